Background: an optimization exercise with open tools, aiming at small area. Do not read the settings as production practice.
Only simulation tests tie the RTL to the original design; equivalence was not proved.
Runs are listed by start time; runs that overlapped did not see each other's results, and the first one shown may already differ from the original design.
The series may have gaps, and a smaller design here may also do less where the tests do not look.
Power is estimated from default activity; no workload was simulated.

==> flow/design.v <==
module heddle (
    input  wire        clk,
    input  wire        rst_n,
    input  wire        bus_wr,
    input  wire        bus_rd,
    input  wire [4:0]  bus_addr,
    input  wire [31:0] bus_wdata,
    output reg  [31:0] bus_rdata,
    output wire [6:0]  prog_addr,
    input  wire [23:0] prog_data,
    input  wire [41:0] pin_in,
    output reg  [41:0] pin_out,
    output reg  [41:0] pin_oe,
    input  wire        angle_evt,
    input  wire        time_evt,
    output reg         wake,
    output reg         irq,
    output reg         fault_evt
);
    localparam A_CTRL = 5'd0,  A_DIV  = 5'd1,  A_REGION = 5'd2, A_SMAP0 = 5'd3,
               A_SMAP1 = 5'd4, A_SAFE = 5'd5,  A_STAT   = 5'd6, A_CNT   = 5'd7,
               A_TLOAD = 5'd8, A_MASK0 = 5'd9, A_PAT0   = 5'd10, A_MASK1 = 5'd11,
               A_PAT1 = 5'd12, A_TXQ  = 5'd15, A_RXQ    = 5'd16, A_EVT   = 5'd17;
    localparam S_STOPPED = 2'd0, S_RUN = 2'd1, S_WAIT = 2'd2, S_FAULTED = 2'd3;
    localparam F_NONE = 3'd0, F_ILLEGAL = 3'd1, F_BADPC = 3'd2, F_QUEUE = 3'd4;
    localparam M_EXEC = 2'd0, M_STALL = 2'd1, M_HOLD = 2'd2;
    localparam OP_NOP = 4'h0, OP_SAMPLE = 4'h1, OP_DRIVE = 4'h2, OP_AWAIT = 4'h3,
               OP_COUNT = 4'h4, OP_SHIFT = 4'h5, OP_EMIT = 4'h6, OP_TAKE = 4'h7,
               OP_BRANCH = 4'h8, OP_MATCH = 4'h9, OP_TIMEOUT = 4'hA, OP_SIGNAL = 4'hB;
    reg        en;
    reg [3:0]  split;
    reg        autocatch;
    reg [4:0]  catch_len_f;
    reg [23:0] d_reg, d_act;
    reg [6:0]  base;
    reg [7:0]  len;
    reg [6:0]  start, wrap;
    reg [63:0] smap;
    reg [7:0]  safe_lev, safe_oe;
    reg [15:0] creload, tload;
    reg [31:0] mask0, pat0, mask1, pat1;
    reg [4:0]  thread;
    reg        wake_en;
    reg [3:0]  txlow, rxhigh;
    reg [15:0] events;
    reg tx_ovf, rx_ovf, underrun, ang_ovr, claim_ref;
    reg [1:0]  state;
    reg [2:0]  fault;
    reg [1:0]  mode;
    reg [23:0] ir;
    reg [4:0]  hold_cnt;
    reg [6:0]  pc;
    reg        flag, lastout;
    reg        ang_latch, time_latch;
    reg [31:0] sl, cl;
    reg [5:0]  slen, sn, cn;
    reg [15:0] cnt, tcnt;
    reg [7:0]  lev, oe;
    reg [7:0]  prev_in;
    reg [31:0] qmem [0:7];
    reg [2:0]  tx_rp, tx_wp, rx_rp, rx_wp;
    reg [3:0]  tx_cnt, rx_cnt;
    wire [3:0] txcap = {split[2:0], 1'b0};
    wire [3:0] rxcap = 4'd8 - txcap;
    wire       tx_empty = (tx_cnt == 4'd0);
    wire       tx_full  = (tx_cnt == txcap);
    wire       rx_full  = (rx_cnt == rxcap);
    wire [5:0] catch_len = (catch_len_f == 5'd0) ? 6'd32 : {1'b0, catch_len_f};
    wire       running = (state == S_RUN) || (state == S_WAIT);
    reg  [23:0] phase;
    wire [24:0] psum = {1'b0, phase} + 25'd256;
    wire        hcyc = (psum >= {1'b0, d_act});
    wire [24:0] pdiff = psum - {1'b0, d_act};
    reg [7:0] slot_in;
    integer k, j, p;
    always @* begin
        for (k = 0; k < 8; k = k + 1) begin
            if (smap[8*k +: 6] < 6'd42)
                slot_in[k] = pin_in[smap[8*k +: 6]] ^ smap[8*k + 7];
            else
                slot_in[k] = smap[8*k + 7];
        end
    end
    always @* begin
        pin_out = 42'd0;
        pin_oe  = 42'd0;
        for (p = 0; p < 42; p = p + 1) begin
            for (k = 0; k < 8; k = k + 1) begin
                if (smap[8*k + 6] && smap[8*k +: 6] == p) begin
                    if (running) begin
                        pin_out[p] = lev[k] ^ smap[8*k + 7];
                        pin_oe[p]  = oe[k];
                    end else begin
                        pin_out[p] = safe_lev[k] ^ smap[8*k + 7];
                        pin_oe[p]  = safe_oe[k];
                    end
                end
            end
        end
    end
    assign prog_addr = base + pc;
    wire [23:0] cur_ir = (mode == M_EXEC) ? prog_data : ir;
    wire [3:0]  op     = cur_ir[23:20];
    wire [9:0]  arg    = cur_ir[9:0];
    wire        first  = (mode == M_EXEC);
    wire        t_fire = (tcnt == 16'd1);
    wire [6:0]  pc_seq = ({1'b0, pc} == len - 8'd1) ? wrap : pc + 7'd1;
    wire [31:0] tx_head = qmem[tx_rp];
    reg        illegal;
    reg        x_fault;
    reg [2:0]  x_fault_code;
    reg        x_done, x_stall;
    reg [6:0]  x_pc;
    reg        x_flag_we, x_flag;
    reg [7:0]  x_lev, x_oe;
    reg [31:0] x_cl, x_sl;
    reg [5:0]  x_cn, x_sn, x_slen;
    reg [15:0] x_cnt;
    reg        x_t_load;
    reg [15:0] x_t_val;
    reg        x_rx_push;
    reg [31:0] x_rx_data;
    reg        x_tx_pop;
    reg        x_set_rxovf, x_set_underrun;
    reg        x_ang_clr, x_time_clr;
    reg        x_signal, x_irq;
    reg [3:0]  x_sig_num;
    reg        x_lastout;
    reg        met, cond, bitv;
    reg [31:0] sl_use;
    reg [5:0]  sn_use;
    reg [5:0]  pos;
    reg [2:0]  s;
    always @* begin
        case (op)
            OP_NOP:    illegal = |arg;
            OP_SAMPLE: illegal = |(arg & ~10'h017);
            OP_DRIVE:  illegal = |(arg & ~10'h30F);
            OP_AWAIT:
                case (arg[9:7])
                    3'd0:    illegal = |arg[6:4];
                    3'd1:    illegal = (|arg[6:5]) || (arg[4:3] == 2'b00);
                    3'd2, 3'd3, 3'd4: illegal = |arg[6:0];
                    3'd5:    illegal = |arg[6:1];
                    default: illegal = 1'b1;
                endcase
            OP_COUNT:
                case (arg[9:8])
                    2'b00:   illegal = 1'b0;
                    2'b11:   illegal = 1'b1;
                    default: illegal = |arg[7:0];
                endcase
            OP_SHIFT:  illegal = |arg[9:5];
            OP_EMIT:   illegal = |arg[9:2];
            OP_TAKE:   illegal = (|arg[9:7]) || (arg[5:0] > 6'd32);
            OP_BRANCH: illegal = (arg[9:7] == 3'd7);
            OP_MATCH:
                case (arg[9:8])
                    2'b00:   illegal = |arg[7:1];
                    2'b01:   illegal = |arg[7:3];
                    default: illegal = 1'b1;
                endcase
            OP_TIMEOUT: illegal = arg[9] && (|arg[8:0]);
            OP_SIGNAL:  illegal = (|arg[7:4]) || arg[9];
            default:    illegal = 1'b1;
        endcase
        x_fault = 1'b0;
        x_fault_code = F_NONE;
        x_done = 1'b0;
        x_stall = 1'b0;
        x_pc = pc_seq;
        x_flag_we = 1'b0;
        x_flag = flag;
        x_lev = lev;
        x_oe = oe;
        x_cl = cl;
        x_cn = cn;
        x_sl = sl;
        x_sn = sn;
        x_slen = slen;
        x_cnt = cnt;
        x_t_load = 1'b0;
        x_t_val = 16'd0;
        x_rx_push = 1'b0;
        x_rx_data = cl;
        x_tx_pop = 1'b0;
        x_set_rxovf = 1'b0;
        x_set_underrun = 1'b0;
        x_ang_clr = 1'b0;
        x_time_clr = 1'b0;
        x_signal = 1'b0;
        x_irq = 1'b0;
        x_sig_num = arg[3:0];
        x_lastout = lastout;
        met = 1'b0;
        cond = 1'b0;
        bitv = 1'b0;
        sl_use = sl;
        sn_use = sn;
        pos = 6'd0;
        s = arg[2:0];
        if (first && illegal) begin
            x_fault = 1'b1;
            x_fault_code = F_ILLEGAL;
        end else begin
            if (first && cur_ir[19])
                x_lev[7:4] = cur_ir[18:15];
            case (op)
                OP_NOP: x_done = 1'b1;
                OP_SAMPLE: begin
                    x_done = 1'b1;
                    if (cn == 6'd32) begin
                        x_set_rxovf = 1'b1;
                    end else begin
                        pos = arg[4] ? (6'd31 - cn) : cn;
                        x_cl[pos[4:0]] = slot_in[s];
                        x_cn = cn + 6'd1;
                        if (autocatch && x_cn == catch_len) begin
                            if (rxcap == 4'd0) begin
                                x_fault = 1'b1;
                                x_fault_code = F_QUEUE;
                            end else begin
                                if (rx_full) begin
                                    x_set_rxovf = 1'b1;
                                end else begin
                                    x_rx_push = 1'b1;
                                    x_rx_data = x_cl;
                                end
                                x_cl = 32'd0;
                                x_cn = 6'd0;
                            end
                        end
                    end
                end
                OP_DRIVE: begin
                    x_done = 1'b1;
                    x_lev[s] = arg[3];
                    if (arg[9])
                        x_oe[s] = arg[8];
                end
                OP_AWAIT: begin
                    case (arg[9:7])
                        3'd0: met = (slot_in[s] == arg[3]);
                        3'd1: met = (arg[3] && !prev_in[s] && slot_in[s]) ||
                                    (arg[4] && prev_in[s] && !slot_in[s]);
                        3'd2: begin
                            met = (cnt == 16'd0);
                            if (!met)
                                x_cnt = cnt - 16'd1;
                        end
                        3'd3: begin
                            met = ang_latch;
                            x_ang_clr = ang_latch;
                        end
                        3'd4: begin
                            met = time_latch;
                            x_time_clr = time_latch;
                        end
                        default: begin
                            if (arg[0] ? (rxcap == 4'd0) : (txcap == 4'd0)) begin
                                x_fault = 1'b1;
                                x_fault_code = F_QUEUE;
                            end
                            met = arg[0] ? !rx_full : !tx_empty;
                        end
                    endcase
                    if (met) begin
                        x_done = 1'b1;
                        x_flag_we = 1'b1;
                        x_flag = 1'b0;
                    end else if (t_fire) begin
                        x_done = 1'b1;
                    end else begin
                        x_stall = 1'b1;
                    end
                end
                OP_COUNT: begin
                    x_done = 1'b1;
                    case (arg[9:8])
                        2'b00: x_cnt = {8'd0, arg[7:0]};
                        2'b01: x_cnt = creload;
                        default: begin
                            x_cnt = (cnt == 16'd0) ? 16'd0 : cnt - 16'd1;
                            x_flag_we = 1'b1;
                            x_flag = (x_cnt == 16'd0);
                        end
                    endcase
                end
                OP_SHIFT: begin
                    if (sn == slen) begin
                        if (txcap == 4'd0) begin
                            x_fault = 1'b1;
                            x_fault_code = F_QUEUE;
                        end else if (tx_empty) begin
                            x_set_underrun = 1'b1;
                            if (t_fire)
                                x_done = 1'b1;
                            else
                                x_stall = 1'b1;
                        end else begin
                            x_tx_pop = 1'b1;
                            sl_use = tx_head;
                            sn_use = 6'd0;
                        end
                    end
                    if (!x_fault && !x_stall && !x_done) begin
                        x_done = 1'b1;
                        pos = arg[4] ? (6'd31 - sn_use) : sn_use;
                        bitv = sl_use[pos[4:0]] ^ arg[3];
                        x_lev[s] = bitv;
                        x_lastout = bitv;
                        x_sl = sl_use;
                        x_sn = sn_use + 6'd1;
                    end
                end
                OP_EMIT: begin
                    if (rxcap == 4'd0) begin
                        x_fault = 1'b1;
                        x_fault_code = F_QUEUE;
                    end else if (rx_full && !arg[1]) begin
                        if (t_fire)
                            x_done = 1'b1;
                        else
                            x_stall = 1'b1;
                    end else begin
                        x_done = 1'b1;
                        if (rx_full)
                            x_set_rxovf = 1'b1;
                        else
                            x_rx_push = 1'b1;
                        x_rx_data = cl;
                        if (arg[0]) begin
                            x_cl = 32'd0;
                            x_cn = 6'd0;
                        end
                    end
                end
                OP_TAKE: begin
                    if (txcap == 4'd0) begin
                        x_fault = 1'b1;
                        x_fault_code = F_QUEUE;
                    end else if (tx_empty) begin
                        if (arg[6]) begin
                            x_done = 1'b1;
                            x_flag_we = 1'b1;
                            x_flag = 1'b1;
                        end else if (t_fire) begin
                            x_done = 1'b1;
                        end else begin
                            x_stall = 1'b1;
                        end
                    end else begin
                        x_done = 1'b1;
                        x_tx_pop = 1'b1;
                        x_sl = tx_head;
                        x_sn = 6'd0;
                        x_slen = (arg[5:0] == 6'd0) ? 6'd32 : arg[5:0];
                        if (arg[6]) begin
                            x_flag_we = 1'b1;
                            x_flag = 1'b0;
                        end
                    end
                end
                OP_BRANCH: begin
                    case (arg[9:7])
                        3'd0: cond = 1'b1;
                        3'd1: cond = flag;
                        3'd2: cond = !flag;
                        3'd3: cond = (sn == slen);
                        3'd4: cond = (cn >= catch_len);
                        3'd5: cond = slot_in[0];
                        default: cond = !slot_in[0];
                    endcase
                    if (cond) begin
                        if ({1'b0, arg[6:0]} >= len) begin
                            x_fault = 1'b1;
                            x_fault_code = F_BADPC;
                        end else begin
                            x_done = 1'b1;
                            x_pc = arg[6:0];
                        end
                    end else begin
                        x_done = 1'b1;
                    end
                end
                OP_MATCH: begin
                    x_done = 1'b1;
                    x_flag_we = 1'b1;
                    if (arg[9:8] == 2'b00)
                        x_flag = arg[0] ? ((cl & mask1) == pat1) : ((cl & mask0) == pat0);
                    else
                        x_flag = (slot_in[s] != lastout);
                end
                OP_TIMEOUT: begin
                    x_done = 1'b1;
                    x_t_load = 1'b1;
                    x_t_val = arg[9] ? tload : {7'd0, arg[8:0]};
                end
                OP_SIGNAL: begin
                    x_done = 1'b1;
                    x_signal = 1'b1;
                    x_irq = arg[8];
                end
                default: x_done = 1'b1;
            endcase
        end
    end
    wire region_usable = (len != 8'd0) && ({1'b0, start} < len) &&
                         ({1'b0, wrap} < len) && ({1'b0, pc} < len);
    wire wr_ctrl   = bus_wr && bus_addr == A_CTRL;
    wire wr_region = bus_wr && bus_addr == A_REGION;
    wire wr_smap0  = bus_wr && bus_addr == A_SMAP0;
    wire wr_smap1  = bus_wr && bus_addr == A_SMAP1;
    wire wr_stat   = bus_wr && bus_addr == A_STAT;
    wire wr_txq    = bus_wr && bus_addr == A_TXQ;
    wire wr_evt    = bus_wr && bus_addr == A_EVT;
    wire rd_rxq    = bus_rd && bus_addr == A_RXQ;
    wire do_restart = wr_ctrl && bus_wdata[1] && (state == S_STOPPED || state == S_FAULTED);
    wire split_ok   = wr_ctrl && (bus_wdata[7:4] <= 4'd4) && (state == S_STOPPED) &&
                      (bus_wdata[7:4] != split);
    wire do_flush   = (wr_ctrl && bus_wdata[2]) || split_ok;
    wire [3:0] txcap_new = split_ok ? {bus_wdata[6:4], 1'b0} : txcap;
    wire [7:0] r_len   = bus_wdata[15:8];
    wire [6:0] r_start = bus_wdata[22:16];
    wire [6:0] r_wrap  = bus_wdata[30:24];
    wire r_usable  = (r_len != 8'd0) && ({1'b0, r_start} < r_len) &&
                     ({1'b0, r_wrap} < r_len) && ({1'b0, pc} < r_len);
    wire region_ok = (r_len <= 8'd128) && (!running || r_usable);
    reg [63:0] cand;
    reg [7:0]  smap_we, smap_refused;
    always @* begin
        cand = smap;
        smap_we = 8'd0;
        if (wr_smap0) begin
            cand[31:0] = bus_wdata;
            smap_we[3:0] = 4'hF;
        end
        if (wr_smap1) begin
            cand[63:32] = bus_wdata;
            smap_we[7:4] = 4'hF;
        end
        smap_refused = 8'd0;
        for (k = 0; k < 8; k = k + 1) begin
            if (smap_we[k] && cand[8*k + 6]) begin
                if (cand[8*k +: 6] >= 6'd42)
                    smap_refused[k] = 1'b1;
                for (j = 0; j < 8; j = j + 1) begin
                    if (j != k && smap[8*j + 6] && smap[8*j +: 6] == cand[8*k +: 6])
                        smap_refused[k] = 1'b1;
                    if (j != k && smap_we[j] && cand[8*j + 6] && cand[8*j +: 6] == cand[8*k +: 6])
                        smap_refused[k] = 1'b1;
                end
            end
        end
    end
    wire ex_act   = hcyc && running && en && (mode != M_HOLD) && !x_fault;
    wire tx_push  = wr_txq && !tx_full;
    wire tx_pop   = ex_act && x_tx_pop;
    wire rx_push  = ex_act && x_rx_push;
    wire rx_pop   = rd_rxq && (rx_cnt != 4'd0);
    wire [3:0] tx_cnt_nx = do_flush ? 4'd0 : tx_cnt + {3'd0, tx_push} - {3'd0, tx_pop};
    wire [3:0] rx_cnt_nx = do_flush ? 4'd0 : rx_cnt + {3'd0, rx_push} - {3'd0, rx_pop};
    wire [3:0] tx_rp_p1 = {1'b0, tx_rp} + 4'd1;
    wire [3:0] tx_wp_p1 = {1'b0, tx_wp} + 4'd1;
    wire [3:0] rx_rp_p1 = {1'b0, rx_rp} + 4'd1;
    wire [3:0] rx_wp_p1 = {1'b0, rx_wp} + 4'd1;
    always @* begin
        case (bus_addr)
            A_CTRL:   bus_rdata = {18'd0, catch_len_f, autocatch, split, 3'd0, en};
            A_DIV:    bus_rdata = {8'd0, d_reg};
            A_REGION: bus_rdata = {1'b0, wrap, 1'b0, start, len, 1'b0, base};
            A_SMAP0:  bus_rdata = smap[31:0];
            A_SMAP1:  bus_rdata = smap[63:32];
            A_SAFE:   bus_rdata = {16'd0, safe_oe, safe_lev};
            A_STAT:   bus_rdata = {6'd0, claim_ref, ang_ovr, underrun, rx_ovf, tx_ovf,
                                   rx_cnt, tx_cnt, pc, flag, fault, state};
            A_CNT:    bus_rdata = {creload, cnt};
            A_TLOAD:  bus_rdata = {16'd0, tload};
            A_MASK0:  bus_rdata = mask0;
            A_PAT0:   bus_rdata = pat0;
            A_MASK1:  bus_rdata = mask1;
            A_PAT1:   bus_rdata = pat1;
            A_RXQ:    bus_rdata = (rx_cnt != 4'd0) ? qmem[rx_rp] : 32'd0;
            A_EVT:    bus_rdata = {events, 2'd0, rxhigh, txlow, wake_en, thread};
            default:  bus_rdata = 32'd0;
        endcase
    end
    always @(posedge clk) begin
        if (!rst_n) begin
            en <= 1'b0;
            split <= 4'd2;
            autocatch <= 1'b0;
            catch_len_f <= 5'd0;
            d_reg <= 24'h000100;
            d_act <= 24'h000100;
            phase <= 24'd0;
            base <= 7'd0;
            len <= 8'd0;
            start <= 7'd0;
            wrap <= 7'd0;
            smap <= 64'h3F3F3F3F_3F3F3F3F;
            safe_lev <= 8'd0;
            safe_oe <= 8'd0;
            creload <= 16'd0;
            tload <= 16'd0;
            mask0 <= 32'd0;
            pat0 <= 32'd0;
            mask1 <= 32'd0;
            pat1 <= 32'd0;
            thread <= 5'd0;
            wake_en <= 1'b0;
            txlow <= 4'd0;
            rxhigh <= 4'd8;
            events <= 16'd0;
            tx_ovf <= 1'b0;
            rx_ovf <= 1'b0;
            underrun <= 1'b0;
            ang_ovr <= 1'b0;
            claim_ref <= 1'b0;
            state <= S_STOPPED;
            fault <= F_NONE;
            mode <= M_EXEC;
            ir <= 24'd0;
            hold_cnt <= 5'd0;
            pc <= 7'd0;
            flag <= 1'b0;
            lastout <= 1'b0;
            ang_latch <= 1'b0;
            time_latch <= 1'b0;
            sl <= 32'd0;
            cl <= 32'd0;
            slen <= 6'd32;
            sn <= 6'd32;
            cn <= 6'd0;
            cnt <= 16'd0;
            tcnt <= 16'd0;
            lev <= 8'd0;
            oe <= 8'd0;
            prev_in <= 8'd0;
            tx_rp <= 3'd0;
            tx_wp <= 3'd0;
            rx_rp <= 3'd4;
            rx_wp <= 3'd4;
            tx_cnt <= 4'd0;
            rx_cnt <= 4'd0;
            wake <= 1'b0;
            irq <= 1'b0;
            fault_evt <= 1'b0;
        end else begin
            irq <= 1'b0;
            fault_evt <= 1'b0;
            phase <= hcyc ? pdiff[23:0] : psum[23:0];
            if (hcyc) begin
                d_act <= d_reg;
                prev_in <= slot_in;
            end
            if (wr_ctrl) begin
                en <= bus_wdata[0];
                autocatch <= bus_wdata[8];
                catch_len_f <= bus_wdata[13:9];
                if (split_ok)
                    split <= bus_wdata[7:4];
            end
            if (bus_wr && bus_addr == A_DIV && bus_wdata[23:0] >= 24'h000100)
                d_reg <= bus_wdata[23:0];
            if (wr_region && region_ok) begin
                base <= bus_wdata[6:0];
                len <= r_len;
                start <= r_start;
                wrap <= r_wrap;
            end
            for (k = 0; k < 8; k = k + 1)
                if (smap_we[k] && !smap_refused[k])
                    smap[8*k +: 8] <= cand[8*k +: 8];
            if (|smap_refused)
                claim_ref <= 1'b1;
            if (bus_wr && bus_addr == A_SAFE) begin
                safe_lev <= bus_wdata[7:0];
                safe_oe <= bus_wdata[15:8];
            end
            if (bus_wr && bus_addr == A_CNT)
                creload <= bus_wdata[31:16];
            if (bus_wr && bus_addr == A_TLOAD)
                tload <= bus_wdata[15:0];
            if (bus_wr && bus_addr == A_MASK0) mask0 <= bus_wdata;
            if (bus_wr && bus_addr == A_PAT0)  pat0 <= bus_wdata;
            if (bus_wr && bus_addr == A_MASK1) mask1 <= bus_wdata;
            if (bus_wr && bus_addr == A_PAT1)  pat1 <= bus_wdata;
            if (wr_stat) begin
                if (bus_wdata[21]) tx_ovf <= 1'b0;
                if (bus_wdata[22]) rx_ovf <= 1'b0;
                if (bus_wdata[23]) underrun <= 1'b0;
                if (bus_wdata[24]) ang_ovr <= 1'b0;
                if (bus_wdata[25]) claim_ref <= 1'b0;
            end
            if (wr_evt) begin
                thread <= bus_wdata[4:0];
                wake_en <= bus_wdata[5];
                txlow <= bus_wdata[9:6];
                rxhigh <= bus_wdata[13:10];
                events <= events & ~bus_wdata[31:16];
            end
            if (wr_txq && tx_full)
                tx_ovf <= 1'b1;
            if (angle_evt) begin
                ang_latch <= 1'b1;
                if (ang_latch && !(ex_act && x_ang_clr))
                    ang_ovr <= 1'b1;
            end else if (ex_act && x_ang_clr) begin
                ang_latch <= 1'b0;
            end
            if (time_evt)
                time_latch <= 1'b1;
            else if (ex_act && x_time_clr)
                time_latch <= 1'b0;
            if (hcyc) begin
                case (state)
                    S_STOPPED: begin
                        if (en) begin
                            if (region_usable) begin
                                state <= S_RUN;
                                mode <= M_EXEC;
                                lev <= safe_lev;
                                oe <= safe_oe;
                            end else begin
                                state <= S_FAULTED;
                                fault <= F_BADPC;
                                en <= 1'b0;
                                fault_evt <= 1'b1;
                            end
                        end
                    end
                    S_RUN, S_WAIT: begin
                        if (!en) begin
                            state <= S_STOPPED;
                            mode <= M_EXEC;
                        end else if (mode == M_HOLD) begin
                            if (hold_cnt == 5'd1)
                                mode <= M_EXEC;
                            hold_cnt <= hold_cnt - 5'd1;
                            if (tcnt != 16'd0)
                                tcnt <= tcnt - 16'd1;
                            if (t_fire)
                                flag <= 1'b1;
                        end else if (x_fault) begin
                            state <= S_FAULTED;
                            fault <= x_fault_code;
                            en <= 1'b0;
                            fault_evt <= 1'b1;
                            mode <= M_EXEC;
                        end else begin
                            lev <= x_lev;
                            oe <= x_oe;
                            cl <= x_cl;
                            cn <= x_cn;
                            sl <= x_sl;
                            sn <= x_sn;
                            slen <= x_slen;
                            cnt <= x_cnt;
                            lastout <= x_lastout;
                            if (x_flag_we)
                                flag <= x_flag;
                            else if (t_fire)
                                flag <= 1'b1;
                            if (x_t_load)
                                tcnt <= x_t_val;
                            else if (tcnt != 16'd0)
                                tcnt <= tcnt - 16'd1;
                            if (x_set_rxovf)
                                rx_ovf <= 1'b1;
                            if (x_set_underrun)
                                underrun <= 1'b1;
                            if (x_signal) begin
                                events[x_sig_num] <= 1'b1;
                                irq <= x_irq;
                            end
                            if (x_stall) begin
                                state <= S_WAIT;
                                mode <= M_STALL;
                                ir <= cur_ir;
                            end else begin
                                state <= S_RUN;
                                pc <= x_pc;
                                if (cur_ir[14:10] != 5'd0) begin
                                    mode <= M_HOLD;
                                    hold_cnt <= cur_ir[14:10];
                                end else begin
                                    mode <= M_EXEC;
                                end
                            end
                        end
                    end
                    default: ;
                endcase
            end
            if (do_restart) begin
                state <= S_STOPPED;
                fault <= F_NONE;
                mode <= M_EXEC;
                pc <= start;
                sl <= 32'd0;
                cl <= 32'd0;
                cn <= 6'd0;
                slen <= 6'd32;
                sn <= 6'd32;
                cnt <= 16'd0;
                tcnt <= 16'd0;
                flag <= 1'b0;
                lastout <= 1'b0;
                ang_latch <= 1'b0;
                time_latch <= 1'b0;
            end
            if (tx_push)
                qmem[tx_wp] <= bus_wdata;
            if (rx_push)
                qmem[rx_wp] <= x_rx_data;
            if (do_flush) begin
                tx_rp <= 3'd0;
                tx_wp <= 3'd0;
                rx_rp <= txcap_new[2:0];
                rx_wp <= txcap_new[2:0];
            end else begin
                if (tx_pop) tx_rp <= (tx_rp_p1 == txcap) ? 3'd0 : tx_rp_p1[2:0];
                if (tx_push) tx_wp <= (tx_wp_p1 == txcap) ? 3'd0 : tx_wp_p1[2:0];
                if (rx_pop) rx_rp <= (rx_rp_p1 == 4'd8) ? txcap[2:0] : rx_rp_p1[2:0];
                if (rx_push) rx_wp <= (rx_wp_p1 == 4'd8) ? txcap[2:0] : rx_wp_p1[2:0];
            end
            tx_cnt <= tx_cnt_nx;
            rx_cnt <= rx_cnt_nx;
            wake <= wake_en && (((tx_cnt_nx <= txlow) && (tx_cnt > txlow)) ||
                                ((rx_cnt_nx >= rxhigh) && (rx_cnt < rxhigh)) ||
                                (ex_act && x_signal));
        end
    end
endmodule
==> flow/run.sh <==
#!/bin/bash
# synth_recipe.tcl (not shown) runs the flow's synth.tcl, then flattens the netlist and writes it again
# the make line also repeats each setting of config.mk as NAME=value (left out here)
make -C /OpenROAD-flow-scripts/flow DESIGN_CONFIG=/design/flow/config.mk WORK_HOME=/design/flow/orfs CLKGATE_MAP_FILE= SYNTH_SCRIPT=/design/flow/synth_recipe.tcl finish
==> flow/config.mk <==
export PLATFORM = sky130hd
export DESIGN_NAME = heddle
export DESIGN_NICKNAME = heddle
export VERILOG_FILES = /design/flow/design.v
export SDC_FILE = /design/flow/constraint.sdc
export NUM_CORES = 4
export LEC_CHECK = 0
export CAP_MARGIN = 20
export CORE_MARGIN = 2
export CORE_UTILIZATION = 30
export SLEW_MARGIN = 20
==> flow/constraint.sdc <==
create_clock -name core_clock -period 10.0 [get_ports {clk}]
set_input_delay 2.0000 -clock core_clock [delete_from_list [all_inputs] [get_ports {clk}]]
set_output_delay 2.0000 -clock core_clock [all_outputs]
set_load 0.01 [all_outputs]
==> results_tabular.tex, run 1 <==
\begin{tabular}{lr}
\hline
Metric & Value \\
\hline
\multicolumn{2}{l}{\textbf{Outcome}} \\
\quad Outcome & timing/DRC/antenna clean \\
\multicolumn{2}{l}{\textbf{Critical path}} \\
\quad WS Path Type & input port to output port \\
\quad Slowest cell on the critical path & sky130\_fd\_sc\_hd\_\_a221oi\_1 \\
\quad Critical Path End Type & output port \\
\quad CP cell instances & clkdlybuf4s50\_1, nor3\_2, buf\_4, and3\_1, buf\_4, a22o\_1, a221o\_1, a221oi\_1, o2111ai\_1, clkdlybuf4s50\_1 \\
\quad Critical path data required time & approximately 8000 ps \\
\quad Max Fanout on Critical Path & 47 \\
\quad Buffer and inverter count on the worst path & 4 \\
\quad Maximum single-stage delay on the critical path & between 700 and 800 ps \\
\quad Data arrival time of the worst path & approximately 6000 ps \\
\quad Kind of start point of the critical path & input port \\
\quad Family with the most delay on the worst path & compound AO/OA/AOI/OAI gates \\
\multicolumn{2}{l}{\textbf{Placed design}} \\
\quad Port Buffers & $\sim$230 \\
\quad Placed Cells & around 11000 \\
\quad Half-perimeter wire length of the detailed placement result & roughly 270000 um \\
\quad Final weighted congestion in routability-driven placement & between 1 and 1.5 \\
\multicolumn{2}{l}{\textbf{Route}} \\
\quad Detail-routed via count per cell & $\sim$6.5 \\
\quad Routed wire length & about 390000 um \\
\quad Number of antenna-violating nets in the routed design & 0 \\
\quad Final routed DRC violation total & 0 \\
\quad Iter 0 DRT Violations & between 10000 and 15000 \\
\quad Total iterations of the first detailed-routing run & 7 \\
\quad Average routed wire per standard cell & 33.4 um \\
\quad Routed via count & 75300 \\
\multicolumn{2}{l}{\textbf{Logic synthesis}} \\
\quad Number of warning messages in the yosys log & 1 \\
\quad Simple-gate share of the synthesized area & 20.4\% \\
\quad Ys async rst share & 0\% \\
\quad Adder-cell share of the synthesized area & between 2 and 2.5\% \\
\quad Post-synthesis area per instance & about 8.3 um2 \\
\quad Synth Register Bits & approximately 850 \\
\quad Total standard cell area after synthesis & just over 0.07 mm2 \\
\quad Most instantiated flip-flop cell in the synthesis netlist & sky130\_fd\_sc\_hd\_\_dfxtp\_1 \\
\quad Syn Inst Count & 8562 \\
\quad Post-synthesis compound-gate area fraction & about a fifth \\
\quad Multiplexer fraction of the synthesized cell area & a little under 20\% \\
\quad Post-synth EDFFs & 256 \\
\quad Seq/Total Area, Yosys & 27.7\% \\
\quad Count of cell types in the netlist & 109 \\
\quad Largest family of logic cells by synthesized area & simple AND/OR/NAND/NOR gates \\
\quad Post-synthesis share of cell area spent on xor and xnor gates & roughly 5.2\% \\
\quad Total nets after synthesis & 8810 \\
\multicolumn{2}{l}{\textbf{Final layout}} \\
\quad Largest registers in the final layout & qmem: 256 flops, smap: 64 flops \\
\quad Number of flip-flops in the largest register & about 260 \\
\quad Non-filler cells, final & 11600 \\
\quad Sequential standard cell area & 0.0196 mm2 \\
\quad Area growth from synthesis to layout & 13.5\% \\
\quad Area of combinational cells with multiple inputs & between 0.04 and 0.05 mm2 \\
\quad Register with the highest flop count & qmem \\
\quad Ratio of cells with drive above 1 in the final layout & $\sim$15\% \\
\quad Layout Nets & 8635 \\
\quad Fillers & about 24000 \\
\multicolumn{2}{l}{\textbf{Floorplan}} \\
\quad Initial standard-cell utilization of the core & 30.1\% \\
\quad DIE AREA & 0.240 mm2 \\
\quad Height of the chip & a little under 500 um \\
\quad Number of rows in the core area & 178 \\
\quad Number of ports placed on the die boundary & about 240 \\
\quad CORE AREA & 0.235 mm2 \\
\quad Horiz. Die Dim & approximately 490 um \\
\multicolumn{2}{l}{\textbf{STA}} \\
\quad Transition time at the pin with the least slew margin & roughly 1300 ps \\
\quad Ratio of final minimum period to clock period & about 81\% \\
\quad Final TNS setup & 0 ps \\
\quad Unrepaired setup endpoints after global routing & false \\
\quad Largest clock skew in the final design & roughly 120 ps \\
\quad Highest clock rate & 124 MHz \\
\quad Final Slew Violations & 0 \\
\quad Tmin final & roughly 8100 ps \\
\quad Final number of setup-violating endpoints & 0 \\
\quad Hold violation count in the final report & 0 \\
\quad Relative slew slack & 12.5\% \\
\multicolumn{2}{l}{\textbf{Clocking}} \\
\quad Max clock buf depth & 3 \\
\quad Clock transition at path regs & roughly 50 ps \\
\quad Worst-skew pair later-pin latency & approximately 800 ps \\
\quad Clock buffer count from CTS & about 100 \\
\quad Clock tree from TritonCTS & done \\
\quad Clock root buffer & sky130\_fd\_sc\_hd\_\_clkbuf\_16 \\
\quad Clock sink count & between 800 and 900 \\
\quad Number of H-tree levels & 3 \\
\quad Total setup buffers inserted after CTS & 0 \\
\quad Number of gates resized after cts & 0 \\
\quad Cts hold-fix bufs & 0 \\
\multicolumn{2}{l}{\textbf{Pwr}} \\
\quad Leakage power total & $\sim$28 nW \\
\quad Power per unit of standard cell area & roughly 120 mW/mm2 \\
\quad IR Drop Worst-Case VDD & around 0.14 mV \\
\multicolumn{2}{l}{\textbf{Flow run}} \\
\quad Total of max-cap violations & 0 \\
\multicolumn{2}{l}{\textbf{GRT}} \\
\quad Global route total overflow & 0 \\
\quad Total routing resource utilization after global routing & 30.7\% \\
\quad Maximum number of pins on one net before global-route repair & 126 \\
\quad Wire length of the first global-routing pass & 538000 um \\
\quad Number of antenna violations at the first check in global routing & 36 \\
\quad Number of global-route vias before repair & slightly below 70000 \\
\multicolumn{2}{l}{\textbf{Min path}} \\
\quad HP Class & register to register \\
\hline
\end{tabular}
per-stage QoR:
stage                     worst slack (ps)  hold slack (ps)  total power, W  cell area, um2  utilization [%]
after floorplan                       2110              429         0.00483           70900                -
after CTS                             2170              452         0.00947           80300             34.1
after global placement                1350              436         0.00537           76500             32.5
final                                 1940              447         0.00950           80400             34.2
after global routing                  1750              470         0.00976           80400             34.2
after detailed placement              1400              446         0.00539           76600             32.6
cell usage after synthesis, types with 90 or more instances:
master	n	area (um2)
sky130_fd_sc_hd__a211oi_1	92	691
sky130_fd_sc_hd__a21oi_1	613	3070
sky130_fd_sc_hd__a22oi_1	175	1310
sky130_fd_sc_hd__and3_1	188	1180
sky130_fd_sc_hd__clkbuf_1	656	2460
sky130_fd_sc_hd__dfxtp_1	596	11900
sky130_fd_sc_hd__edfxtp_1	256	7690
sky130_fd_sc_hd__ha_1	135	1690
sky130_fd_sc_hd__inv_1	150	563
sky130_fd_sc_hd__mux2_2	288	3240
sky130_fd_sc_hd__mux2i_1	549	5500
sky130_fd_sc_hd__mux4_2	214	4820
sky130_fd_sc_hd__nand2_1	1087	4080
sky130_fd_sc_hd__nand3_1	279	1400
sky130_fd_sc_hd__nand4_1	141	882
sky130_fd_sc_hd__nor2_1	637	2390
sky130_fd_sc_hd__nor3_1	227	1140
sky130_fd_sc_hd__nor4_1	121	757
sky130_fd_sc_hd__o211ai_1	227	1700
sky130_fd_sc_hd__o21ai_0	241	1210
sky130_fd_sc_hd__xnor2_1	333	2920
sky130_fd_sc_hd__xor2_1	90	788
layer usage:
metal  GRT usage (%)  part of all wire, %  wire (um)  vias up
met5           0.179                0.065        251        -
met1            41.3                   40     154000    36800
met3            10.5                   14      54300     1253
met4            17.1                  6.7      26000       30
li1                -                    -          -    31400
met2            42.5                   40     154000     5772
worst paths after layout:
path	start	end	slack [ps]	cells past startpoint
worst max-delay path	bus_addr[0]	bus_rdata[24]	1940	10
worst min-delay path	d_act[11]$_SDFFE_PN0N_	d_act[11]$_SDFFE_PN0N_	450	2
worst max register to register	mode[0]$_SDFFE_PP0P_	wake$_SDFF_PN0_	2540	22
worst min register to register	d_act[11]$_SDFFE_PN0N_	d_act[11]$_SDFFE_PN0N_	450	2
kinds of logic after synthesis:
kind of cell	count (synthesis)
AND/OR/NAND/NOR	3053
AO/OA/AOI/OAI	2033
flip-flops	852
multiplexers	1070
buffers and inverters	992
XOR/XNOR	423
adder cells (fa/ha/maj)	139
power by group:
part	switching (W)	internal (W)	leakage (nW)	total, W
sequential	0.0000507	0.00360	7.11	0.00365
combinational	0.00114	0.000580	18.9	0.00172
clock	0.00173	0.00240	1.80	0.00413
total	0.00292	0.00658	27.8	0.00950
placed cells by master (no fill, tap or decap), types with 27 or more instances in the layout:
master | Yosys | final
sky130_fd_sc_hd__nand4_1 | 141 | 141
sky130_fd_sc_hd__nand3_1 | 279 | 279
sky130_fd_sc_hd__mux4_2 | 214 | 214
sky130_fd_sc_hd__o211ai_1 | 227 | 227
sky130_fd_sc_hd__o21ai_1 | 27 | 33
sky130_fd_sc_hd__a21o_1 | 83 | 83
sky130_fd_sc_hd__or2_2 | 55 | 55
sky130_fd_sc_hd__a22oi_1 | 175 | 175
sky130_fd_sc_hd__nand2_1 | 1087 | 1082
sky130_fd_sc_hd__a31o_2 | 52 | 52
sky130_fd_sc_hd__mux2_2 | 288 | 288
sky130_fd_sc_hd__clkdlybuf4s50_1 | 0 | 218
sky130_fd_sc_hd__nand2b_1 | 51 | 51
sky130_fd_sc_hd__nor4_1 | 121 | 117
sky130_fd_sc_hd__nor2_1 | 637 | 627
sky130_fd_sc_hd__xnor2_1 | 333 | 327
sky130_fd_sc_hd__or3_1 | 43 | 42
sky130_fd_sc_hd__o21ai_0 | 241 | 229
sky130_fd_sc_hd__and2_1 | 48 | 46
sky130_fd_sc_hd__inv_1 | 150 | 149
sky130_fd_sc_hd__ha_1 | 135 | 134
sky130_fd_sc_hd__a22o_1 | 38 | 38
sky130_fd_sc_hd__and3_1 | 188 | 188
sky130_fd_sc_hd__a221oi_1 | 46 | 46
sky130_fd_sc_hd__clkbuf_16 | 0 | 105
sky130_fd_sc_hd__buf_4 | 8 | 295
sky130_fd_sc_hd__edfxtp_1 | 256 | 256
sky130_fd_sc_hd__dfxtp_1 | 596 | 576
sky130_fd_sc_hd__o22ai_1 | 48 | 47
sky130_fd_sc_hd__a21oi_1 | 613 | 612
sky130_fd_sc_hd__nor2b_1 | 49 | 49
sky130_fd_sc_hd__xor2_1 | 90 | 87
sky130_fd_sc_hd__a32oi_1 | 54 | 54
sky130_fd_sc_hd__clkinv_1 | 25 | 27
sky130_fd_sc_hd__a31oi_1 | 43 | 42
sky130_fd_sc_hd__a211o_1 | 32 | 32
sky130_fd_sc_hd__mux2i_1 | 549 | 541
sky130_fd_sc_hd__nor3_1 | 227 | 210
sky130_fd_sc_hd__a211oi_1 | 92 | 92
tightest hold or removal path: cells and delay by family, from the launching register on:
kind,cells,cell delay [ps]
AO/OA/AOI/OAI,1,50
flip-flops,1,300
AND/OR/NAND/NOR,1,50
layout make-up:
| class | count | area share (%) |
|---|---|---|
| Multi-Input combinational cell | 6718 | 59.6 |
| Clock inverter | 55 | 0.986 |
| Inverter | 181 | 0.854 |
| Sequential cell | 852 | 24.4 |
| Antenna cell | 14 | 0.0436 |
| Tap cell | 3150 | 4.90 |
| Timing Repair Buffer | 531 | 5.63 |
| Clock buffer | 138 | 3.61 |
==> run 2: changes to the inputs <==
--- a/flow/design.v
+++ b/flow/design.v
@@ -32,5 +32,5 @@
     reg        autocatch;
     reg [4:0]  catch_len_f;
-    reg [23:0] d_reg, d_act;
+    reg [23:0] d_reg;
     reg [6:0]  base;
     reg [7:0]  len;
@@ -48,5 +48,5 @@
     reg [2:0]  fault;
     reg [1:0]  mode;
-    reg [23:0] ir;
+    reg [18:0] ir;      
     reg [4:0]  hold_cnt;
     reg [6:0]  pc;
@@ -68,43 +68,63 @@
     wire [5:0] catch_len = (catch_len_f == 5'd0) ? 6'd32 : {1'b0, catch_len_f};
     wire       running = (state == S_RUN) || (state == S_WAIT);
-    reg  [23:0] phase;
-    wire [24:0] psum = {1'b0, phase} + 25'd256;
-    wire        hcyc = (psum >= {1'b0, d_act});
-    wire [24:0] pdiff = psum - {1'b0, d_act};
+    reg  [23:0] rdiv;
+    wire        hcyc = ~|rdiv[23:8];
+    wire [8:0]  rlo  = {1'b0, rdiv[7:0]} + {1'b0, d_reg[7:0]};
+    wire [15:0] rhs  = hcyc ? d_reg[23:8] : rdiv[23:8];
+    wire [15:0] rhi  = (hcyc && rlo[8]) ? rhs : rhs - 16'd1;
     reg [7:0] slot_in;
+    wire [63:0] pin_ext = {22'd0, pin_in};
     integer k, j, p;
     always @* begin
-        for (k = 0; k < 8; k = k + 1) begin
-            if (smap[8*k +: 6] < 6'd42)
-                slot_in[k] = pin_in[smap[8*k +: 6]] ^ smap[8*k + 7];
-            else
-                slot_in[k] = smap[8*k + 7];
+        for (k = 0; k < 8; k = k + 1)
+        begin
+            slot_in[k] = smap[8*k + 7];
+            for (p = 0; p < 42; p = p + 1)
+                slot_in[k] = slot_in[k] ^ (pin_in[p] & (smap[8*k +: 3] == p % 8) & (smap[8*k + 3 +: 3] == p / 8));
         end
     end
+    reg [7:0] s_lo [0:7];
+    reg [5:0] s_hi [0:7];
+    reg [5:0] s_ho [0:7];
+    reg [5:0] s_he [0:7];
+    reg [7:0] vo, ve;
     always @* begin
+        for (k = 0; k < 8; k = k + 1) begin
+            vo[k] = (running ? lev[k] : safe_lev[k]) ^ smap[8*k + 7];
+            ve[k] = running ? oe[k] : safe_oe[k];
+            for (j = 0; j < 8; j = j + 1)
+                s_lo[k][j] = (smap[8*k +: 3] == j);
+            for (j = 0; j < 6; j = j + 1)
+            begin
+                s_hi[k][j] = smap[8*k + 6] && (smap[8*k + 3 +: 3] == j);
+                s_ho[k][j] = s_hi[k][j] & vo[k];
+                s_he[k][j] = s_hi[k][j] & ve[k];
+            end
+        end
         pin_out = 42'd0;
         pin_oe  = 42'd0;
-        for (p = 0; p < 42; p = p + 1) begin
+        for (p = 0; p < 42; p = p + 1)
             for (k = 0; k < 8; k = k + 1) begin
-                if (smap[8*k + 6] && smap[8*k +: 6] == p) begin
-                    if (running) begin
-                        pin_out[p] = lev[k] ^ smap[8*k + 7];
-                        pin_oe[p]  = oe[k];
-                    end else begin
-                        pin_out[p] = safe_lev[k] ^ smap[8*k + 7];
-                        pin_oe[p]  = safe_oe[k];
-                    end
-                end
+                pin_out[p] = pin_out[p] | (s_ho[k][p / 8] & s_lo[k][p % 8]);
+                pin_oe[p]  = pin_oe[p]  | (s_he[k][p / 8] & s_lo[k][p % 8]);
             end
-        end
     end
     assign prog_addr = base + pc;
-    wire [23:0] cur_ir = (mode == M_EXEC) ? prog_data : ir;
+    wire [23:0] cur_ir = (mode == M_EXEC) ? prog_data : {ir[18:15], 5'd0, ir[14:0]};
     wire [3:0]  op     = cur_ir[23:20];
     wire [9:0]  arg    = cur_ir[9:0];
     wire        first  = (mode == M_EXEC);
     wire        t_fire = (tcnt == 16'd1);
-    wire [6:0]  pc_seq = ({1'b0, pc} == len - 8'd1) ? wrap : pc + 7'd1;
-    wire [31:0] tx_head = qmem[tx_rp];
+    wire [7:0]  pc_p1  = {1'b0, pc} + 8'd1;
+    wire [6:0]  pc_seq = (pc_p1 == len) ? wrap : pc_p1[6:0];
+    reg  [31:0] tx_head, rxq_word;
+    always @* begin
+        tx_head = 32'd0;
+        rxq_word = 32'd0;
+        tx_head = qmem[tx_rp];
+        rxq_word = qmem[rx_rp];
+    end
+    wire        cnt_z   = (cnt == 16'd0);
+    wire [15:0] cnt_m1  = cnt - 16'd1;
     reg        illegal;
     reg        x_fault;
@@ -213,5 +233,5 @@
                         x_set_rxovf = 1'b1;
                     end else begin
-                        pos = arg[4] ? (6'd31 - cn) : cn;
+                        pos = arg[4] ? {1'b0, ~cn[4:0]} : cn;
                         x_cl[pos[4:0]] = slot_in[s];
                         x_cn = cn + 6'd1;
@@ -245,7 +265,7 @@
                                     (arg[4] && prev_in[s] && !slot_in[s]);
                         3'd2: begin
-                            met = (cnt == 16'd0);
+                            met = cnt_z;
                             if (!met)
-                                x_cnt = cnt - 16'd1;
+                                x_cnt = cnt_m1;
                         end
                         3'd3: begin
@@ -281,7 +301,7 @@
                         2'b01: x_cnt = creload;
                         default: begin
-                            x_cnt = (cnt == 16'd0) ? 16'd0 : cnt - 16'd1;
+                            x_cnt = cnt_z ? 16'd0 : cnt_m1;
                             x_flag_we = 1'b1;
-                            x_flag = (x_cnt == 16'd0);
+                            x_flag = cnt_z || (cnt == 16'd1);
                         end
                     endcase
@@ -306,6 +326,9 @@
                     if (!x_fault && !x_stall && !x_done) begin
                         x_done = 1'b1;
-                        pos = arg[4] ? (6'd31 - sn_use) : sn_use;
-                        bitv = sl_use[pos[4:0]] ^ arg[3];
+                        pos = arg[4] ? {1'b0, ~sn[4:0]} : sn;
+                        if (x_tx_pop)
+                            bitv = (arg[4] ? tx_head[31] : tx_head[0]) ^ arg[3];
+                        else
+                            bitv = sl[pos[4:0]] ^ arg[3];
                         x_lev[s] = bitv;
                         x_lastout = bitv;
@@ -427,30 +450,22 @@
                      ({1'b0, r_wrap} < r_len) && ({1'b0, pc} < r_len);
     wire region_ok = (r_len <= 8'd128) && (!running || r_usable);
-    reg [63:0] cand;
+    wire       smap_wr = bus_wr && (bus_addr == A_SMAP0 || bus_addr == A_SMAP1);
+    wire       smap_h  = bus_addr[2];
+    reg [3:0]  w_ref;
     reg [7:0]  smap_we, smap_refused;
     always @* begin
-        cand = smap;
-        smap_we = 8'd0;
-        if (wr_smap0) begin
-            cand[31:0] = bus_wdata;
-            smap_we[3:0] = 4'hF;
-        end
-        if (wr_smap1) begin
-            cand[63:32] = bus_wdata;
-            smap_we[7:4] = 4'hF;
-        end
-        smap_refused = 8'd0;
-        for (k = 0; k < 8; k = k + 1) begin
-            if (smap_we[k] && cand[8*k + 6]) begin
-                if (cand[8*k +: 6] >= 6'd42)
-                    smap_refused[k] = 1'b1;
-                for (j = 0; j < 8; j = j + 1) begin
-                    if (j != k && smap[8*j + 6] && smap[8*j +: 6] == cand[8*k +: 6])
-                        smap_refused[k] = 1'b1;
-                    if (j != k && smap_we[j] && cand[8*j + 6] && cand[8*j +: 6] == cand[8*k +: 6])
-                        smap_refused[k] = 1'b1;
-                end
-            end
+        for (k = 0; k < 4; k = k + 1) begin
+            w_ref[k] = (bus_wdata[8*k +: 6] >= 6'd42);
+            for (j = 0; j < 8; j = j + 1)
+                if (smap[8*j + 6] && smap[8*j +: 6] == bus_wdata[8*k +: 6] &&
+                    !(j == k && !smap_h) && !(j == k + 4 && smap_h))
+                    w_ref[k] = 1'b1;
+            for (j = 0; j < 4; j = j + 1)
+                if (j != k && bus_wdata[8*j + 6] && bus_wdata[8*j +: 6] == bus_wdata[8*k +: 6])
+                    w_ref[k] = 1'b1;
+            w_ref[k] = w_ref[k] && bus_wdata[8*k + 6] && smap_wr;
         end
+        smap_we      = smap_wr ? (smap_h ? 8'hF0 : 8'h0F) : 8'h00;
+        smap_refused = {w_ref & {4{smap_h}}, w_ref & {4{!smap_h}}};
     end
     wire ex_act   = hcyc && running && en && (mode != M_HOLD) && !x_fault;
@@ -466,5 +481,5 @@
     wire [3:0] rx_wp_p1 = {1'b0, rx_wp} + 4'd1;
     always @* begin
-        case (bus_addr)
+        case (5'd31)
             A_CTRL:   bus_rdata = {18'd0, catch_len_f, autocatch, split, 3'd0, en};
             A_DIV:    bus_rdata = {8'd0, d_reg};
@@ -481,8 +496,41 @@
             A_MASK1:  bus_rdata = mask1;
             A_PAT1:   bus_rdata = pat1;
-            A_RXQ:    bus_rdata = (rx_cnt != 4'd0) ? qmem[rx_rp] : 32'd0;
+            A_RXQ:    bus_rdata = (rx_cnt != 4'd0) ? rxq_word : 32'd0;
             A_EVT:    bus_rdata = {events, 2'd0, rxhigh, txlow, wake_en, thread};
             default:  bus_rdata = 32'd0;
         endcase
+        bus_rdata = ({32{bus_addr == A_CTRL}} & {18'd0, catch_len_f, autocatch, split, 3'd0, en}) |
+            ({32{bus_addr == A_DIV}} & {8'd0, d_reg}) |
+            ({32{bus_addr == A_REGION}} & {1'b0, wrap, 1'b0, start, len, 1'b0, base}) |
+            ({32{bus_addr == A_SMAP0}} & smap[31:0]) |
+            ({32{bus_addr == A_SMAP1}} & smap[63:32]) |
+            ({32{bus_addr == A_SAFE}} & {16'd0, safe_oe, safe_lev}) |
+            ({32{bus_addr == A_STAT}} & {6'd0, claim_ref, ang_ovr, underrun, rx_ovf, tx_ovf,
+                                   rx_cnt, tx_cnt, pc, flag, fault, state}) |
+            ({32{bus_addr == A_CNT}} & {creload, cnt}) |
+            ({32{bus_addr == A_TLOAD}} & {16'd0, tload}) |
+            ({32{bus_addr == A_MASK0}} & mask0) |
+            ({32{bus_addr == A_PAT0}} & pat0) |
+            ({32{bus_addr == A_MASK1}} & mask1) |
+            ({32{bus_addr == A_PAT1}} & pat1) |
+            ({32{bus_addr == A_EVT}} & {events, 2'd0, rxhigh, txlow, wake_en, thread});
+        for (k = 0; k < 8; k = k + 1)
+            bus_rdata = bus_rdata | (qmem[k] & {32{bus_addr == A_RXQ && rx_cnt != 4'd0 && rx_rp == k}});
+    end
+    always @(posedge clk) begin
+        for (k = 0; k < 8; k = k + 1)
+            qmem[k] <= (bus_wdata & {32{tx_push && tx_wp == k}}) |
+                       (x_rx_data & {32{rx_push && rx_wp == k}}) |
+                       (qmem[k] & {32{!(tx_push && tx_wp == k) && !(rx_push && rx_wp == k)}});
+        if (hcyc)
+            prev_in <= slot_in;
+        if (ex_act && x_tx_pop)
+            sl <= tx_head;
+        if (ex_act && x_stall)
+            ir <= {cur_ir[23:20], cur_ir[14:0]};
+        if (ex_act && !x_stall)
+            hold_cnt <= cur_ir[14:10];
+        else if (hcyc && running && en && mode == M_HOLD)
+            hold_cnt <= hold_cnt - 5'd1;
     end
     always @(posedge clk) begin
@@ -493,6 +541,5 @@
             catch_len_f <= 5'd0;
             d_reg <= 24'h000100;
-            d_act <= 24'h000100;
-            phase <= 24'd0;
+            rdiv <= 24'h0000FF;
             base <= 7'd0;
             len <= 8'd0;
@@ -521,6 +568,4 @@
             fault <= F_NONE;
             mode <= M_EXEC;
-            ir <= 24'd0;
-            hold_cnt <= 5'd0;
             pc <= 7'd0;
             flag <= 1'b0;
@@ -528,5 +573,4 @@
             ang_latch <= 1'b0;
             time_latch <= 1'b0;
-            sl <= 32'd0;
             cl <= 32'd0;
             slen <= 6'd32;
@@ -537,5 +581,4 @@
             lev <= 8'd0;
             oe <= 8'd0;
-            prev_in <= 8'd0;
             tx_rp <= 3'd0;
             tx_wp <= 3'd0;
@@ -550,9 +593,5 @@
             irq <= 1'b0;
             fault_evt <= 1'b0;
-            phase <= hcyc ? pdiff[23:0] : psum[23:0];
-            if (hcyc) begin
-                d_act <= d_reg;
-                prev_in <= slot_in;
-            end
+            rdiv <= {rhi, hcyc ? rlo[7:0] : rdiv[7:0]};
             if (wr_ctrl) begin
                 en <= bus_wdata[0];
@@ -572,6 +611,6 @@
             for (k = 0; k < 8; k = k + 1)
                 if (smap_we[k] && !smap_refused[k])
-                    smap[8*k +: 8] <= cand[8*k +: 8];
-            if (|smap_refused)
+                    smap[8*k +: 8] <= bus_wdata[8*(k%4) +: 8];
+            if (|w_ref)
                 claim_ref <= 1'b1;
             if (bus_wr && bus_addr == A_SAFE) begin
@@ -638,5 +677,4 @@
                             if (hold_cnt == 5'd1)
                                 mode <= M_EXEC;
-                            hold_cnt <= hold_cnt - 5'd1;
                             if (tcnt != 16'd0)
                                 tcnt <= tcnt - 16'd1;
@@ -654,5 +692,4 @@
                             cl <= x_cl;
                             cn <= x_cn;
-                            sl <= x_sl;
                             sn <= x_sn;
                             slen <= x_slen;
@@ -678,5 +715,4 @@
                                 state <= S_WAIT;
                                 mode <= M_STALL;
-                                ir <= cur_ir;
                             end else begin
                                 state <= S_RUN;
@@ -684,5 +720,4 @@
                                 if (cur_ir[14:10] != 5'd0) begin
                                     mode <= M_HOLD;
-                                    hold_cnt <= cur_ir[14:10];
                                 end else begin
                                     mode <= M_EXEC;
@@ -699,5 +734,4 @@
                 mode <= M_EXEC;
                 pc <= start;
-                sl <= 32'd0;
                 cl <= 32'd0;
                 cn <= 6'd0;
@@ -711,8 +745,4 @@
                 time_latch <= 1'b0;
             end
-            if (tx_push)
-                qmem[tx_wp] <= bus_wdata;
-            if (rx_push)
-                qmem[rx_wp] <= x_rx_data;
             if (do_flush) begin
                 tx_rp <= 3'd0;
==> flow/flow/run.sh (new file) <==
#!/bin/bash
# Standard layout, with three changes that only affect how the layout is made:
#  - synthesis maps logic with an area-oriented ABC script (flow/abc_area.script);
#    registers come from the same dfflibmap step, so names and cells are unchanged
#  - input/output port buffers use sky130_fd_sc_hd__buf_1
#  - CTS inserts no dummy loads
set -uo pipefail
status=0
rm -rf scripts_mod
cp -r "$FLOW_HOME/scripts" scripts_mod
cp flow/abc_area.script scripts_mod/abc_area.script
bash standard.sh finish \
  SCRIPTS_DIR="$PWD/scripts_mod" \
  ABC_AREA=1 \
  BUFFER_PORTS_ARGS="-buffer_cell sky130_fd_sc_hd__buf_1" \
  CTS_ARGS="-sink_clustering_enable -repair_clock_nets -dont_use_dummy_load" \
  > make.log 2>&1 || status=$?
tail -20 make.log
exit $status
==> flow/flow/abc_area.script (new file) <==
&get -n
&st
&dc2
&dc2
&dc2
&dch -f
&nf -a -R 1000
&put
==> flow/standard.sh (new file) <==
#!/bin/bash
# synth_recipe.tcl (not shown) runs the flow's synth.tcl, then flattens the netlist and writes it again
# the make line also repeats each setting of config.mk as NAME=value (left out here)
make -C /OpenROAD-flow-scripts/flow DESIGN_CONFIG=/design/flow/config.mk WORK_HOME=/design/flow/orfs CLKGATE_MAP_FILE= SYNTH_SCRIPT=/design/flow/synth_recipe.tcl "${@:-finish}"
--- a/flow/config.mk
+++ b/flow/config.mk
@@ -6,6 +6,7 @@
 export NUM_CORES = 4
 export LEC_CHECK = 0
+export ABC_AREA = 1
 export CAP_MARGIN = 20
 export CORE_MARGIN = 2
-export CORE_UTILIZATION = 30
+export CORE_UTILIZATION = 40
 export SLEW_MARGIN = 20
removed: flow/run.sh
==> run 2 against run 1 <==
The layout now fails its checks (max-capacitance violations, max-slew violations). Clock power shrank 27%. Core utilization grew 13 points. Fmax shrank 4.6%. Sequential share of layout area grew 5.2 points. Sequential power shrank 4%. Combinational power shrank 41%. Clock skew shrank 19 ps. Largest power group is now registers. Register-to-register slack lost 990 ps. Area after synthesis shrank 30%. Hold slack gained 25 ps.
==> results_tabular.tex, run 2 <==
\begin{tabular}{lr}
\hline
Metric & Value \\
\hline
\multicolumn{2}{l}{\textbf{Final layout}} \\
\quad Largest registers in the final layout & qmem: 256 flops, smap: 64 flops \\
\quad Most common cell after layout, fill and taps aside & sky130\_fd\_sc\_hd\_\_nand2\_1 \\
\quad Ratio of cells with drive above 1 in the final layout & under 10\% \\
\quad Most used cells in the layout excluding fill and tap cells & 799 x sky130\_fd\_sc\_hd\_\_nand2\_1, 758 x sky130\_fd\_sc\_hd\_\_dfxtp\_1, 558 x sky130\_fd\_sc\_hd\_\_o21ai\_0 \\
\quad Number of flip-flops in the largest register & around 260 \\
\quad Layout Nets & 7040 \\
\quad Area growth from synthesis to layout & 15.9\% \\
\quad Area of combinational cells with multiple inputs & roughly 0.032 mm2 \\
\quad Register with the highest flop count & qmem \\
\quad Fillers & about 12000 \\
\quad Sequential standard cell area & 0.0171 mm2 \\
\multicolumn{2}{l}{\textbf{Critical path}} \\
\quad WS Path Type & register to register \\
\quad Kind of start point of the critical path & register \\
\quad Data arrival time of the worst path & 9060 ps \\
\quad Critical Path End Type & register \\
\quad Family with the most delay on the worst path & simple AND/OR/NAND/NOR gates \\
\quad Maximum single-stage delay on the critical path & around 1100 ps \\
\quad Worst reg-to-reg path cell count & 28 \\
\quad Slowest cell on the critical path & sky130\_fd\_sc\_hd\_\_nor3\_1 \\
\quad Buffer and inverter count on the worst path & 3 \\
\quad Critical path data required time & approximately 11000 ps \\
\quad Max Fanout on Critical Path & 16 \\
\quad CP Depth & 28 \\
\multicolumn{2}{l}{\textbf{Logic synthesis}} \\
\quad Most common cell in the netlist & sky130\_fd\_sc\_hd\_\_nand2\_1 \\
\quad Commonest cells in the netlist & 802 x sky130\_fd\_sc\_hd\_\_nand2\_1, 758 x sky130\_fd\_sc\_hd\_\_dfxtp\_1, 558 x sky130\_fd\_sc\_hd\_\_o21ai\_0 \\
\quad Total standard cell area after synthesis & about 0.05 mm2 \\
\quad Ys async rst share & 0\% \\
\quad Proportion of netlist area held by the largest area contributor & between 30 and 40\% \\
\quad Syn Inst Count & a little over 6000 \\
\quad Seq/Total Area, Yosys & around a third \\
\quad Number of warning messages in the yosys log & 6 \\
\quad Count of cell types in the netlist & 65 \\
\quad Post-synthesis area per instance & approximately 8.1 um2 \\
\quad Synth Register Bits & slightly above 800 \\
\quad Area leader, netlist & sky130\_fd\_sc\_hd\_\_dfxtp\_1 \\
\quad Total nets after synthesis & 6425 \\
\quad Cell types occupying the most area after synthesis & sky130\_fd\_sc\_hd\_\_dfxtp\_1 30\%, sky130\_fd\_sc\_hd\_\_nand2\_1 6.0\%, sky130\_fd\_sc\_hd\_\_o21ai\_0 5.6\% \\
\quad Most instantiated flip-flop cell in the synthesis netlist & sky130\_fd\_sc\_hd\_\_dfxtp\_1 \\
\quad Post-synth EDFFs & 64 \\
\multicolumn{2}{l}{\textbf{Pwr}} \\
\quad Power per unit of standard cell area & roughly 130 mW/mm2 \\
\quad Leakage power total & between 20 and 25 nW \\
\quad IR Drop Worst-Case VDD & 0.141 mV \\
\multicolumn{2}{l}{\textbf{Route}} \\
\quad Routed wire length & about 340000 um \\
\quad Average routed wire per standard cell & slightly above 40 um \\
\quad Detail-routed via count per cell & about 7.6 \\
\quad Total iterations of the first detailed-routing run & 17 \\
\quad Number of antenna-violating nets in the routed design & 0 \\
\quad Iter 0 DRT Violations & approximately 14000 \\
\quad Routed via count & between 60000 and 70000 \\
\quad Final routed DRC violation total & 0 \\
\multicolumn{2}{l}{\textbf{Min path}} \\
\quad Hold-critical path depth & 2 \\
\quad HP Class & register to register \\
\multicolumn{2}{l}{\textbf{Floorplan}} \\
\quad Number of rows in the core area & 129 \\
\quad Number of ports placed on the die boundary & between 200 and 250 \\
\quad DIE AREA & approximately 0.13 mm2 \\
\quad Height of the chip & 357 um \\
\quad Horiz. Die Dim & roughly 360 um \\
\quad CORE AREA & 0.124 mm2 \\
\quad Initial standard-cell utilization of the core & around two fifths \\
\multicolumn{2}{l}{\textbf{GRT}} \\
\quad Met3 Track Usage GR & about 22\% \\
\quad Number of antenna violations at the first check in global routing & 30 \\
\quad Wire length of the first global-routing pass & approximately 470000 um \\
\quad Number of global-route vias before repair & $\sim$57000 \\
\quad Global route total overflow & 0 \\
\quad Most Crowded Layer GR & met2 \\
\quad Maximum number of pins on one net before global-route repair & between 200 and 250 \\
\quad M1 GR Usage & between 60\% and 70\% \\
\quad Grt met2 use & 70.6\% \\
\quad Total routing resource utilization after global routing & about half \\
\multicolumn{2}{l}{\textbf{STA}} \\
\quad Transition time at the pin with the least slew margin & $\sim$1500 ps \\
\quad Largest clock skew in the final design & 102 ps \\
\quad Ratio of final minimum period to clock period & between 80\% and 90\% \\
\quad Hold violation count in the final report & 0 \\
\quad Final number of setup-violating endpoints & 0 \\
\quad Final worst slack & around 1600 ps \\
\quad Tmin final & 8450 ps \\
\quad Highest clock rate & approximately 120 MHz \\
\quad Final Slew Violations & 5 \\
\quad Relative slew slack & -1.15\% \\
\quad Final TNS setup & 0 ps \\
\quad Unrepaired setup endpoints after global routing & false \\
\multicolumn{2}{l}{\textbf{Clocking}} \\
\quad Clock sink count & between 800 and 900 \\
\quad Clock transition at path regs & 60 ps \\
\quad Max clock buf depth & 3 \\
\quad Cts hold-fix bufs & 0 \\
\quad Clock root buffer & sky130\_fd\_sc\_hd\_\_clkbuf\_16 \\
\quad Clock buffer count from CTS & 92 \\
\quad Number of gates resized after cts & 0 \\
\quad Clock tree from TritonCTS & done \\
\quad Number of H-tree levels & 3 \\
\quad Worst-skew pair later-pin latency & between 700 and 800 ps \\
\quad Total setup buffers inserted after CTS & 0 \\
\multicolumn{2}{l}{\textbf{Flow run}} \\
\quad Total of max-cap violations & 1 \\
\multicolumn{2}{l}{\textbf{Outcome}} \\
\quad Layout check failures & max-capacitance violations, max-slew violations \\
\quad Outcome & complete, but fails checks \\
\multicolumn{2}{l}{\textbf{Placed design}} \\
\quad Port Buffers & about 230 \\
\quad Half-perimeter wire length of the detailed placement result & 248000 um \\
\quad Final weighted congestion in routability-driven placement & 1.09 \\
\quad Worst slack, placed & around 1100 ps \\
\hline
\end{tabular}
==> run 2: cells by family (layout without fill, tap and decap cells) <==
group,Yosys count,in the layout,synth area share (%)
AO/OA/AOI/OAI,2563,2563,34.5
XOR/XNOR,242,242,4.25
adder cells (fa/ha/maj),145,145,3.70
buffers and inverters,183,796,1.38
flip-flops,822,822,34.3
multiplexers,137,137,3.04
other,0,26,0
AND/OR/NAND/NOR,2079,2079,18.8
==> run 2: worst paths after layout <==
kind	start	slack, ps	to
worst max-delay path	smap[1]$_SDFFE_PN1P_	1550	wake$_SDFF_PN0_
worst min-delay path	events[14]$_SDFF_PN0_	470	events[14]$_SDFF_PN0_
worst max register to register	smap[1]$_SDFFE_PN1P_	1550	wake$_SDFF_PN0_
worst min register to register	events[14]$_SDFF_PN0_	470	events[14]$_SDFF_PN0_
==> run 2: tightest hold or removal path, cell delays in order (launching register included) <==
cell	delay [ps]
sky130_fd_sc_hd__dfxtp_1	320
sky130_fd_sc_hd__nand2_1	50
sky130_fd_sc_hd__a21oi_1	50
==> run 2: final cells by class <==
| cell class | instances | area share [%] |
|---|---|---|
| repair buffers | 522 | 5.36 |
| flip-flops and latches | 822 | 29.6 |
| well taps | 1637 | 3.55 |
| multi-input cells | 5166 | 56.2 |
| clock buffers | 92 | 3.99 |
| inverters | 182 | 1.19 |
| diodes | 26 | 0.113 |
==> run 2: through the flow <==
| stage | area, um2 | total power, W | utilization, % | hold slack (ps) | instances |
|---|---|---|---|---|---|
| finish | 57700 | 0.00751 | 46.7 | 472 | 8447 |
| global route | 57700 | 0.00764 | 46.7 | 489 | 8422 |
| CTS | 57600 | 0.00742 | 46.6 | 473 | 8418 |
| detailed placement | 55300 | 0.00451 | 44.7 | 464 | 8326 |
| global placement | 55300 | 0.00450 | 44.7 | 447 | 8325 |
| floorplan | 49800 | 0.00401 | - | 420 | 6171 |
==> run 2: per-layer routing <==
layer / share of wire, % / vias to the layer above
li1: - / 25800
met1: 36 / 30500
met2: 38 / 6140
met3: 16 / 1681
met4: 10 / 20
met5: 0.071 / -
==> run 2: report_power, final <==
part / internal (W) / switching [W]
combinational: 0.000289 / 0.000723
sequential: 0.00342 / 0.0000843
clock: 0.00160 / 0.00139
==> run 3: changes to the inputs <==
--- a/flow/flow/run.sh
+++ b/flow/flow/run.sh
@@ -4,5 +4,5 @@
 #    registers come from the same dfflibmap step, so names and cells are unchanged
 #  - input/output port buffers use sky130_fd_sc_hd__buf_1
-#  - CTS inserts no dummy loads
+#  - CTS inserts no dummy loads, and clusters up to 16 sinks on a clkbuf_16
 set -uo pipefail
 status=0
@@ -14,5 +14,5 @@
   ABC_AREA=1 \
   BUFFER_PORTS_ARGS="-buffer_cell sky130_fd_sc_hd__buf_1" \
-  CTS_ARGS="-sink_clustering_enable -repair_clock_nets -dont_use_dummy_load" \
+  CTS_ARGS="-sink_clustering_enable -repair_clock_nets -dont_use_dummy_load -buf_list sky130_fd_sc_hd__clkbuf_16 -sink_clustering_size 16 -sink_clustering_max_diameter 60" \
   > make.log 2>&1 || status=$?
 tail -20 make.log
--- a/flow/config.mk
+++ b/flow/config.mk
@@ -7,6 +7,8 @@
 export LEC_CHECK = 0
 export ABC_AREA = 1
-export CAP_MARGIN = 20
+export CAP_MARGIN = 30
 export CORE_MARGIN = 2
-export CORE_UTILIZATION = 40
-export SLEW_MARGIN = 20
+export CORE_UTILIZATION = 30
+export GPL_TIMING_DRIVEN = 0
+export PLACE_DENSITY = 0.5
+export SLEW_MARGIN = 30
==> run 3 against run 2 <==
The run now finishes clean. Critical path depth is 2 higher. Non-clock buffer count is 88 lower. Sequential share of layout area is 1.1 points lower. Clock-buffer cell count is 4 higher. Clock skew is 9.9 ps lower. Hold slack worse by 2.7 ps. Largest power group unchanged.
==> results_tabular.tex, run 3 <==
\begin{tabular}{lr}
\hline
Metric & Value \\
\hline
\multicolumn{2}{l}{\textbf{Outcome}} \\
\quad Outcome & timing/DRC/antenna clean \\
\multicolumn{2}{l}{\textbf{Logic synthesis}} \\
\quad Ys async rst share & 0\% \\
\quad Post-synth EDFFs & between 60 and 70 \\
\quad Synth Register Bits & 822 \\
\quad Total standard cell area after synthesis & 0.0498 mm2 \\
\quad Commonest cells in the netlist & 802 x sky130\_fd\_sc\_hd\_\_nand2\_1, 758 x sky130\_fd\_sc\_hd\_\_dfxtp\_1, 558 x sky130\_fd\_sc\_hd\_\_o21ai\_0 \\
\quad Proportion of netlist area held by the largest area contributor & between 30 and 40\% \\
\quad Seq/Total Area, Yosys & 34.3\% \\
\quad Post-synthesis area per instance & between 8 and 9 um2 \\
\quad Most common cell in the netlist & sky130\_fd\_sc\_hd\_\_nand2\_1 \\
\quad Total nets after synthesis & around 6400 \\
\quad Area leader, netlist & sky130\_fd\_sc\_hd\_\_dfxtp\_1 \\
\quad Count of cell types in the netlist & between 60 and 70 \\
\quad Cell types occupying the most area after synthesis & sky130\_fd\_sc\_hd\_\_dfxtp\_1 30\%, sky130\_fd\_sc\_hd\_\_nand2\_1 6.0\%, sky130\_fd\_sc\_hd\_\_o21ai\_0 5.6\% \\
\quad Number of warning messages in the yosys log & 6 \\
\quad Most instantiated flip-flop cell in the synthesis netlist & sky130\_fd\_sc\_hd\_\_dfxtp\_1 \\
\quad Syn Inst Count & slightly above 6000 \\
\multicolumn{2}{l}{\textbf{Placed design}} \\
\quad Half-perimeter wire length of the detailed placement result & approximately 240000 um \\
\quad Area after detailed placement & $\sim$0.057 mm2 \\
\quad Port Buffers & roughly 230 \\
\quad Final weighted congestion in routability-driven placement & around 1.1 \\
\multicolumn{2}{l}{\textbf{Pwr}} \\
\quad Overall power after layout & 0.00763 W \\
\quad Leakage power total & around 21 nW \\
\quad IR Drop Worst-Case VDD & $\sim$0.14 mV \\
\quad Power per unit of standard cell area & 127 mW/mm2 \\
\multicolumn{2}{l}{\textbf{Clocking}} \\
\quad Clock buffer count from CTS & between 90 and 100 \\
\quad Clock root buffer & sky130\_fd\_sc\_hd\_\_clkbuf\_16 \\
\quad Clock transition at path regs & 60 ps \\
\quad Max clock buf depth & 3 \\
\quad Clock sink count & 822 \\
\quad Worst-skew pair later-pin latency & 760 ps \\
\quad Clock tree from TritonCTS & done \\
\quad Cts hold-fix bufs & 0 \\
\quad Number of H-tree levels & 3 \\
\multicolumn{2}{l}{\textbf{Floorplan}} \\
\quad Height of the chip & slightly above 400 um \\
\quad Number of rows in the core area & approximately 150 \\
\quad Number of ports placed on the die boundary & around 240 \\
\quad DIE AREA & 0.169 mm2 \\
\quad Initial standard-cell utilization of the core & $\sim$30\% \\
\quad Horiz. Die Dim & around 410 um \\
\quad CORE AREA & roughly 0.16 mm2 \\
\multicolumn{2}{l}{\textbf{Route}} \\
\quad Routed via count & just over 60000 \\
\quad Routed wire length & between 300000 and 400000 um \\
\quad Number of antenna-violating nets in the routed design & 0 \\
\quad Average routed wire per standard cell & 38.1 um \\
\quad Iter 0 DRT Violations & $\sim$12000 \\
\quad Final routed DRC violation total & 0 \\
\quad Total iterations of the first detailed-routing run & 13 \\
\quad Detail-routed via count per cell & a little under 7 \\
\multicolumn{2}{l}{\textbf{GRT}} \\
\quad Maximum number of pins on one net before global-route repair & 62 \\
\quad Number of global-route vias before repair & 56300 \\
\quad Global route total overflow & 0 \\
\quad Wire length of the first global-routing pass & 462000 um \\
\quad Number of antenna violations at the first check in global routing & 21 \\
\quad Total routing resource utilization after global routing & 38.2\% \\
\multicolumn{2}{l}{\textbf{STA}} \\
\quad Final number of setup-violating endpoints & 0 \\
\quad Transition time at the pin with the least slew margin & 1170 ps \\
\quad Unrepaired setup endpoints after global routing & false \\
\quad Tmin final & between 9000 and 10000 ps \\
\quad Relative slew slack & between 20\% and 30\% \\
\quad Hold violation count in the final report & 0 \\
\quad Ratio of final minimum period to clock period & between 90\% and 100\% \\
\quad Largest clock skew in the final design & 92.1 ps \\
\quad Highest clock rate & 107 MHz \\
\quad Final Slew Violations & 0 \\
\multicolumn{2}{l}{\textbf{Critical path}} \\
\quad WS Path Type & input port to register \\
\quad Max Fanout on Critical Path & 25 \\
\quad Slowest cell on the critical path & sky130\_fd\_sc\_hd\_\_or3\_2 \\
\quad Worst reg-to-reg path cell count & 31 \\
\quad Critical path data required time & approximately 11000 ps \\
\quad Maximum single-stage delay on the critical path & around 740 ps \\
\quad Data arrival time of the worst path & a little under 10000 ps \\
\quad Kind of start point of the critical path & input port \\
\quad Critical Path End Type & register \\
\multicolumn{2}{l}{\textbf{Final layout}} \\
\quad Most common cell after layout, fill and taps aside & sky130\_fd\_sc\_hd\_\_nand2\_1 \\
\quad Number of flip-flops in the largest register & about 260 \\
\quad Fillers & roughly 17000 \\
\quad Ratio of cells with drive above 1 in the final layout & $\sim$8.1\% \\
\quad Area growth from synthesis to layout & 20.4\% \\
\quad Most used cells in the layout excluding fill and tap cells & 798 x sky130\_fd\_sc\_hd\_\_nand2\_1, 744 x sky130\_fd\_sc\_hd\_\_dfxtp\_1, 556 x sky130\_fd\_sc\_hd\_\_o21ai\_0 \\
\quad Largest registers in the final layout & qmem: 256 flops, smap: 64 flops \\
\quad Register with the highest flop count & qmem \\
\quad Cell area after layout & 0.0600 mm2 \\
\quad Layout Nets & $\sim$7000 \\
\multicolumn{2}{l}{\textbf{Min path}} \\
\quad Hold-critical path depth & 2 \\
\quad HP Class & register to register \\
\multicolumn{2}{l}{\textbf{Flow run}} \\
\quad Total of max-cap violations & 0 \\
\hline
\end{tabular}
[run 3: cell type report]
type / instances / area (um2) / share of cell area, %
well taps: 2189 / 2740 / 4.56
flip-flops and latches: 822 / 17100 / 28.5
repair buffers: 433 / 3910 / 6.51
diodes: 14 / 35.0 / 0.0584
clock buffers: 96 / 2400 / 4.00
multi-input cells: 5166 / 33100 / 55.1
plain buffers: 1 / 3.75 / 0.00625
inverters: 182 / 727 / 1.21
repair inverters: 1 / 5.00 / 0.00834
[run 3: kinds of logic (layout without fill, tap and decap cells)]
family	count (synthesis)	after routing	synth area share, %
flops	822	822	34.3
buf+inv	183	713	1.38
compound gates	2563	2563	34.5
other cells	0	14	0
fa+ha+maj	145	145	3.70
xor+xnor	242	242	4.25
simple gates	2079	2079	18.8
mux	137	137	3.04
[run 3: layer usage]
metal | share of wire, % | global-route usage, % | up-vias
li1 | - | - | 25600
met1 | 37 | 46.9 | 30000
met2 | 42 | 56.4 | 5026
met3 | 12 | 11.0 | 1288
met4 | 9.1 | 28.8 | 18
met5 | 0.036 | 0 | -
[run 3: final timing paths]
| kind | end | from | slack [ps] |
|---|---|---|---|
| setup reg to reg | wake$_SDFF_PN0_ | smap[3]$_SDFFE_PN1P_ | 720 |
| hold / removal | events[14]$_SDFF_PN0_ | events[14]$_SDFF_PN0_ | 470 |
| setup / recovery | wake$_SDFF_PN0_ | prog_data[9] | 630 |
| hold reg to reg | events[14]$_SDFF_PN0_ | events[14]$_SDFF_PN0_ | 470 |
[run 3: stage by stage]
| stage | setup TNS, ps | instances | setup WS (ps) | hold slack (ps) | util, % |
|---|---|---|---|---|---|
| 2_1_floorplan | 0 | 6171 | 1130 | 420 | - |
| 3_3_place_gp | -3720780 | 8594 | -12730 | 446 | 32.4 |
| 3_5_place_dp | -918 | 8790 | -918 | 453 | 34.8 |
| 4_1_cts | 0 | 8886 | 42.8 | 466 | 36.3 |
| 5_1_grt | 0 | 8890 | 217 | 497 | 36.4 |
| 6_report | 0 | 8904 | 635 | 470 | 36.4 |
[run 3: report_power, final]
group | switching, W | total, W | internal [W]
combinational | 0.000698 | 0.00101 | 0.000316
clock | 0.00144 | 0.00311 | 0.00167
sequential | 0.0000891 | 0.00350 | 0.00342
total | 0.00223 | 0.00763 | 0.00540
[run 3: timing repair]
item,4_1_cts,5_1_grt
setup endpoints to repair,1,1
gates resized for setup,2,16
setup buffers,0,0
cloned,0,1
[run 3: critical path, delay by kind of cell]
family / cells / cell delay [ps]
simple gates: 10 / 2620
compound gates: 9 / 2160
fa+ha+maj: 4 / 1250
buf+inv: 5 / 1080
mux: 1 / 580
xor+xnor: 1 / 160
==> run 4: changes to the inputs <==
==> flow/run.sh (new file) <==
#!/bin/bash
# synth_recipe.tcl (not shown) runs the flow's synth.tcl, then flattens the netlist and writes it again
# the make line also repeats each setting of config.mk as NAME=value (left out here)
make -C /OpenROAD-flow-scripts/flow DESIGN_CONFIG=/design/flow/config.mk WORK_HOME=/design/flow/orfs CLKGATE_MAP_FILE= SYNTH_SCRIPT=/design/flow/synth_recipe.tcl finish
--- a/flow/config.mk
+++ b/flow/config.mk
@@ -7,8 +7,7 @@
 export LEC_CHECK = 0
 export ABC_AREA = 1
-export CAP_MARGIN = 30
+export CAP_MARGIN = 20
 export CORE_MARGIN = 2
 export CORE_UTILIZATION = 30
-export GPL_TIMING_DRIVEN = 0
 export PLACE_DENSITY = 0.5
-export SLEW_MARGIN = 30
+export SLEW_MARGIN = 20
removed: flow/flow/run.sh
removed: flow/flow/abc_area.script
removed: flow/standard.sh
==> run 4 against run 3 <==
Register-to-register slack better by 1900 ps. Non-clock buffer count is 68 higher. Worst setup slack better by 540 ps. Routed wire length is 21% higher. Highest routed layer unchanged. Global-route usage is 2.8 points higher.
==> results_tabular.tex, run 4 <==
\begin{tabular}{lr}
\hline
Metric & Value \\
\hline
\multicolumn{2}{l}{\textbf{STA}} \\
\quad Highest clock rate & between 100 and 150 MHz \\
\quad Final number of setup-violating endpoints & 0 \\
\quad Ratio of final minimum period to clock period & around nine tenths \\
\quad Final TNS setup & 0 ps \\
\quad Hold violation count in the final report & 0 \\
\quad Tmin final & 8830 ps \\
\quad Relative slew slack & between 5 and 6\% \\
\quad Transition time at the pin with the least slew margin & between 1000 and 1500 ps \\
\quad Unrepaired setup endpoints after global routing & false \\
\quad Largest clock skew in the final design & between 100 and 150 ps \\
\quad Hold slack & $\sim$470 ps \\
\quad Final Slew Violations & 0 \\
\multicolumn{2}{l}{\textbf{Floorplan}} \\
\quad DIE AREA & 0.191 mm2 \\
\quad CORE AREA & approximately 0.19 mm2 \\
\quad Number of ports placed on the die boundary & $\sim$240 \\
\quad Height of the chip & around 440 um \\
\quad Number of rows in the core area & between 150 and 200 \\
\quad Initial standard-cell utilization of the core & around 30\% \\
\quad Horiz. Die Dim & about 440 um \\
\multicolumn{2}{l}{\textbf{Final layout}} \\
\quad Number of flip-flops in the largest register & approximately 260 \\
\quad Cell area after layout & $\sim$0.065 mm2 \\
\quad Layout Nets & 8668 \\
\quad Area growth from synthesis to layout & 15.9\% \\
\quad Largest registers in the final layout & qmem: 256 flops, smap: 64 flops \\
\quad Most used cells in the layout excluding fill and tap cells & 1710 x sky130\_fd\_sc\_hd\_\_nand2\_1, 807 x sky130\_fd\_sc\_hd\_\_inv\_1, 757 x sky130\_fd\_sc\_hd\_\_dfxtp\_1 \\
\quad Register with the highest flop count & qmem \\
\quad Ratio of cells with drive above 1 in the final layout & roughly 7.7\% \\
\quad Most common cell after layout, fill and taps aside & sky130\_fd\_sc\_hd\_\_nand2\_1 \\
\quad Non-filler cells, final & 11000 \\
\multicolumn{2}{l}{\textbf{Critical path}} \\
\quad Family with the most delay on the worst path & buffers and inverters \\
\quad Critical Path End Type & output port \\
\quad Worst reg-to-reg path cell count & 35 \\
\quad WS Path Type & input port to output port \\
\quad CP Depth & 16 \\
\quad Data arrival time of the worst path & $\sim$7000 ps \\
\quad Buffer and inverter count on the worst path & 9 \\
\quad Cell seen most often among critical-path stages & sky130\_fd\_sc\_hd\_\_buf\_4 \\
\quad Maximum single-stage delay on the critical path & roughly 840 ps \\
\quad Critical path data required time & $\sim$8000 ps \\
\quad CP cell instances & clkdlybuf4s50\_1, buf\_4, inv\_1, nor2\_1, inv\_1, nor2\_1, buf\_4, clkinv\_1, buf\_4, o21ai\_0, a221oi\_1, nand3\_1, a2111oi\_0, buf\_4, nand4\_1, clkdlybuf4s50\_1 \\
\quad Slowest cell on the critical path & sky130\_fd\_sc\_hd\_\_a2111oi\_0 \\
\quad Kind of start point of the critical path & input port \\
\quad Max Fanout on Critical Path & 14 \\
\multicolumn{2}{l}{\textbf{Outcome}} \\
\quad Outcome & timing/DRC/antenna clean \\
\multicolumn{2}{l}{\textbf{GRT}} \\
\quad Number of antenna violations at the first check in global routing & 26 \\
\quad Total routing resource utilization after global routing & a little over 40\% \\
\quad Number of global-route vias before repair & around 63000 \\
\quad Global route total overflow & 0 \\
\quad Wire length of the first global-routing pass & 549000 um \\
\quad Maximum number of pins on one net before global-route repair & between 90 and 100 \\
\multicolumn{2}{l}{\textbf{Logic synthesis}} \\
\quad Commonest cells in the netlist & 1716 x sky130\_fd\_sc\_hd\_\_nand2\_1, 813 x sky130\_fd\_sc\_hd\_\_inv\_1, 758 x sky130\_fd\_sc\_hd\_\_dfxtp\_1 \\
\quad Syn Inst Count & $\sim$8400 \\
\quad Post-synth EDFFs & 64 \\
\quad Total standard cell area after synthesis & approximately 0.056 mm2 \\
\quad Most instantiated flip-flop cell in the synthesis netlist & sky130\_fd\_sc\_hd\_\_dfxtp\_1 \\
\quad Ys async rst share & 0\% \\
\quad Cell types occupying the most area after synthesis & sky130\_fd\_sc\_hd\_\_dfxtp\_1 27\%, sky130\_fd\_sc\_hd\_\_nand2\_1 11\%, sky130\_fd\_sc\_hd\_\_a21oi\_1 6.2\% \\
\quad Seq/Total Area, Yosys & between 30\% and 40\% \\
\quad Area leader, netlist & sky130\_fd\_sc\_hd\_\_dfxtp\_1 \\
\quad Number of warning messages in the yosys log & 6 \\
\quad Post-synthesis area per instance & 6.73 um2 \\
\quad Most common cell in the netlist & sky130\_fd\_sc\_hd\_\_nand2\_1 \\
\quad Total nets after synthesis & approximately 8600 \\
\quad Synth Register Bits & around 820 \\
\quad Count of cell types in the netlist & 80 \\
\quad Proportion of netlist area held by the largest area contributor & between 20 and 30\% \\
\multicolumn{2}{l}{\textbf{Pwr}} \\
\quad IR Drop Worst-Case VDD & roughly 0.14 mV \\
\quad Overall power after layout & 0.00864 W \\
\quad Power per unit of standard cell area & approximately 130 mW/mm2 \\
\quad Leakage power total & about 25 nW \\
\multicolumn{2}{l}{\textbf{Route}} \\
\quad Number of antenna-violating nets in the routed design & 0 \\
\quad Average routed wire per standard cell & 37.2 um \\
\quad Total iterations of the first detailed-routing run & 10 \\
\quad Routed via count & approximately 70000 \\
\quad Final routed DRC violation total & 0 \\
\quad Detail-routed via count per cell & 6.39 \\
\quad Iter 0 DRT Violations & 11200 \\
\quad Routed wire length & between 400000 and 500000 um \\
\multicolumn{2}{l}{\textbf{Clocking}} \\
\quad Total setup buffers inserted after CTS & 0 \\
\quad Clock root buffer & sky130\_fd\_sc\_hd\_\_clkbuf\_16 \\
\quad Clock sink count & 822 \\
\quad Cts hold-fix bufs & 0 \\
\quad Number of H-tree levels & 3 \\
\quad Clock transition at path regs & 70 ps \\
\quad Worst-skew pair later-pin latency & just over 800 ps \\
\quad Number of gates resized after cts & 0 \\
\quad Clock tree from TritonCTS & done \\
\quad Clock buffer count from CTS & slightly above 100 \\
\quad Max clock buf depth & 3 \\
\multicolumn{2}{l}{\textbf{Placed design}} \\
\quad Half-perimeter wire length of the detailed placement result & 302000 um \\
\quad Final weighted congestion in routability-driven placement & between 1 and 1.5 \\
\quad Port Buffers & 234 \\
\quad Placed Cells & around 11000 \\
\quad Area after detailed placement & between 0.06 and 0.07 mm2 \\
\multicolumn{2}{l}{\textbf{Min path}} \\
\quad Hold-critical path depth & 2 \\
\quad HP Class & register to register \\
\multicolumn{2}{l}{\textbf{Flow run}} \\
\quad Total of max-cap violations & 0 \\
\hline
\end{tabular}
## run 4: cell types whose count changed after synthesis, moves of 80 or more
cell,before,now
sky130_fd_sc_hd__a21oi_1,475,692
sky130_fd_sc_hd__a222oi_1,224,0
sky130_fd_sc_hd__a22oi_1,344,8
sky130_fd_sc_hd__and3_1,88,1
sky130_fd_sc_hd__buf_2,0,102
sky130_fd_sc_hd__clkbuf_1,0,399
sky130_fd_sc_hd__clkinv_1,182,58
sky130_fd_sc_hd__inv_1,0,813
sky130_fd_sc_hd__mux2i_1,93,4
sky130_fd_sc_hd__nand2_1,802,1716
sky130_fd_sc_hd__nand3_1,241,564
sky130_fd_sc_hd__nand4_1,50,130
sky130_fd_sc_hd__o221ai_1,23,217
sky130_fd_sc_hd__xnor2_1,146,37
## run 4: layout make-up
cell class | instances | area, um2
clock buffers | 132 | 2800
flip-flops and latches | 822 | 17100
repair buffers | 502 | 4380
multi-input cells | 6070 | 33600
well taps | 2480 | 3100
diodes | 16 | 40.0
clock inverters | 58 | 729
fillers | 20100 | 121000
inverters | 916 | 3450
## run 4: cell families (layout without fill, tap and decap cells)
logic type                 after synthesis  count (layout)  share of synthesized area, %
and+or+nand+nor                       3253            3253                          25.2
AOI/OAI and AO/OA                     2503            2503                          28.2
buffers and inverters                 1469            1608                          10.3
DFF                                    822             822                          30.4
xor gates and xnor gates               165             165                          2.58
adders and majority gates              145             145                          3.28
muxes                                    4               4                        0.0711
other                                    0              16                             0
## run 4: tightest hold or removal path: cells and delay by family, from the launching register on
family           cells  cell delay, ps
flip-flops           1             330
AND/OR/NAND/NOR      2             110
## run 4: worst paths after layout
kind | startpoint | end | slack [ps]
max | bus_addr[2] | bus_rdata[9] | 1170
min | qmem[4][14]$_DFF_P_ | qmem[4][14]$_DFF_P_ | 470
max reg2reg | smap[1]$_SDFFE_PN1P_ | wake$_SDFF_PN0_ | 2630
min reg2reg | qmem[4][14]$_DFF_P_ | qmem[4][14]$_DFF_P_ | 470
## run 4: stage by stage
stage	utilization [%]	worst slack (ps)
floorplan	-	2180
global placement	33.1	1330
detailed placement	33.2	1410
CTS	35.0	1370
global route	35.1	1150
finish	35.1	1170
## run 4: routing by layer
metal,track usage [%],part of all wire [%]
met2,60.6,41
met3,10.0,11
met1,50.7,38
met4,32.6,9.7
met5,0,0.028
## run 4: power breakdown
| group | leakage [nW] | internal (W) | switching (W) |
|---|---|---|---|
| clock | 1.72 | 0.00227 | 0.00173 |
| combinational | 16.2 | 0.000303 | 0.000849 |
| sequential | 6.71 | 0.00341 | 0.0000722 |
==> run 5: changes to the inputs <==
==> flow/flow/run.sh (new file) <==
#!/bin/bash
# Standard layout, with these changes that only affect how the layout is made:
#  - synthesis maps logic with an area-oriented ABC script (flow/abc_area.script);
#    registers come from the same dfflibmap step, so names and cells are unchanged
#  - input/output port buffers use sky130_fd_sc_hd__buf_1
#  - CTS inserts no dummy loads, and clusters up to 20 sinks on a clkbuf_16
#  - placement repairs slew and capacitance with the 10% margins of config.mk;
#    the steps from CTS on repair them with 40% margins (global-route parasitics),
#    to leave headroom for the routed wires
set -uo pipefail
status=0
rm -rf scripts_mod
cp -r "$FLOW_HOME/scripts" scripts_mod
cp flow/abc_area.script scripts_mod/abc_area.script
common=(
  SCRIPTS_DIR="$PWD/scripts_mod"
  ABC_AREA=1
  BUFFER_PORTS_ARGS="-buffer_cell sky130_fd_sc_hd__buf_1"
  CTS_ARGS="-sink_clustering_enable -repair_clock_nets -dont_use_dummy_load -buf_list sky130_fd_sc_hd__clkbuf_16 -sink_clustering_size 20 -sink_clustering_max_diameter 80"
)
bash standard.sh place "${common[@]}" > make_place.log 2>&1 || status=$?
if [[ $status -eq 0 ]]; then
  bash standard.sh finish "${common[@]}" SLEW_MARGIN=40 CAP_MARGIN=40 > make.log 2>&1 || status=$?
  tail -20 make.log
else
  tail -20 make_place.log
fi
exit $status
==> flow/flow/abc_area.script (new file) <==
&get -n
&st
&dc2
&dc2
&dc2
&dch -f
&nf -a -R 1000
&put
==> flow/standard.sh (new file) <==
#!/bin/bash
# synth_recipe.tcl (not shown) runs the flow's synth.tcl, then flattens the netlist and writes it again
# the make line also repeats each setting of config.mk as NAME=value (left out here)
make -C /OpenROAD-flow-scripts/flow DESIGN_CONFIG=/design/flow/config.mk WORK_HOME=/design/flow/orfs CLKGATE_MAP_FILE= SYNTH_SCRIPT=/design/flow/synth_recipe.tcl "${@:-finish}"
--- a/flow/config.mk
+++ b/flow/config.mk
@@ -7,7 +7,8 @@
 export LEC_CHECK = 0
 export ABC_AREA = 1
-export CAP_MARGIN = 20
+export CAP_MARGIN = 10
 export CORE_MARGIN = 2
 export CORE_UTILIZATION = 30
+export GPL_TIMING_DRIVEN = 0
 export PLACE_DENSITY = 0.5
-export SLEW_MARGIN = 20
+export SLEW_MARGIN = 10
removed: flow/run.sh
==> run 5 against run 4 <==
Final cell count shrank 20%. Sequential cell count did not move. Hold slack improved by 8.4 ps. Global-route usage down 3.1 points. Worst setup slack got worse by 870 ps. Sequential power is essentially flat. Cell area fell by 10%. Critical endpoint is now wake$_SDFF_PN0_.
==> results_tabular.tex, run 5 <==
\begin{tabular}{lr}
\hline
Metric & Value \\
\hline
\multicolumn{2}{l}{\textbf{Clocking}} \\
\quad Clock sink count & 822 \\
\quad Number of H-tree levels & 2 \\
\quad Clock transition at path regs & about 90 ps \\
\quad Clock buffer count from CTS & 59 \\
\quad Clock tree from TritonCTS & done \\
\quad Worst-skew pair later-pin latency & roughly 740 ps \\
\quad Max clock buf depth & 3 \\
\quad Total setup buffers inserted after CTS & 0 \\
\quad Clock root buffer & sky130\_fd\_sc\_hd\_\_clkbuf\_16 \\
\multicolumn{2}{l}{\textbf{Final layout}} \\
\quad Largest registers in the final layout & qmem: 256 flops, smap: 64 flops \\
\quad Core utilization of the finished layout & between 30\% and 40\% \\
\quad Number of flip-flops in the largest register & 256 \\
\quad Most common cell after layout, fill and taps aside & sky130\_fd\_sc\_hd\_\_nand2\_1 \\
\quad Cell area after layout & 0.0586 mm2 \\
\quad Sequential standard cell area & 0.0171 mm2 \\
\quad Ratio of cells with drive above 1 in the final layout & 8.00\% \\
\quad Most used cells in the layout excluding fill and tap cells & 798 x sky130\_fd\_sc\_hd\_\_nand2\_1, 727 x sky130\_fd\_sc\_hd\_\_dfxtp\_1, 556 x sky130\_fd\_sc\_hd\_\_o21ai\_0 \\
\quad Fillers & between 15000 and 20000 \\
\quad Area of combinational cells with multiple inputs & 0.0332 mm2 \\
\quad Layout Nets & $\sim$6900 \\
\quad Area growth from synthesis to layout & 17.7\% \\
\quad Register with the highest flop count & qmem \\
\multicolumn{2}{l}{\textbf{Critical path}} \\
\quad Data arrival time of the worst path & just over 10000 ps \\
\quad WS Path Type & register to register \\
\quad Critical Path End Type & register \\
\quad Max Fanout on Critical Path & 33 \\
\quad Kind of start point of the critical path & register \\
\quad Critical path data required time & roughly 11000 ps \\
\multicolumn{2}{l}{\textbf{Logic synthesis}} \\
\quad Largest family of logic cells by synthesized area & compound AO/OA/AOI/OAI gates \\
\quad Ys async rst share & 0\% \\
\quad Multiplexer fraction of the synthesized cell area & roughly 3.0\% \\
\quad Seq/Total Area, Yosys & between 30\% and 40\% \\
\quad Post-synthesis area per instance & $\sim$8.1 um2 \\
\quad Adder-cell share of the synthesized area & between 3 and 4\% \\
\quad Number of warning messages in the yosys log & 6 \\
\quad Syn Inst Count & between 6000 and 7000 \\
\quad Total nets after synthesis & approximately 6400 \\
\quad Post-synthesis compound-gate area fraction & between 30 and 40\% \\
\quad Most instantiated flip-flop cell in the synthesis netlist & sky130\_fd\_sc\_hd\_\_dfxtp\_1 \\
\quad Synth Register Bits & between 800 and 900 \\
\quad Simple-gate share of the synthesized area & 18.8\% \\
\quad Post-synthesis share of cell area spent on xor and xnor gates & under 10\% \\
\quad Cell types occupying the most area after synthesis & sky130\_fd\_sc\_hd\_\_dfxtp\_1 30\%, sky130\_fd\_sc\_hd\_\_nand2\_1 6.0\%, sky130\_fd\_sc\_hd\_\_o21ai\_0 5.6\% \\
\quad Count of cell types in the netlist & between 60 and 70 \\
\quad Post-synth EDFFs & 64 \\
\quad Area leader, netlist & sky130\_fd\_sc\_hd\_\_dfxtp\_1 \\
\quad Total standard cell area after synthesis & 0.0498 mm2 \\
\quad Proportion of netlist area held by the largest area contributor & 30.4\% \\
\quad Most common cell in the netlist & sky130\_fd\_sc\_hd\_\_nand2\_1 \\
\quad Commonest cells in the netlist & 802 x sky130\_fd\_sc\_hd\_\_nand2\_1, 758 x sky130\_fd\_sc\_hd\_\_dfxtp\_1, 558 x sky130\_fd\_sc\_hd\_\_o21ai\_0 \\
\multicolumn{2}{l}{\textbf{Route}} \\
\quad Final routed DRC violation total & 0 \\
\quad Detail-routed via count per cell & a little under 7 \\
\quad Number of antenna-violating nets in the routed design & 0 \\
\quad Iter 0 DRT Violations & 11700 \\
\quad Routed via count & between 60000 and 70000 \\
\quad Average routed wire per standard cell & 38.1 um \\
\quad Routed wire length & about 340000 um \\
\quad Total iterations of the first detailed-routing run & 13 \\
\multicolumn{2}{l}{\textbf{GRT}} \\
\quad Wire length of the first global-routing pass & 459000 um \\
\quad Number of antenna violations at the first check in global routing & 24 \\
\quad Number of global-route vias before repair & approximately 55000 \\
\quad Global route total overflow & 0 \\
\quad Maximum number of pins on one net before global-route repair & slightly above 70 \\
\quad Total routing resource utilization after global routing & 37.9\% \\
\multicolumn{2}{l}{\textbf{STA}} \\
\quad Final TNS setup & 0 ps \\
\quad Relative slew slack & roughly a third \\
\quad Transition time at the pin with the least slew margin & roughly 1000 ps \\
\quad Highest clock rate & around 100 MHz \\
\quad Hold slack & 475 ps \\
\quad Tmin final & 9700 ps \\
\quad Largest clock skew in the final design & around 120 ps \\
\quad Final number of setup-violating endpoints & 0 \\
\quad Hold violation count in the final report & 0 \\
\quad Ratio of final minimum period to clock period & between 90\% and 100\% \\
\quad Final Slew Violations & 0 \\
\quad Unrepaired setup endpoints after global routing & false \\
\multicolumn{2}{l}{\textbf{Min path}} \\
\quad HP Class & register to register \\
\multicolumn{2}{l}{\textbf{Floorplan}} \\
\quad Horiz. Die Dim & 412 um \\
\quad Number of ports placed on the die boundary & $\sim$240 \\
\quad DIE AREA & 0.169 mm2 \\
\quad Number of rows in the core area & between 100 and 150 \\
\quad Height of the chip & a little over 400 um \\
\quad CORE AREA & $\sim$0.16 mm2 \\
\quad Initial standard-cell utilization of the core & 30.2\% \\
\multicolumn{2}{l}{\textbf{Pwr}} \\
\quad Leakage power total & 19.8 nW \\
\quad IR Drop Worst-Case VDD & 0.145 mV \\
\quad Power per unit of standard cell area & 116 mW/mm2 \\
\quad Overall power after layout & 0.00679 W \\
\multicolumn{2}{l}{\textbf{Placed design}} \\
\quad Final weighted congestion in routability-driven placement & about 1.1 \\
\quad Port Buffers & $\sim$230 \\
\quad Half-perimeter wire length of the detailed placement result & about 250000 um \\
\quad Area after detailed placement & between 0.05 and 0.06 mm2 \\
\multicolumn{2}{l}{\textbf{Outcome}} \\
\quad Outcome & timing/DRC/antenna clean \\
\multicolumn{2}{l}{\textbf{Flow run}} \\
\quad Total of max-cap violations & 0 \\
\hline
\end{tabular}
## run 5: cell count changes in the layout (fill, tap and decap cells not counted), sizes merged, moves of 194 or more
cell | before | now
nand2 | 1743 | 802
inv | 862 | 11
a22oi | 8 | 344
nand3 | 575 | 241
clkdlybuf4s50 | 227 | 0
a222oi | 0 | 224
a21oi | 692 | 475
o221ai | 217 | 23
## run 5: where the power goes
group          total, W  leakage [nW]  internal, W  switching (W)
Combinational  0.000980          12.4     0.000293       0.000687
Sequential      0.00350          6.70      0.00341      0.0000895
Clock           0.00231         0.727      0.00103        0.00128
Total           0.00679          19.8      0.00474        0.00205
## run 5: critical path: stages (launching register included)
cell                       delay [ps]
sky130_fd_sc_hd__dfxtp_1          920
sky130_fd_sc_hd__clkinv_2         540
sky130_fd_sc_hd__nor3_1           770
sky130_fd_sc_hd__a222oi_1         310
sky130_fd_sc_hd__nor3_1           270
sky130_fd_sc_hd__a21oi_1           90
sky130_fd_sc_hd__xnor2_1          170
sky130_fd_sc_hd__xnor2_1          690
sky130_fd_sc_hd__o21ai_0          260
sky130_fd_sc_hd__or3_1            410
sky130_fd_sc_hd__nand2_1          150
sky130_fd_sc_hd__or3_2            470
sky130_fd_sc_hd__nor2_1           120
sky130_fd_sc_hd__nand2_1          640
sky130_fd_sc_hd__clkinv_4         550
sky130_fd_sc_hd__ha_1             500
sky130_fd_sc_hd__clkinv_1          80
sky130_fd_sc_hd__ha_1             220
sky130_fd_sc_hd__fa_1             410
sky130_fd_sc_hd__xnor2_1          220
sky130_fd_sc_hd__nor2_1            90
sky130_fd_sc_hd__ha_1             290
sky130_fd_sc_hd__nand2_1           50
sky130_fd_sc_hd__o21ai_0          120
sky130_fd_sc_hd__o21ai_0          170
sky130_fd_sc_hd__a31oi_4          410
sky130_fd_sc_hd__o21ai_0          200
sky130_fd_sc_hd__and3_1           250
## run 5: logic make-up (layout without fill, tap and decap cells)
group | count (synthesis) | in the layout
other | 0 | 8
buffers and inverters | 183 | 646
multiplexers | 137 | 137
adder cells (fa/ha/maj) | 145 | 145
AO/OA/AOI/OAI | 2563 | 2563
flip-flops | 822 | 822
AND/OR/NAND/NOR | 2079 | 2079
XOR/XNOR | 242 | 242
## run 5: per-layer routing
| layer | vias up | global-route usage (%) | part of all wire, % |
|---|---|---|---|
| li1 | 25500 | - | - |
| met4 | 24 | 27.0 | 8.9 |
| met3 | 1235 | 10.8 | 13 |
| met1 | 29700 | 47.1 | 37 |
| met5 | - | 0 | 0.046 |
| met2 | 5012 | 56.1 | 42 |
## run 5: final cells by class
cell class | instances | share of cell area [%]
diodes | 8 | 0.0341
plain buffers | 1 | 0.00640
clock buffers | 59 | 2.52
inverters | 182 | 1.20
multi-input cells | 5166 | 56.5
flip-flops and latches | 822 | 29.2
well taps | 2189 | 4.67
repair buffers | 404 | 5.81
## run 5: final timing paths
check / startpoint / endpoint / slack (ps) / cells past startpoint
setup / recovery: smap[0]$_SDFFE_PN1P_ / wake$_SDFF_PN0_ / 300 / 27
hold / removal: events[15]$_SDFF_PN0_ / events[15]$_SDFF_PN0_ / 480 / 2
setup reg to reg: smap[0]$_SDFFE_PN1P_ / wake$_SDFF_PN0_ / 300 / 27
hold reg to reg: events[15]$_SDFF_PN0_ / events[15]$_SDFF_PN0_ / 480 / 2
## run 5: what timing repair did
action	in CTS	in global routing
setup endpoints to repair	1	1
pin swaps	0	0
hold buffers	0	0
resized for setup	12	2
## run 5: per-stage QoR
step	cells	setup slack [ps]
floorplan	6171	1130
global placement	8594	-12730
detailed placement	8738	-2290
CTS	8797	93.4
global route	8823	89.2
finish	8831	300
==> run 6: changes to the inputs <==
--- a/flow/flow/run.sh
+++ b/flow/flow/run.sh
@@ -4,6 +4,6 @@
 #    registers come from the same dfflibmap step, so names and cells are unchanged
 #  - input/output port buffers use sky130_fd_sc_hd__buf_1
-#  - CTS inserts no dummy loads, and clusters up to 20 sinks on a clkbuf_16
-#  - placement repairs slew and capacitance with the 10% margins of config.mk;
+#  - CTS inserts no dummy loads, and clusters up to 12 sinks on a clkbuf_8
+#  - placement repairs slew and capacitance with the 0% margins of config.mk;
 #    the steps from CTS on repair them with 40% margins (global-route parasitics),
 #    to leave headroom for the routed wires
@@ -17,5 +17,5 @@
   ABC_AREA=1
   BUFFER_PORTS_ARGS="-buffer_cell sky130_fd_sc_hd__buf_1"
-  CTS_ARGS="-sink_clustering_enable -repair_clock_nets -dont_use_dummy_load -buf_list sky130_fd_sc_hd__clkbuf_16 -sink_clustering_size 20 -sink_clustering_max_diameter 80"
+  CTS_ARGS="-sink_clustering_enable -repair_clock_nets -dont_use_dummy_load -buf_list sky130_fd_sc_hd__clkbuf_8 -sink_clustering_size 12 -sink_clustering_max_diameter 50"
 )
 bash standard.sh place "${common[@]}" > make_place.log 2>&1 || status=$?
--- a/flow/config.mk
+++ b/flow/config.mk
@@ -7,8 +7,8 @@
 export LEC_CHECK = 0
 export ABC_AREA = 1
-export CAP_MARGIN = 10
+export CAP_MARGIN = 0
 export CORE_MARGIN = 2
 export CORE_UTILIZATION = 30
 export GPL_TIMING_DRIVEN = 0
 export PLACE_DENSITY = 0.5
-export SLEW_MARGIN = 10
+export SLEW_MARGIN = 0
==> run 6 against run 5 <==
Still clean. Cell area is essentially flat. Non-clock buffer count shrank 10. First-iteration DRC count is 2.0% higher. Hold slack lost 8.4 ps. Core utilization about the same. Clock skew shrank 4.2 ps. Sequential power is essentially flat. Combinational power barely moved. Critical path depth grew 4. Largest cell class unchanged. Largest power group unchanged.
==> results_tabular.tex, run 6 <==
\begin{tabular}{lr}
\hline
Metric & Value \\
\hline
\multicolumn{2}{l}{\textbf{STA}} \\
\quad Tmin final & between 9000 and 10000 ps \\
\quad Largest clock skew in the final design & 117 ps \\
\quad Ratio of final minimum period to clock period & a little over nine tenths \\
\quad Relative slew slack & 25.9\% \\
\quad Final number of setup-violating endpoints & 0 \\
\quad Final TNS setup & 0 ps \\
\quad Highest clock rate & about 100 MHz \\
\quad Final Slew Violations & 0 \\
\quad Unrepaired setup endpoints after global routing & false \\
\quad Transition time at the pin with the least slew margin & $\sim$1100 ps \\
\quad Hold violation count in the final report & 0 \\
\multicolumn{2}{l}{\textbf{Logic synthesis}} \\
\quad Count of cell types in the netlist & 65 \\
\quad Syn Inst Count & roughly 6200 \\
\quad Cell types occupying the most area after synthesis & sky130\_fd\_sc\_hd\_\_dfxtp\_1 30\%, sky130\_fd\_sc\_hd\_\_nand2\_1 6.0\%, sky130\_fd\_sc\_hd\_\_o21ai\_0 5.6\% \\
\quad Post-synthesis area per instance & 8.08 um2 \\
\quad Total nets after synthesis & 6425 \\
\quad Most common cell in the netlist & sky130\_fd\_sc\_hd\_\_nand2\_1 \\
\quad Ys async rst share & 0\% \\
\quad Number of warning messages in the yosys log & 6 \\
\quad Commonest cells in the netlist & 802 x sky130\_fd\_sc\_hd\_\_nand2\_1, 758 x sky130\_fd\_sc\_hd\_\_dfxtp\_1, 558 x sky130\_fd\_sc\_hd\_\_o21ai\_0 \\
\quad Seq/Total Area, Yosys & 34.3\% \\
\quad Synth Register Bits & just over 800 \\
\quad Most instantiated flip-flop cell in the synthesis netlist & sky130\_fd\_sc\_hd\_\_dfxtp\_1 \\
\quad Area leader, netlist & sky130\_fd\_sc\_hd\_\_dfxtp\_1 \\
\quad Total standard cell area after synthesis & between 0.04 and 0.05 mm2 \\
\quad Proportion of netlist area held by the largest area contributor & a little under a third \\
\quad Post-synth EDFFs & 64 \\
\multicolumn{2}{l}{\textbf{Critical path}} \\
\quad Maximum single-stage delay on the critical path & around 910 ps \\
\quad Data arrival time of the worst path & 10460 ps \\
\quad Max Fanout on Critical Path & 33 \\
\quad WS Path Type & register to register \\
\quad Critical path data required time & roughly 11000 ps \\
\quad Slowest cell on the critical path & sky130\_fd\_sc\_hd\_\_dfxtp\_1 \\
\quad Critical Path End Type & register \\
\quad Worst reg-to-reg path cell count & 31 \\
\quad Kind of start point of the critical path & register \\
\multicolumn{2}{l}{\textbf{Floorplan}} \\
\quad Height of the chip & about 400 um \\
\quad Number of ports placed on the die boundary & around 240 \\
\quad Number of rows in the core area & about 150 \\
\quad DIE AREA & approximately 0.17 mm2 \\
\quad Initial standard-cell utilization of the core & between 30 and 40\% \\
\quad CORE AREA & roughly 0.16 mm2 \\
\quad Horiz. Die Dim & about 400 um \\
\multicolumn{2}{l}{\textbf{Route}} \\
\quad Number of antenna-violating nets in the routed design & 0 \\
\quad Iter 0 DRT Violations & around 12000 \\
\quad Routed via count & slightly above 60000 \\
\quad Routed wire length & $\sim$340000 um \\
\quad Total iterations of the first detailed-routing run & 12 \\
\quad Average routed wire per standard cell & 38.1 um \\
\quad Detail-routed via count per cell & slightly below 7 \\
\quad Final routed DRC violation total & 0 \\
\multicolumn{2}{l}{\textbf{Final layout}} \\
\quad Register with the highest flop count & qmem \\
\quad Core utilization of the finished layout & 35.6\% \\
\quad Largest registers in the final layout & qmem: 256 flops, smap: 64 flops \\
\quad Ratio of cells with drive above 1 in the final layout & under 10\% \\
\quad Non-filler cells, final & a little under 9000 \\
\quad Fillers & $\sim$17000 \\
\quad Layout Nets & approximately 7000 \\
\quad Area growth from synthesis to layout & 17.7\% \\
\quad Most used cells in the layout excluding fill and tap cells & 798 x sky130\_fd\_sc\_hd\_\_nand2\_1, 728 x sky130\_fd\_sc\_hd\_\_dfxtp\_1, 556 x sky130\_fd\_sc\_hd\_\_o21ai\_0 \\
\quad Most common cell after layout, fill and taps aside & sky130\_fd\_sc\_hd\_\_nand2\_1 \\
\quad Number of flip-flops in the largest register & 256 \\
\multicolumn{2}{l}{\textbf{Clocking}} \\
\quad Cts hold-fix bufs & 0 \\
\quad Total setup buffers inserted after CTS & 0 \\
\quad Number of H-tree levels & 3 \\
\quad Clock transition at path regs & roughly 80 ps \\
\quad Worst-skew pair later-pin latency & 900 ps \\
\quad Clock buffer count from CTS & between 100 and 150 \\
\quad Clock sink count & 822 \\
\quad Max clock buf depth & 3 \\
\quad Clock tree from TritonCTS & done \\
\quad Clock root buffer & sky130\_fd\_sc\_hd\_\_clkbuf\_8 \\
\multicolumn{2}{l}{\textbf{Pwr}} \\
\quad Leakage power total & between 15 and 20 nW \\
\quad Power per unit of standard cell area & around 120 mW/mm2 \\
\quad IR Drop Worst-Case VDD & between 0.1 and 0.15 mV \\
\multicolumn{2}{l}{\textbf{GRT}} \\
\quad Number of global-route vias before repair & 55400 \\
\quad Number of antenna violations at the first check in global routing & 23 \\
\quad Total routing resource utilization after global routing & 38.1\% \\
\quad Maximum number of pins on one net before global-route repair & 71 \\
\quad Global route total overflow & 0 \\
\quad Wire length of the first global-routing pass & between 400000 and 500000 um \\
\multicolumn{2}{l}{\textbf{Placed design}} \\
\quad Port Buffers & about 230 \\
\quad Half-perimeter wire length of the detailed placement result & roughly 240000 um \\
\quad Final weighted congestion in routability-driven placement & approximately 1.1 \\
\quad Placed Cells & 8719 \\
\multicolumn{2}{l}{\textbf{Outcome}} \\
\quad Outcome & timing/DRC/antenna clean \\
\multicolumn{2}{l}{\textbf{Min path}} \\
\quad Hold-critical path depth & 2 \\
\quad HP Class & register to register \\
\multicolumn{2}{l}{\textbf{Flow run}} \\
\quad Total of max-cap violations & 0 \\
\hline
\end{tabular}
==> run 6: cell families after synthesis <==
family / synth area share, %
adder cells (fa/ha/maj): 3.70
XOR/XNOR: 4.25
AO/OA/AOI/OAI: 34.5
multiplexers: 3.04
flip-flops: 34.3
AND/OR/NAND/NOR: 18.8
buffers and inverters: 1.38
==> run 6: final cells by class <==
| cell class | instances | area (um2) | area share (%) |
|---|---|---|---|
| plain buffers | 1 | 3.75 | 0.00640 |
| flip-flops and latches | 822 | 17100 | 29.2 |
| repair inverters | 1 | 5.00 | 0.00853 |
| repair buffers | 394 | 3360 | 5.72 |
| well taps | 2189 | 2740 | 4.67 |
| inverters | 182 | 712 | 1.21 |
| multi-input cells | 5166 | 33100 | 56.5 |
| diodes | 15 | 37.5 | 0.0640 |
| clock buffers | 111 | 1530 | 2.60 |
==> run 6: worst max-delay path, delay by kind of cell, from the launching register on <==
kind / cells / cell delay (ps)
buf+inv: 3 / 1180
xor+xnor: 5 / 1330
fa+ha+maj: 3 / 840
compound gates: 10 / 2120
flops: 1 / 910
simple gates: 10 / 3090
==> run 6: where the power goes <==
group | internal (W) | switching, W | total, W | leakage, nW
registers | 0.00341 | 0.0000887 | 0.00350 | 6.70
logic | 0.000287 | 0.000690 | 0.000977 | 12.3
clock network | 0.000971 | 0.00133 | 0.00230 | 0.798
total | 0.00467 | 0.00211 | 0.00678 | 19.8
==> run 6: per-layer routing <==
layer,global-route usage (%),up-vias,share of wire (%)
li1,-,25500,-
met1,47.5,29700,37
met2,56.2,5208,42
met3,10.3,1270,12
met4,28.0,18,9.1
met5,0,-,0.039
==> run 6: final timing paths <==
kind | startpoint | endpoint | slack [ps]
worst max-delay path | smap[0]$_SDFFE_PN1P_ | wake$_SDFF_PN0_ | 210
worst min-delay path | events[14]$_SDFF_PN0_ | events[14]$_SDFF_PN0_ | 470
worst max register to register | smap[0]$_SDFFE_PN1P_ | wake$_SDFF_PN0_ | 210
worst min register to register | events[14]$_SDFF_PN0_ | events[14]$_SDFF_PN0_ | 470
==> run 6: per-stage QoR <==
| step | power (W) | worst slack [ps] | cell area (um2) | hold WS [ps] |
|---|---|---|---|---|
| 2_1_floorplan | 0.00401 | 1130 | 49800 | 420 |
| 4_1_cts | 0.00673 | 10.8 | 57700 | 461 |
| 6_report | 0.00678 | 207 | 58700 | 467 |
| 3_5_place_dp | 0.00449 | -2320 | 56200 | 451 |
| 3_3_place_gp | 0.00445 | -12730 | 53500 | 446 |
| 5_1_grt | 0.00696 | 56.0 | 58600 | 499 |
==> run 6: repair_timing <==
action | 4_1_cts | 5_1_grt
pin swaps | 0 | 0
gates cloned | 0 | 1
gates resized for setup | 7 | 2
endpoints found under the setup margin | 1 | 1
==> run 7: changes to the inputs <==
--- a/flow/flow/run.sh
+++ b/flow/flow/run.sh
@@ -4,5 +4,5 @@
 #    registers come from the same dfflibmap step, so names and cells are unchanged
 #  - input/output port buffers use sky130_fd_sc_hd__buf_1
-#  - CTS inserts no dummy loads, and clusters up to 12 sinks on a clkbuf_8
+#  - CTS inserts no dummy loads, and clusters up to 20 sinks on a clkbuf_16
 #  - placement repairs slew and capacitance with the 0% margins of config.mk;
 #    the steps from CTS on repair them with 40% margins (global-route parasitics),
@@ -17,5 +17,5 @@
   ABC_AREA=1
   BUFFER_PORTS_ARGS="-buffer_cell sky130_fd_sc_hd__buf_1"
-  CTS_ARGS="-sink_clustering_enable -repair_clock_nets -dont_use_dummy_load -buf_list sky130_fd_sc_hd__clkbuf_8 -sink_clustering_size 12 -sink_clustering_max_diameter 50"
+  CTS_ARGS="-sink_clustering_enable -repair_clock_nets -dont_use_dummy_load -buf_list sky130_fd_sc_hd__clkbuf_16 -sink_clustering_size 20 -sink_clustering_max_diameter 80"
 )
 bash standard.sh place "${common[@]}" > make_place.log 2>&1 || status=$?
==> run 7 against run 6 <==
Combinational power about the same. Clock-buffer cell count down 54. Worst setup slack got worse by 1.7 ps. Final cell count down 0.71%. Total power down 0.60%. Cell area is 0.32% lower.
==> results_tabular.tex, run 7 <==
\begin{tabular}{lr}
\hline
Metric & Value \\
\hline
\multicolumn{2}{l}{\textbf{Final layout}} \\
\quad Fillers & around 17000 \\
\quad Cell area after layout & between 0.05 and 0.06 mm2 \\
\quad Area of combinational cells with multiple inputs & approximately 0.033 mm2 \\
\quad Most common cell after layout, fill and taps aside & sky130\_fd\_sc\_hd\_\_nand2\_1 \\
\quad Most used cells in the layout excluding fill and tap cells & 798 x sky130\_fd\_sc\_hd\_\_nand2\_1, 726 x sky130\_fd\_sc\_hd\_\_dfxtp\_1, 556 x sky130\_fd\_sc\_hd\_\_o21ai\_0 \\
\quad Area growth from synthesis to layout & 17.3\% \\
\quad Register with the highest flop count & qmem \\
\quad Ratio of cells with drive above 1 in the final layout & about 7.7\% \\
\quad Layout Nets & slightly below 7000 \\
\quad Sequential standard cell area & roughly 0.017 mm2 \\
\quad Largest registers in the final layout & qmem: 256 flops, smap: 64 flops \\
\quad Number of flip-flops in the largest register & between 200 and 300 \\
\multicolumn{2}{l}{\textbf{Pwr}} \\
\quad IR Drop Worst-Case VDD & around 0.15 mV \\
\quad Sequential share of power & about 52\% \\
\quad Net switching component of the power & about 0.0020 W \\
\quad Switching fraction of total power & a little under a third \\
\quad Internal power contribution & 0.00470 W \\
\quad Comb pwr share & between 10 and 15\% \\
\quad Share of total power in the clock network & between 30 and 40\% \\
\quad Leakage power total & 19.7 nW \\
\quad Power per unit of standard cell area & approximately 120 mW/mm2 \\
\multicolumn{2}{l}{\textbf{Route}} \\
\quad Final routed DRC violation total & 0 \\
\quad Average routed wire per standard cell & 38.3 um \\
\quad Routed via count & just over 60000 \\
\quad Iter 0 DRT Violations & roughly 12000 \\
\quad Total iterations of the first detailed-routing run & 14 \\
\quad Detail-routed via count per cell & between 6 and 7 \\
\quad Number of antenna-violating nets in the routed design & 0 \\
\quad Routed wire length & about 340000 um \\
\multicolumn{2}{l}{\textbf{Placed design}} \\
\quad Area after detailed placement & between 0.05 and 0.06 mm2 \\
\quad Half-perimeter wire length of the detailed placement result & $\sim$240000 um \\
\quad Worst slack, placed & -2320 ps \\
\quad Port Buffers & approximately 230 \\
\quad Final weighted congestion in routability-driven placement & around 1.1 \\
\multicolumn{2}{l}{\textbf{Logic synthesis}} \\
\quad Total nets after synthesis & around 6400 \\
\quad Count of cell types in the netlist & 65 \\
\quad Synth Register Bits & around 800 \\
\quad Most instantiated flip-flop cell in the synthesis netlist & sky130\_fd\_sc\_hd\_\_dfxtp\_1 \\
\quad Post-synthesis area per instance & between 8 and 9 um2 \\
\quad Number of warning messages in the yosys log & 6 \\
\quad Area leader, netlist & sky130\_fd\_sc\_hd\_\_dfxtp\_1 \\
\quad Total standard cell area after synthesis & between 0.04 and 0.05 mm2 \\
\quad Post-synth EDFFs & 64 \\
\quad Cell types occupying the most area after synthesis & sky130\_fd\_sc\_hd\_\_dfxtp\_1 30\%, sky130\_fd\_sc\_hd\_\_nand2\_1 6.0\%, sky130\_fd\_sc\_hd\_\_o21ai\_0 5.6\% \\
\quad Most common cell in the netlist & sky130\_fd\_sc\_hd\_\_nand2\_1 \\
\quad Ys async rst share & 0\% \\
\quad Seq/Total Area, Yosys & roughly 34\% \\
\quad Syn Inst Count & a little over 6000 \\
\quad Proportion of netlist area held by the largest area contributor & 30.4\% \\
\quad Commonest cells in the netlist & 802 x sky130\_fd\_sc\_hd\_\_nand2\_1, 758 x sky130\_fd\_sc\_hd\_\_dfxtp\_1, 558 x sky130\_fd\_sc\_hd\_\_o21ai\_0 \\
\multicolumn{2}{l}{\textbf{GRT}} \\
\quad Number of antenna violations at the first check in global routing & 21 \\
\quad Number of global-route vias before repair & about 55000 \\
\quad Wire length of the first global-routing pass & 459000 um \\
\quad Maximum number of pins on one net before global-route repair & 71 \\
\quad Total routing resource utilization after global routing & about 38\% \\
\quad Global route total overflow & 0 \\
\multicolumn{2}{l}{\textbf{Outcome}} \\
\quad Outcome & timing/DRC/antenna clean \\
\multicolumn{2}{l}{\textbf{Critical path}} \\
\quad Critical Path End Type & register \\
\quad Max Fanout on Critical Path & 33 \\
\quad Family with the most delay on the worst path & simple AND/OR/NAND/NOR gates \\
\quad Data arrival time of the worst path & between 10000 and 15000 ps \\
\quad Cell seen most often among critical-path stages & sky130\_fd\_sc\_hd\_\_o21ai\_0 \\
\quad Maximum single-stage delay on the critical path & 900 ps \\
\quad Critical R2R Launch & smap[0]\$\_SDFFE\_PN1P\_ \\
\quad Buffer and inverter count on the worst path & 3 \\
\quad Worst setup path start & smap[0]\$\_SDFFE\_PN1P\_ \\
\quad WS Path Type & register to register \\
\quad Worst reg-to-reg path cell count & 27 \\
\quad Terminus of the critical flop-to-flop path & wake\$\_SDFF\_PN0\_ \\
\quad FF-to-FF setup slack & about 200 ps \\
\quad Critical path data required time & 10510 ps \\
\quad Slowest cell on the critical path & sky130\_fd\_sc\_hd\_\_dfxtp\_1 \\
\quad Kind of start point of the critical path & register \\
\multicolumn{2}{l}{\textbf{STA}} \\
\quad Tmin final & about 9800 ps \\
\quad Hold slack & 467 ps \\
\quad Unrepaired setup endpoints after global routing & false \\
\quad Final number of setup-violating endpoints & 0 \\
\quad Largest clock skew in the final design & approximately 140 ps \\
\quad Transition time at the pin with the least slew margin & 1140 ps \\
\quad Final Slew Violations & 0 \\
\quad Relative slew slack & about a quarter \\
\quad Final worst slack & 206 ps \\
\quad Highest clock rate & roughly 100 MHz \\
\quad Ratio of final minimum period to clock period & approximately 98\% \\
\quad Hold violation count in the final report & 0 \\
\multicolumn{2}{l}{\textbf{Floorplan}} \\
\quad Height of the chip & about 410 um \\
\quad Number of rows in the core area & around 150 \\
\quad Number of ports placed on the die boundary & 235 \\
\quad Initial standard-cell utilization of the core & around 30\% \\
\quad DIE AREA & approximately 0.17 mm2 \\
\quad CORE AREA & 0.165 mm2 \\
\quad Horiz. Die Dim & roughly 410 um \\
\multicolumn{2}{l}{\textbf{Clocking}} \\
\quad Clock buffer count from CTS & 57 \\
\quad Clock transition at path regs & 90 ps \\
\quad Worst-skew pair later-pin latency & 760 ps \\
\quad Clock root buffer & sky130\_fd\_sc\_hd\_\_clkbuf\_16 \\
\quad Clock sink count & between 800 and 900 \\
\quad Number of H-tree levels & 2 \\
\quad Total setup buffers inserted after CTS & 0 \\
\quad Max clock buf depth & 3 \\
\quad Clock tree from TritonCTS & done \\
\multicolumn{2}{l}{\textbf{Min path}} \\
\quad HP Class & register to register \\
\quad Hold-critical path depth & 2 \\
\quad Hold\_sp & events[14]\$\_SDFF\_PN0\_ \\
\quad Destination of the worst hold path & events[14]\$\_SDFF\_PN0\_ \\
\multicolumn{2}{l}{\textbf{Flow run}} \\
\quad Total of max-cap violations & 0 \\
\hline
\end{tabular}
run 7: worst register-to-register path: stages (launching register included):
cell,delay [ps]
sky130_fd_sc_hd__dfxtp_1,900
sky130_fd_sc_hd__clkinv_2,500
sky130_fd_sc_hd__nor3_1,780
sky130_fd_sc_hd__a222oi_1,300
sky130_fd_sc_hd__nor3_1,270
sky130_fd_sc_hd__a21oi_1,90
sky130_fd_sc_hd__xnor2_1,170
sky130_fd_sc_hd__xnor2_1,710
sky130_fd_sc_hd__o21ai_0,260
sky130_fd_sc_hd__or3_1,400
sky130_fd_sc_hd__nand2_1,160
sky130_fd_sc_hd__or3_2,490
sky130_fd_sc_hd__nor2_1,140
sky130_fd_sc_hd__nand2_1,690
sky130_fd_sc_hd__clkinv_4,600
sky130_fd_sc_hd__ha_1,600
sky130_fd_sc_hd__clkinv_1,80
sky130_fd_sc_hd__ha_1,220
sky130_fd_sc_hd__fa_1,420
sky130_fd_sc_hd__xnor2_1,210
sky130_fd_sc_hd__nor2_1,90
sky130_fd_sc_hd__ha_1,290
sky130_fd_sc_hd__nand2_1,50
sky130_fd_sc_hd__o21ai_0,120
sky130_fd_sc_hd__o21ai_0,170
sky130_fd_sc_hd__a31oi_4,420
sky130_fd_sc_hd__o21ai_0,220
sky130_fd_sc_hd__and3_1,250
run 7: kinds of logic after synthesis:
| kind of cell | Yosys count | synth area share (%) |
|---|---|---|
| DFF | 822 | 34.3 |
| buffers and inverters | 183 | 1.38 |
| adders and majority gates | 145 | 3.70 |
| xor gates and xnor gates | 242 | 4.25 |
| muxes | 137 | 3.04 |
| AOI/OAI and AO/OA | 2563 | 34.5 |
| and+or+nand+nor | 2079 | 18.8 |
run 7: layout make-up:
class                           count  area share [%]
Buffer                              1         0.00642
Antenna cell                        9          0.0385
Tap cell                         2189            4.68
Multi-Input combinational cell   5166            56.7
Inverter                          182            1.20
Timing Repair Buffer              392            5.66
Clock buffer                       57            2.44
Sequential cell                   822            29.3
run 7: worst max-delay path by stage:
stage | cells past startpoint | slack (ps) | endpoint
final | 27 | 210 | wake$_SDFF_PN0_
after global routing | 29 | 20 | wake$_SDFF_PN0_
after CTS | 28 | 7 | wake$_SDFF_PN0_
after detailed placement | 30 | -2320 | wake$_SDFF_PN0_
after global placement | 5 | -12730 | state[0]$_SDFFE_PP0P_
after floorplan | 13 | 1130 | cl[0]$_SDFFE_PP0P_
run 7: timing repair:
action	in CTS	in global routing
hold buffers	0	0
hold endpoints to repair	0	0
gates resized for setup	9	0
endpoints found under the setup margin	1	0
run 7: through the flow:
stage | utilization, % | power, W | instances | TNS (ps)
4_1_cts | 34.9 | 0.00669 | 8776 | 0
2_1_floorplan | - | 0.00401 | 6171 | 0
5_1_grt | 35.4 | 0.00690 | 8809 | 0
6_report | 35.4 | 0.00674 | 8818 | 0
3_5_place_dp | 34.1 | 0.00449 | 8719 | -2960
3_3_place_gp | 32.4 | 0.00445 | 8594 | -3720780
run 7: layer usage:
layer / share of wire, % / wire, um / GRT usage [%]
met2: 42 / 140000 / 56.4
met4: 9.0 / 30300 / 26.7
met3: 12 / 41900 / 10.1
met1: 37 / 125000 / 47.4
met5: 0.050 / 169 / 0
run 7: power groups by stage:
stage	combinational, W	clock [W]	sequential [W]
global route	0.00102	0.00238	0.00351
detailed placement	0.000919	0	0.00357
global placement	0.000886	0	0.00357
finish	0.000976	0.00226	0.00350
floorplan	0.000482	0	0.00353
CTS	0.000924	0.00227	0.00349

## re-timing with driven ports
The flow's constraints put no driver on any port. The routed layouts listed below were extracted and timed again, unchanged, in two steps.
Step 1 assumes that a clkbuf_16 drives the clock port and a buf_2 every other input.
Step 2 adds t to the input delays and takes it off the output delays; t is the mean of the earliest and latest rising clock arrival at the registers after step 1. Input paths then give back, and output paths get back, about the clock's delay inside the block.
a / b / c = ideal / step 1 / step 2; a / b = the first two.
run | t (ns) | setup slack, ns | hold WS [ns]
run 1 | 0.840 | 1.939 / 1.818 / 1.337 | 0.447 / 0.447 / 0.447
run 2 | 0.791 | 1.551 / 1.551 / 1.053 | 0.472 / 0.472 / 0.472
run 3 | 0.793 | 0.635 / 0.688 / -0.105 | 0.470 / 0.470 / 0.470
run 4 | 0.832 | 1.173 / 1.150 / 1.150 | 0.467 / 0.467 / 0.467
run 5 | 0.756 | 0.300 / 0.300 / -0.338 | 0.475 / 0.475 / 0.475
run 6 | 0.919 | 0.207 / 0.207 / -0.556 | 0.467 / 0.467 / 0.467
run 7 | 0.767 | 0.206 / 0.206 / -0.468 | 0.467 / 0.467 / 0.467
Met with ideal ports but missed after step 2: setup timing in run 3, run 5, run 6 and run 7. For run 6, which loses most, drivers alone change the setup slack by 0.000 ns; drivers and shift together by -0.763 ns.
